What follows belongs to an exercise in optimizing a design on an open flow for small area; a production flow would make more cautious choices.
Where RTL was checked, it was by simulation tests only, not by an equivalence proof against the original.
Runs are listed by start time; runs that overlapped did not see each other's results, and the first one shown may already differ from the original design.
Not every run is shown, and edits may drop behaviour that the tests do not exercise.
Only the layout flow was run in runs 4 and 5; the RTL was not checked for function there.
Power and IR drop assume default switching activity.

$ cat flow/run.sh
#!/bin/bash
# synth_recipe.tcl (not shown) runs the flow's synth.tcl, then flattens the netlist and writes it again
# the make line also repeats each setting of config.mk as NAME=value (left out here)
make -C /OpenROAD-flow-scripts/flow DESIGN_CONFIG=/design/flow/config.mk WORK_HOME=/design/flow/orfs CLKGATE_MAP_FILE= SYNTH_SCRIPT=/design/flow/synth_recipe.tcl finish
$ cat flow/config.mk
export PLATFORM = sky130hd
export DESIGN_NAME = reseq
export DESIGN_NICKNAME = reseq
export VERILOG_FILES = /design/flow/design.v
export SDC_FILE = /design/flow/constraint.sdc
export NUM_CORES = 4
export LEC_CHECK = 0
export CAP_MARGIN = 20
export CORE_MARGIN = 2
export CORE_UTILIZATION = 25
export PLACE_DENSITY = 0.45
export SLEW_MARGIN = 20
$ cat flow/constraint.sdc
create_clock -name core_clock -period 14.0 [get_ports {clk}]
set_input_delay 2.8000 -clock core_clock [delete_from_list [all_inputs] [get_ports {clk}]]
set_output_delay 2.8000 -clock core_clock [all_outputs]
set_load 0.01 [all_outputs]
$ cat flow/design.v
module reseq (
    input  wire        clk,
    input  wire        rst,            
    input  wire        in_valid,
    input  wire [22:0] in_seq,
    input  wire        in_sync,
    input  wire [19:0] in_handle,
    input  wire [11:0] timeout_cfg,    
    input  wire [15:0] idle_cfg,       
    output reg         out_valid,
    output reg  [22:0] out_seq,
    output reg         out_lost,
    output reg  [19:0] out_handle,
    output reg         ev_dup,
    output reg         ev_window,
    output reg         ev_late,
    output reg         ev_unsynced,
    output reg         ev_resync,
    output reg  [5:0]  ev_flushed,
    output reg         active,
    output reg  [22:0] rel_point,
    output wire [5:0]  held_count
);
    localparam W = 32;
    reg [W-1:0]  valid;
    reg [W-1:0]  fired;
    reg [11:0]   timer  [0:W-1];
    reg [19:0]   handle [0:W-1];
    reg          lim_valid;
    reg [22:0]   lim;
    reg [15:0]   idle_cnt;
    wire [22:0] r = rel_point;
    wire [4:0]  r_idx  = r[4:0];
    wire [4:0]  in_idx = in_seq[4:0];
    wire [22:0] d      = in_seq - r;
    wire d_zero   = (d == 23'd0);
    wire d_win    = (d[22:5] == 18'd0);           
    wire d_late   = d[22];                        
    reg [5:0] pop;
    integer p;
    always @* begin
        pop = 6'd0;
        for (p = 0; p < W; p = p + 1)
            pop = pop + {5'd0, valid[p]};
    end
    assign held_count = pop;
    wire start     = in_valid && !active && in_sync;
    wire unsynced  = in_valid && !active && !in_sync;
    wire resync    = in_valid && active && in_sync && !d_win;
    wire in_norm   = in_valid && active && !resync;
    wire dup       = in_norm && d_win && valid[in_idx];
    wire bypass    = in_norm && d_zero && !valid[r_idx];
    wire hold      = in_norm && d_win && !d_zero && !valid[in_idx];
    wire win_drop  = in_norm && !d_win && !d_late;
    wire late_drop = in_norm && !d_win && d_late;
    wire rel_cell = active && !resync && valid[r_idx];
    wire rel_lost = active && !resync && !valid[r_idx] && !bypass && lim_valid;
    wire advance  = rel_cell || bypass || rel_lost;
    reg        fire_any;
    reg [4:0]  fire_k;
    integer k;
    always @* begin
        fire_any = 1'b0;
        fire_k   = 5'd0;
        for (k = 1; k < W; k = k + 1) begin
            if (valid[(r_idx + k) % W] && !fired[(r_idx + k) % W] &&
                timer[(r_idx + k) % W] == 12'd0) begin
                fire_any = 1'b1;
                fire_k   = k[4:0];
            end
        end
    end
    wire [22:0] lim_d    = lim - r;
    wire        lim_move = fire_any && !resync &&
                           (!lim_valid || {18'd0, fire_k} > lim_d);
    integer i;
    always @(posedge clk) begin
        if (rst) begin
            valid       <= {W{1'b0}};
            fired       <= {W{1'b0}};
            lim_valid   <= 1'b0;
            lim         <= 23'd0;
            idle_cnt    <= 16'd0;
            active      <= 1'b0;
            rel_point   <= 23'd0;
            out_valid   <= 1'b0;
            out_seq     <= 23'd0;
            out_lost    <= 1'b0;
            out_handle  <= 20'd0;
            ev_dup      <= 1'b0;
            ev_window   <= 1'b0;
            ev_late     <= 1'b0;
            ev_unsynced <= 1'b0;
            ev_resync   <= 1'b0;
            ev_flushed  <= 6'd0;
        end else begin
            ev_dup      <= dup;
            ev_window   <= win_drop;
            ev_late     <= late_drop;
            ev_unsynced <= unsynced;
            ev_resync   <= resync;
            ev_flushed  <= resync ? pop : 6'd0;
            for (i = 0; i < W; i = i + 1) begin
                if (valid[i] && !fired[i]) begin
                    if (timer[i] == 12'd0)
                        fired[i] <= 1'b1;
                    else
                        timer[i] <= timer[i] - 12'd1;
                end
            end
            out_valid <= start || resync || advance;
            out_lost  <= !(start || resync) && rel_lost;
            if (start || resync || bypass) begin
                out_seq    <= in_seq;
                out_handle <= in_handle;
            end else if (rel_cell) begin
                out_seq    <= r;
                out_handle <= handle[r_idx];
            end else begin
                out_seq    <= r;
                out_handle <= 20'd0;
            end
            if (start || resync) begin
                active    <= 1'b1;
                rel_point <= in_seq + 23'd1;
                valid     <= {W{1'b0}};
                fired     <= {W{1'b0}};
                lim_valid <= 1'b0;
            end else begin
                if (advance) begin
                    rel_point <= r + 23'd1;
                    if (lim_valid && lim == r)
                        lim_valid <= 1'b0;
                end
                if (rel_cell) begin
                    valid[r_idx] <= 1'b0;
                    fired[r_idx] <= 1'b0;
                end
                if (hold) begin
                    valid[in_idx]  <= 1'b1;
                    fired[in_idx]  <= 1'b0;
                    timer[in_idx]  <= timeout_cfg;
                    handle[in_idx] <= in_handle;
                end
                if (lim_move) begin
                    lim_valid <= 1'b1;
                    lim       <= r + {18'd0, fire_k};
                end
            end
            if (active && !in_valid && valid == {W{1'b0}} && !lim_valid) begin
                if (idle_cnt >= idle_cfg) begin
                    active   <= 1'b0;
                    idle_cnt <= 16'd0;
                end else begin
                    idle_cnt <= idle_cnt + 16'd1;
                end
            end else begin
                idle_cnt <= 16'd0;
            end
        end
    end
endmodule
==> results.sh, run 1 <==
export IMPL_initial_utilization_pct=25.1
export IMPL_fin_setup_tns_ns=0
export IMPL_cp_common_cell="a21oi_1"
export IMPL_grt_max_degree=124
export IMPL_cp_required_ns=14.70
export IMPL_grt_pass1_vias=56100
export IMPL_cts_tree="built"
export IMPL_synth_nets=6898
export IMPL_ys_seq_elements=1213
export IMPL_yosys_top_cells_area="edfxtp_1 (42%), mux4_2 (12%), dfxtp_1 (5.2%)"
export IMPL_grt_usage_pct=19.6
export IMPL_ios=161
export IMPL_synth_area_mm2=0.0730
export IMPL_overflow=0
export IMPL_worstMarginPinSlew_ns=1.23
export IMPL_slowest_delay_ns=0.99
export IMPL_min_period_ns=10.06
export IMPL_drt_vias_per_instance=5.46
export IMPL_fin_area_mm2=0.0839
export IMPL_critPathCaptureType="flop"
export IMPL_synth_commonest_cells="edfxtp_1 (1,024), nor2_1 (727), a21oi_1 (456)"
export IMPL_start_kind="flop"
export IMPL_die_h_um=544
export IMPL_dr_pass1_iters=6
export IMPL_path_buf_inv=3
export IMPL_cts_buffer_depth=4
export IMPL_die_area_mm2=0.296
export IMPL_num_vias=58200
export IMPL_hpwl_mm=207
export IMPL_hold_path_class="reg -> reg"
export IMPL_n_fill_cell=30200
export IMPL_hold_buffers=0
export IMPL_ys_seq_area_share_pct=47.3
export IMPL_cts_buffers=151
export IMPL_die_w_um=544
export IMPL_yosys_warnings=1
export IMPL_wl_per_cell_um=28.1
export IMPL_cp_arrival_ns=10.76
export IMPL_numClockSinks=1213
export IMPL_cpLargestDelayFamily="compound AO/OA/AOI/OAI gates"
export IMPL_nNetsFinal=6881
export IMPL_cts_root_buffer="clkbuf_16"
export IMPL_period_share_pct=71.8
export IMPL_drv_slew=0
export IMPL_power_leakage_uw=0.0259
export IMPL_crit_type="reg -> reg"
export IMPL_synth_edf_count=1024
export IMPL_drive_gt1_share_pct=13.2
export IMPL_antenna_found_initial=15
export IMPL_row_count=198
export IMPL_synthToLayoutAreaGrowth_pct=14.9
export IMPL_port_buffer_count=160
export IMPL_placed_cell_area_mm2=0.0788
export IMPL_cts_setup_buffers=0
export IMPL_synth_most_common_cell="edfxtp_1"
export IMPL_cap_violations=0
export IMPL_vdd_drop_max_mv=0.0869
export IMPL_post_cts_resized=0
export IMPL_gp_congestion=0.983
export IMPL_final_instance_count_excl_fill=10700
export IMPL_drc=0
export IMPL_netlist_instances=6657
export IMPL_fin_worst_skew_ns=0.100
export IMPL_fin_ws_ns=3.94
export IMPL_ys_flop_type="edfxtp_1"
export IMPL_cpMaxStageDelayCell="a2111oi_0"
export IMPL_power_density_mw_per_mm2=110
export IMPL_status="finished clean"
export IMPL_wirelength_mm=299
export IMPL_placed_cells=10400
export IMPL_coreArea_mm2=0.291
export IMPL_setup_violations=0
export IMPL_fmax_mhz=99.4
export IMPL_slew_headroom_pct=17.4
export IMPL_drtIter0Drc=6865
export IMPL_rsz0062_at_grt="no"
export IMPL_yosysTopAreaCell="edfxtp_1"
export IMPL_synth_async_reset_ratio_pct=0
export IMPL_netlist_area_leader_share_pct=42.1
export IMPL_hold_viol=0
export IMPL_grt_pass1_wl_mm=424
export IMPL_cp_max_fo=118
export IMPL_final_antenna_net_count=0
export IMPL_synth_cell_types=96
export IMPL_clk_pin_slew_ns=0.06
export IMPL_clk_latency_ns=0.87
export IMPL_preCtsSetupSlack_ns=3.62
export IMPL_htree_levels=4
export IMPL_synth_avg_cell_area_um2=11.0
[area by class of cell]
| type | instances | area, um^2 | area share (%) |
|---|---|---|---|
| flip-flops and latches | 1213 | 34600 | 41.2 |
| clock buffers | 198 | 4090 | 4.88 |
| diodes | 5 | 12.5 | 0.0149 |
| well taps | 3900 | 4880 | 5.82 |
| inverters | 223 | 840 | 1.00 |
| clock inverters | 73 | 629 | 0.750 |
| repair buffers | 291 | 2630 | 3.13 |
| multi-input cells | 4760 | 36200 | 43.2 |
[power by group]
group / internal, uW / leakage, uW / total, uW / switching [uW]
Clock: 2240 / 0.00228 / 3870 / 1630
Combinational: 506 / 0.0129 / 1420 / 910
Sequential: 3920 / 0.0107 / 3950 / 36.2
[state kept, by name (all words and copies together) (netlist names), named ones only]
name	flops
out_lost	1
lim	23
ev_window	1
lim_valid	1
ev_flushed	6
ev_late	1
timer	384
fired	32
valid	32
ev_unsynced	1
ev_dup	1
active	1
out_seq	23
out_handle	20
handle	640
idle_cnt	16
ev_resync	1
out_valid	1
rel_point	23
[worst min-delay path: cells and delay by family (launching register included)]
kind | cells | cell delay (ns)
AOI/OAI and AO/OA | 1 | 0.05
DFF | 1 | 0.31
and+or+nand+nor | 1 | 0.06
[path summary, 6_finish.rpt]
kind                              startpoint     end  slack [ns]  depth (start not counted)
worst max register to register  rel_point[1]  lim[2]        3.94                         28
worst min-delay path                  lim[2]  lim[2]        0.46                          2
worst max-delay path            rel_point[1]  lim[2]        3.94                         28
worst min register to register        lim[2]  lim[2]        0.46                          2
[metal layers]
layer	vias up	track usage (%)	part of all wire (%)
met4	6	7.96	4.3
met5	-	0	0.014
li1	25300	-	-
met1	29700	27.1	43
met2	2655	30.1	44
met3	547	3.49	8.1
[cell usage in the layout (no fill, tap or decap), types with 46 or more instances in the layout]
cell type and instances:
edfxtp_1 1024, nor2_1 725, a21oi_1 456, nand2_1 434, mux4_2 374, nor3_1 300
o21ai_0 283, xnor2_1 267, inv_1 203, nand3_1 186, dfxtp_1 181, xor2_1 162
nor4_1 158, clkbuf_16 156, clkdlybuf4s50_1 144, ha_1 136, buf_4 136, mux2i_1 115
nand4_1 80, nand2b_1 69, nor3b_1 67, or3_1 63, nor4b_1 58, a211oi_1 51
a31oi_1 49, nor2b_1 46, or4_1 46
[metrics by stage]
stage | total power [uW] | util [%] | hold WS, ns
finish | 9240 | 28.8 | 0.464
CTS | 9310 | 28.7 | 0.463
detailed placement | 5420 | 27.1 | 0.456
global route | 9530 | 28.8 | 0.483
floorplan | 4880 | - | 0.436
global placement | 5420 | 27.1 | 0.458
[cells by family (layout without fill, tap and decap cells)]
family / count (synthesis) / after routing / synth area share, %
AO/OA/AOI/OAI: 1238 / 1238 / 10.5
flip-flops: 1213 / 1213 / 47.3
multiplexers: 514 / 514 / 13.5
buffers and inverters: 684 / 785 / 3.85
XOR/XNOR: 434 / 434 / 5.23
other: 0 / 5 / 0
adder cells (fa/ha/maj): 166 / 166 / 3.12
AND/OR/NAND/NOR: 2408 / 2408 / 16.5
==> run 2, diff against run 1 <==
==> flow/design.v (replaced) <==
module reseq (
    input  wire        clk,
    input  wire        rst,            
    input  wire        in_valid,
    input  wire [22:0] in_seq,
    input  wire        in_sync,
    input  wire [19:0] in_handle,
    input  wire [11:0] timeout_cfg,    
    input  wire [15:0] idle_cfg,       
    output reg         out_valid,
    output wire [22:0] out_seq,
    output reg         out_lost,
    output reg  [19:0] out_handle,
    output reg         ev_dup,
    output reg         ev_window,
    output reg         ev_late,
    output reg         ev_unsynced,
    output reg         ev_resync,
    output reg  [5:0]  ev_flushed,
    output reg         active,
    output wire [22:0] rel_point,
    output wire [5:0]  held_count
);
    localparam W = 32;
    reg [W-1:0]  valid;
    reg [11:0]   dl     [0:W-1];      
    reg [19:0]   handle [0:W-1];
    reg [11:0]   now;                 
    reg [5:0]    cnt;                 
    reg          lim_valid;
    reg [4:0]    ld;
    reg [15:0]   idle_cnt;
    reg [22:0]   last;                
    wire [22:0] r = last + 23'd1;
    assign rel_point = r;
    assign out_seq   = last;
    wire [4:0]  r_idx  = r[4:0];
    wire [4:0]  in_idx = in_seq[4:0];
    wire [22:0] d      = in_seq + ~last;        
    wire d_zero   = (d == 23'd0);
    wire d_win    = (d[22:5] == 18'd0);           
    wire d_late   = d[22];                        
    assign held_count = cnt;
    wire v_in = valid[in_idx];
    wire v_r  = valid[r_idx];
    wire start     = in_valid && !active && in_sync;
    wire unsynced  = in_valid && !active && !in_sync;
    wire resync    = in_valid && active && in_sync && !d_win;
    wire in_norm   = in_valid && active && !resync;
    wire dup       = in_norm && d_win && v_in;
    wire bypass    = in_norm && d_zero && !v_r;
    wire hold      = in_norm && d_win && !d_zero && !v_in;
    wire win_drop  = in_norm && !d_win && !d_late;
    wire late_drop = in_norm && !d_win && d_late;
    wire restart   = start || resync;
    wire rel_cell = active && !resync && v_r;
    wire rel_lost = active && !resync && !v_r && !bypass && lim_valid;
    wire advance  = rel_cell || bypass || rel_lost;
    reg [W-1:0] fire;
    reg [W-1:0] fire_hi;
    integer k;
    always @* begin
        for (k = 0; k < W; k = k + 1) begin
            fire[k]    = valid[k] && (dl[k] == now);
            fire_hi[k] = fire[k] && (k < r_idx);
        end
    end
    reg [4:0] pe_a, pe_b;
    always @* begin
        pe_a = 5'd0;
        pe_b = 5'd0;
        for (k = 0; k < W; k = k + 1) begin
            if (fire[k])    pe_a = k[4:0];
            if (fire_hi[k]) pe_b = k[4:0];
        end
    end
    wire       fire_any = |fire;
    wire [4:0] fire_i   = (|fire_hi) ? pe_b : pe_a;
    wire [4:0] fire_k   = fire_i - r_idx;
    wire       lim_move = fire_any && fire_k != 5'd0 && !resync &&
                          (!lim_valid || fire_k > ld);
    wire [11:0] deadline = now + timeout_cfg + 12'd1;
    integer i;
    always @(posedge clk) begin
        for (i = 0; i < W; i = i + 1) begin
            if (in_idx == i && !valid[i]) begin
                dl[i]     <= deadline;
                handle[i] <= in_handle;
            end
        end
        if (restart || bypass)
            out_handle <= in_handle;
        else if (v_r)
            out_handle <= handle[r_idx];
        else
            out_handle <= 20'd0;
        if (advance)
            ld <= lim_move ? fire_k - 5'd1 : ld - 5'd1;
        else if (lim_move)
            ld <= fire_k;
        if (rst) begin
            now         <= 12'd0;
            valid       <= {W{1'b0}};
            cnt         <= 6'd0;
            lim_valid   <= 1'b0;
            idle_cnt    <= 16'd0;
            active      <= 1'b0;
            last        <= {23{1'b1}};
            out_valid   <= 1'b0;
            out_lost    <= 1'b0;
            ev_dup      <= 1'b0;
            ev_window   <= 1'b0;
            ev_late     <= 1'b0;
            ev_unsynced <= 1'b0;
            ev_resync   <= 1'b0;
            ev_flushed  <= 6'd0;
        end else begin
            now <= now + 12'd1;
            ev_dup      <= dup;
            ev_window   <= win_drop;
            ev_late     <= late_drop;
            ev_unsynced <= unsynced;
            ev_resync   <= resync;
            ev_flushed  <= resync ? cnt : 6'd0;
            out_valid <= restart || advance;
            out_lost  <= rel_lost;
            if (restart)
                last <= in_seq;
            else if (advance)
                last <= r;
            if (restart) begin
                active    <= 1'b1;
                valid     <= {W{1'b0}};
                cnt       <= 6'd0;
                lim_valid <= 1'b0;
            end else begin
                if (advance && lim_valid && ld == 5'd0)
                    lim_valid <= 1'b0;
                if (rel_cell)
                    valid[r_idx] <= 1'b0;
                if (hold)
                    valid[in_idx] <= 1'b1;
                if (hold && !rel_cell)
                    cnt <= cnt + 6'd1;
                else if (rel_cell && !hold)
                    cnt <= cnt - 6'd1;
                if (lim_move)
                    lim_valid <= 1'b1;
            end
            if (active && !in_valid && cnt == 6'd0 && !lim_valid) begin
                if (idle_cnt >= idle_cfg) begin
                    active   <= 1'b0;
                    idle_cnt <= 16'd0;
                end else begin
                    idle_cnt <= idle_cnt + 16'd1;
                end
            end else begin
                idle_cnt <= 16'd0;
            end
        end
    end
endmodule
==> run 2 against run 1 <==
Compared with the run above: still clean on timing, DRC and antenna; area after synthesis down 31%; clock power down 16%; setup slack better by 1.4 ns; sequential share of layout area up 15 points; critical path depth down 16; worst hold slack better by 0.021 ns; sequential power down 2%; die area down 31%; first-iteration DRC count down 53%; critical path type is now reg -> out; critical endpoint is now rel_point[18]; largest power group unchanged; highest routed layer unchanged.
==> results.sh, run 2 <==
export IMPL_final_cell_mix="edfxtp_1 (1,029), xnor2_1 (425), nand2_1 (241)"
export IMPL_antenna_found_initial=4
export IMPL_coreArea_mm2=0.200
export IMPL_netlist_area_leader_share_pct=61.6
export IMPL_hold_buffers=0
export IMPL_power_leakage_uw=0.0188
export IMPL_cp_arrival_ns=5.90
export IMPL_post_cts_resized=0
export IMPL_initial_utilization_pct=25.1
export IMPL_period_share_pct=62.1
export IMPL_num_vias=32100
export IMPL_cts_setup_buffers=0
export IMPL_hpwl_mm=104
export IMPL_critPathCaptureType="primary output"
export IMPL_fin_worst_skew_ns=0.0630
export IMPL_cts_tree="built"
export IMPL_drive_gt1_share_pct=11.8
export IMPL_die_h_um=452
export IMPL_die_area_mm2=0.204
export IMPL_slowest_delay_ns=0.71
export IMPL_numClockSinks=1153
export IMPL_drtIter0Drc=3233
export IMPL_clk_latency_ns=0.77
export IMPL_netlist_instances=3559
export IMPL_cp_required_ns=11.20
export IMPL_synth_edf_count=1029
export IMPL_rsz0062_at_grt="no"
export IMPL_cp_max_fo=27
export IMPL_fmax_mhz=115
export IMPL_hold_path_class="reg -> reg"
export IMPL_synth_avg_cell_area_um2=14.1
export IMPL_synthToLayoutAreaGrowth_pct=18.0
export IMPL_cpMaxStageDelayCell="clkdlybuf4s50_1"
export IMPL_grt_usage_pct=17.0
export IMPL_wl_per_cell_um=27.1
export IMPL_seqCellArea_mm2=0.0334
export IMPL_grt_pass1_wl_mm=248
export IMPL_crit_type="reg -> out"
export IMPL_row_count=164
export IMPL_ios=161
export IMPL_final_antenna_net_count=0
export IMPL_start_kind="flop"
export IMPL_wirelength_mm=178
export IMPL_overflow=0
export IMPL_drc=0
export IMPL_vdd_drop_max_mv=0.102
export IMPL_synth_cell_types=101
export IMPL_cap_violations=0
export IMPL_multiInputGateArea_mm2=0.0157
export IMPL_worstMarginPinSlew_ns=1.04
export IMPL_synth_most_common_cell="edfxtp_1"
export IMPL_final_instance_count_excl_fill=6543
export IMPL_mostFrequentLayoutCell="edfxtp_1"
export IMPL_synth_area_mm2=0.0502
export IMPL_dr_pass1_iters=6
export IMPL_status="finished clean"
export IMPL_ys_seq_area_share_pct=66.5
export IMPL_yosys_warnings=3
export IMPL_hold_viol=0
export IMPL_cpLargestDelayFamily="simple AND/OR/NAND/NOR gates"
export IMPL_min_period_ns=8.70
export IMPL_cts_root_buffer="clkbuf_16"
export IMPL_cts_buffers=119
export IMPL_drv_slew=0
export IMPL_die_w_um=452
export IMPL_ys_seq_elements=1153
export IMPL_synth_commonest_cells="edfxtp_1 (1,029), xnor2_1 (430), nand2_1 (241)"
export IMPL_yosys_top_cells_area="edfxtp_1 (62%), xnor2_1 (7.5%), dfxtp_1 (4.9%)"
export IMPL_port_buffer_count=160
export IMPL_largest_reg_flops=640
export IMPL_synth_async_reset_ratio_pct=0
export IMPL_cp_common_cell="and3_1"
export IMPL_gp_congestion=0.867
export IMPL_synth_nets=3716
export IMPL_n_fill_cell=20000
export IMPL_regMostFlops="handle"
export IMPL_fin_area_mm2=0.0592
export IMPL_slew_headroom_pct=30.6
export IMPL_path_buf_inv=3
export IMPL_reg_top3="handle: 640 flops, dl: 384 flops, valid: 32 flops"
export IMPL_nNetsFinal=3943
export IMPL_cts_buffer_depth=3
export IMPL_grt_pass1_vias=31600
export IMPL_htree_levels=3
export IMPL_drt_vias_per_instance=4.91
export IMPL_setup_violations=0
export IMPL_crit_chain="buf_4 > ha_1 > nand2_4 > nor4_1 > and3_1 > and3_1 > and3_1 > inv_1 > nor3_1 > nand3_1 > xnor2_1 > clkdlybuf4s50_1"
export IMPL_placed_cell_area_mm2=0.0552
export IMPL_grt_max_degree=54
export IMPL_placed_cells=6321
export IMPL_ys_flop_type="edfxtp_1"
export IMPL_power_density_mw_per_mm2=133
export IMPL_clk_pin_slew_ns=0.06
export IMPL_yosysTopAreaCell="edfxtp_1"
export IMPL_fin_setup_tns_ns=0
==> run 2: area by class of cell <==
cell class / instances / area share, %
antenna: 1 / 0.00423
clock buffer: 142 / 5.36
clock inverter: 79 / 1.33
inverter: 92 / 0.588
multi-input combinational: 2136 / 26.5
sequential: 1153 / 56.4
tap: 2656 / 5.62
timing repair buffer: 284 / 4.19
==> run 2: worst paths after layout <==
path | start | end | slack [ns] | depth (start not counted)
worst max-delay path | last[0] | rel_point[18] | 5.30 | 12
worst max register to register | last[0] | ld[4] | 5.58 | 36
worst min register to register | idle_cnt[0] | idle_cnt[0] | 0.49 | 1
worst min-delay path | idle_cnt[0] | idle_cnt[0] | 0.49 | 1
==> run 2: cells by family after synthesis <==
family	synth area share [%]
buffers and inverters	3.00
xor gates and xnor gates	8.18
muxes	1.60
AOI/OAI and AO/OA	9.98
DFF	66.5
adders and majority gates	2.11
and+or+nand+nor	8.58
==> run 2: power breakdown <==
part	switching, uW	internal (uW)	total [uW]
Clock	1390	1850	3250
Combinational	530	241	771
Sequential	27.4	3830	3860
==> run 2: worst register-to-register path: cells and delay by family (launching register included) <==
kind	cells	cell delay, ns
fa+ha+maj	5	1.63
buf+inv	4	0.80
flops	1	0.31
simple gates	9	1.92
xor+xnor	2	0.46
compound gates	15	2.84
mux	1	0.27
==> run 2: through the flow <==
step | total power (uW) | util (%) | hold slack, ns | worst slack, ns
CTS | 7950 | 29.6 | 0.492 | 5.26
global placement | 4710 | 27.7 | 0.474 | 5.01
detailed placement | 4710 | 27.7 | 0.478 | 4.92
global route | 8130 | 29.6 | 0.531 | 4.96
finish | 7880 | 29.6 | 0.485 | 5.30
floorplan | 4320 | - | 0.442 | 6.90
==> run 2: metal layers <==
metal	track usage, %	vias to the layer above	routed length (um)
li1	-	14100	-
met1	22.8	16800	78000
met2	28.3	1030	84700
met3	2.39	206	9870
met4	5.35	4	4930
met5	0	-	27
==> run 3, diff against run 2 <==
--- a/flow/config.mk
+++ b/flow/config.mk
@@ -9,4 +9,5 @@
 export CORE_MARGIN = 2
-export CORE_UTILIZATION = 25
-export PLACE_DENSITY = 0.45
+export CORE_UTILIZATION = 65
+export CTS_BUF_LIST = sky130_fd_sc_hd__clkbuf_4 sky130_fd_sc_hd__clkbuf_8
+export PLACE_DENSITY = 0.75
 export SLEW_MARGIN = 20
==> run 3 against run 2 <==
Compared with the run above: still clean; utilization grew 45 points; worst hold slack lost 0.0046 ns; clock skew shrank 0.0065 ns; setup slack lost 0.030 ns; area after synthesis is the same; synthesized cell count is the same; global-route usage grew 21 points; via count grew 4.8%; die area shrank 61%; wire length shrank 17%; non-clock buffer count shrank 6; critical path type is now reg -> reg; largest cell class unchanged; highest routed layer unchanged.
==> results.sh, run 3 <==
export IMPL_overflow=0
export IMPL_drt_vias_per_instance=6.73
export IMPL_grt_usage_pct=37.5
export IMPL_slew_headroom_pct=18.9
export IMPL_port_buffer_count=160
export IMPL_grt_pass1_wl_mm=214
export IMPL_vdd_drop_max_mv=0.128
export IMPL_synth_commonest_cells="edfxtp_1 (1,029), xnor2_1 (430), nand2_1 (241)"
export IMPL_die_h_um=282
export IMPL_combPwrFrac_pct=9.8
export IMPL_drive_gt1_share_pct=14.0
export IMPL_ys_flop_type="edfxtp_1"
export IMPL_cp_max_fo=27
export IMPL_gp_congestion=1.02
export IMPL_clk_latency_ns=0.86
export IMPL_cp_required_ns=14.64
export IMPL_power_leakage_uw=0.0187
export IMPL_num_vias=33700
export IMPL_synthToLayoutAreaGrowth_pct=12.8
export IMPL_hold_buffers=0
export IMPL_initial_utilization_pct=65.8
export IMPL_period_share_pct=62.3
export IMPL_swShare_pct=25.0
export IMPL_ios=161
export IMPL_min_period_ns=8.73
export IMPL_synth_avg_cell_area_um2=14.1
export IMPL_clk_pin_slew_ns=0.06
export IMPL_cpMaxStageDelayCell="nand2_1"
export IMPL_placed_cell_area_mm2=0.0531
export IMPL_wirelength_mm=148
export IMPL_grt_pass1_vias=33400
export IMPL_internal_power_uw=5530
export IMPL_dr_pass1_iters=6
export IMPL_drc=0
export IMPL_synth_area_mm2=0.0502
export IMPL_cts_buffer_depth=3
export IMPL_status="finished clean"
export IMPL_pwr_share_seq_pct=52.4
export IMPL_cp_arrival_ns=9.37
export IMPL_cap_violations=0
export IMPL_totalPowerFinal_uw=7380
export IMPL_wl_per_cell_um=29.6
export IMPL_row_count=101
export IMPL_final_instance_count_excl_fill=5004
export IMPL_fin_worst_skew_ns=0.0565
export IMPL_reg_top3="handle: 640 flops, dl: 384 flops, valid: 32 flops"
export IMPL_nNetsFinal=3993
export IMPL_fin_setup_tns_ns=0
export IMPL_synth_nets=3716
export IMPL_drv_slew=0
export IMPL_cts_tree="built"
export IMPL_largest_reg_flops=640
export IMPL_ys_seq_elements=1153
export IMPL_die_area_mm2=0.0794
export IMPL_hpwl_mm=89.5
export IMPL_antenna_found_initial=6
export IMPL_cts_root_buffer="clkbuf_8"
export IMPL_critPathCaptureType="flop"
export IMPL_final_cell_mix="edfxtp_1 (1,029), xnor2_1 (425), nand2_1 (241)"
export IMPL_cts_buffers=175
export IMPL_power_density_mw_per_mm2=130
export IMPL_setup_violations=0
export IMPL_crit_type="reg -> reg"
export IMPL_fmax_mhz=115
export IMPL_synth_edf_count=1029
export IMPL_drtIter0Drc=4343
export IMPL_mostFrequentLayoutCell="edfxtp_1"
export IMPL_hold_path_class="reg -> reg"
export IMPL_synth_most_common_cell="edfxtp_1"
export IMPL_netlist_area_leader_share_pct=61.6
export IMPL_power_frac_clock_pct=37.8
export IMPL_final_antenna_net_count=0
export IMPL_preCtsSetupSlack_ns=5.59
export IMPL_synth_cell_types=101
export IMPL_yosys_warnings=3
export IMPL_hold_viol=0
export IMPL_numClockSinks=1153
export IMPL_ys_seq_area_share_pct=66.5
export IMPL_fin_area_mm2=0.0566
export IMPL_worstMarginPinSlew_ns=1.20
export IMPL_slowest_delay_ns=0.67
export IMPL_rsz0062_at_grt="no"
export IMPL_post_cts_resized=0
export IMPL_yosys_top_cells_area="edfxtp_1 (62%), xnor2_1 (7.5%), dfxtp_1 (4.9%)"
export IMPL_coreArea_mm2=0.0762
export IMPL_switchingPower_uw=1850
export IMPL_grt_max_degree=54
export IMPL_start_kind="flop"
export IMPL_netlist_instances=3559
export IMPL_regMostFlops="handle"
export IMPL_n_fill_cell=4731
export IMPL_htree_levels=4
export IMPL_fin_ws_ns=5.27
export IMPL_die_w_um=282
export IMPL_placed_cells=4689
export IMPL_yosysTopAreaCell="edfxtp_1"
export IMPL_synth_async_reset_ratio_pct=0
export IMPL_cts_setup_buffers=0
## run 3: power groups by stage
stage / logic (uW) / registers, uW / clock network [uW]
final: 726 / 3860 / 2790
after global routing: 766 / 3870 / 2940
after CTS: 713 / 3860 / 2810
after detailed placement: 710 / 3940 / 0
after global placement: 694 / 3930 / 0
after floorplan: 393 / 3930 / 0
## run 3: final timing paths
check	startpoint	end	slack, ns	depth (start not counted)
setup / recovery	last[0]	ld[4]	5.27	34
hold / removal	idle_cnt[0]	idle_cnt[0]	0.48	1
setup reg to reg	last[0]	ld[4]	5.27	34
hold reg to reg	idle_cnt[0]	idle_cnt[0]	0.48	1
## run 3: area by class of cell
cell class              instances  area, um^2  area share (%)
clock inverters                69         553           0.977
well taps                    1030        1290            2.28
diodes                          1        2.50         0.00442
multi-input cells            2136       15600            27.6
repair buffers                278        2410            4.25
flip-flops and latches       1153       33400            59.0
clock buffers                 245        2980            5.26
inverters                      92         348           0.615
## run 3: routing by layer
layer,up-vias,part of all wire (%),global-route usage [%]
met3,447,13,9.03
met1,16600,37,50.7
met2,2410,46,58.8
met4,4,4.4,16.1
li1,14200,-,-
met5,-,0.017,0
## run 3: cell families (layout without fill, tap and decap cells)
group	after synthesis	after routing	share of synthesized area (%)
AOI/OAI and AO/OA	692	692	9.98
other	0	1	0
adders and majority gates	82	82	2.11
buffers and inverters	270	684	3.00
muxes	60	60	1.60
xor gates and xnor gates	461	461	8.18
DFF	1153	1153	66.5
and+or+nand+nor	841	841	8.58
## run 3: worst max-delay path: cells and delay by family, from the launching register on
family                     cells  cell delay, ns
AOI/OAI and AO/OA             14            2.62
xor gates and xnor gates       2            0.36
adders and majority gates      5            1.52
buffers and inverters          6            1.30
DFF                            1            0.31
muxes                          1            0.27
and+or+nand+nor                6            2.13
## run 3: stage by stage
step	utilization, %	hold WS (ns)
final	74.3	0.481
after global placement	69.7	0.463
after floorplan	-	0.442
after global routing	74.3	0.499
after detailed placement	69.7	0.470
after CTS	74.3	0.483
==> run 4, diff against run 3 <==
--- a/flow/design.v
+++ b/flow/design.v
@@ -12,3 +12,3 @@
     output reg         out_lost,
-    output reg  [19:0] out_handle,
+    output wire [19:0] out_handle,
     output reg         ev_dup,
@@ -33,8 +33,47 @@
     reg [22:0]   last;                
-    wire [22:0] r = last + 23'd1;
+    reg  [22:0] r;                    
+    reg  [22:0] d;                    
+    reg  [11:0] now_inc, deadline;    
+    reg  [15:0] idle_inc;             
+    reg         idle_ge;              
+    reg         c, x;
+    integer     b;
+    always @* begin
+        c = 1'b1;
+        for (b = 0; b < 23; b = b + 1) begin
+            r[b] = last[b] ^ c;
+            c    = c & last[b];
+        end
+        c = 1'b0;
+        for (b = 0; b < 23; b = b + 1) begin
+            x    = in_seq[b] ^ ~last[b];
+            d[b] = x ^ c;
+            c    = (in_seq[b] & ~last[b]) | (c & x);
+        end
+        c = 1'b1;
+        for (b = 0; b < 12; b = b + 1) begin
+            now_inc[b] = now[b] ^ c;
+            c          = c & now[b];
+        end
+        c = 1'b1;
+        for (b = 0; b < 12; b = b + 1) begin
+            x           = now[b] ^ timeout_cfg[b];
+            deadline[b] = x ^ c;
+            c           = (now[b] & timeout_cfg[b]) | (c & x);
+        end
+        c = 1'b1;
+        for (b = 0; b < 16; b = b + 1) begin
+            idle_inc[b] = idle_cnt[b] ^ c;
+            c           = c & idle_cnt[b];
+        end
+        c = 1'b1;
+        for (b = 0; b < 16; b = b + 1)
+            c = (idle_cnt[b] & ~idle_cfg[b]) | (c & (idle_cnt[b] | ~idle_cfg[b]));
+        idle_ge = c;
+    end
     assign rel_point = r;
     assign out_seq   = last;
+    assign out_handle = out_lost ? 20'd0 : handle[last[4:0]];
     wire [4:0]  r_idx  = r[4:0];
     wire [4:0]  in_idx = in_seq[4:0];
-    wire [22:0] d      = in_seq + ~last;        
     wire d_zero   = (d == 23'd0);
@@ -58,4 +97,8 @@
     wire advance  = rel_cell || bypass || rel_lost;
+    reg [W-1:0] r_dec;                
+    reg [W-1:0] below_r;              
     reg [W-1:0] fire;
-    reg [W-1:0] fire_hi;
+    reg [2*W-1:0] fv;
+    reg [4:0]   fire_i;
+    reg         fire_any;
     integer k;
@@ -63,21 +106,59 @@
         for (k = 0; k < W; k = k + 1) begin
-            fire[k]    = valid[k] && (dl[k] == now);
-            fire_hi[k] = fire[k] && (k < r_idx);
-        end
-    end
-    reg [4:0] pe_a, pe_b;
-    always @* begin
-        pe_a = 5'd0;
-        pe_b = 5'd0;
-        for (k = 0; k < W; k = k + 1) begin
-            if (fire[k])    pe_a = k[4:0];
-            if (fire_hi[k]) pe_b = k[4:0];
-        end
-    end
-    wire       fire_any = |fire;
-    wire [4:0] fire_i   = (|fire_hi) ? pe_b : pe_a;
-    wire [4:0] fire_k   = fire_i - r_idx;
+            r_dec[k] = (r_idx == k);
+            fire[k]  = valid[k] && (dl[k] == now);
+        end
+        c = 1'b0;
+        for (k = W - 1; k >= 0; k = k - 1) begin
+            below_r[k] = c;
+            c = c | r_dec[k];
+        end
+        fv = {fire & below_r, fire};
+        fire_any = 1'b0;
+        fire_i   = 5'd0;
+        for (k = 2 * W - 1; k >= 0; k = k - 1) begin
+            if (fv[k] && !fire_any)
+                fire_i = fire_i | k[4:0];
+            fire_any = fire_any | fv[k];
+        end
+    end
+    reg [4:0] fire_k, fire_km1, ld_dec;
+    reg       fire_gt;
+    always @* begin
+        c = 1'b1;
+        for (b = 0; b < 5; b = b + 1) begin
+            x         = fire_i[b] ^ ~r_idx[b];
+            fire_k[b] = x ^ c;
+            c         = (fire_i[b] & ~r_idx[b]) | (c & x);
+        end
+        c = 1'b0;
+        for (b = 0; b < 5; b = b + 1) begin
+            x           = fire_i[b] ^ ~r_idx[b];
+            fire_km1[b] = x ^ c;
+            c           = (fire_i[b] & ~r_idx[b]) | (c & x);
+        end
+        c = 1'b0;
+        for (b = 0; b < 5; b = b + 1) begin
+            ld_dec[b] = ~(ld[b] ^ c);
+            c         = c | ld[b];
+        end
+        c = 1'b1;
+        for (b = 0; b < 5; b = b + 1)
+            c = (ld[b] & ~fire_k[b]) | (c & (ld[b] | ~fire_k[b]));
+        fire_gt = !c;
+    end
     wire       lim_move = fire_any && fire_k != 5'd0 && !resync &&
-                          (!lim_valid || fire_k > ld);
-    wire [11:0] deadline = now + timeout_cfg + 12'd1;
+                          (!lim_valid || fire_gt);
+    reg [5:0] cnt_inc, cnt_dec;
+    always @* begin
+        c = 1'b1;
+        for (b = 0; b < 6; b = b + 1) begin
+            cnt_inc[b] = cnt[b] ^ c;
+            c          = c & cnt[b];
+        end
+        c = 1'b0;
+        for (b = 0; b < 6; b = b + 1) begin
+            cnt_dec[b] = ~(cnt[b] ^ c);
+            c          = c | cnt[b];
+        end
+    end
     integer i;
@@ -85,3 +166,3 @@
         for (i = 0; i < W; i = i + 1) begin
-            if (in_idx == i && !valid[i]) begin
+            if (in_idx == i && (!valid[i] || restart)) begin
                 dl[i]     <= deadline;
@@ -90,10 +171,4 @@
         end
-        if (restart || bypass)
-            out_handle <= in_handle;
-        else if (v_r)
-            out_handle <= handle[r_idx];
-        else
-            out_handle <= 20'd0;
         if (advance)
-            ld <= lim_move ? fire_k - 5'd1 : ld - 5'd1;
+            ld <= lim_move ? fire_km1 : ld_dec;
         else if (lim_move)
@@ -117,3 +192,3 @@
         end else begin
-            now <= now + 12'd1;
+            now <= now_inc;
             ev_dup      <= dup;
@@ -138,10 +213,12 @@
                     lim_valid <= 1'b0;
-                if (rel_cell)
-                    valid[r_idx] <= 1'b0;
-                if (hold)
-                    valid[in_idx] <= 1'b1;
+                for (i = 0; i < W; i = i + 1) begin
+                    if (rel_cell && r_dec[i])
+                        valid[i] <= 1'b0;
+                    if (hold && in_idx == i)
+                        valid[i] <= 1'b1;
+                end
                 if (hold && !rel_cell)
-                    cnt <= cnt + 6'd1;
+                    cnt <= cnt_inc;
                 else if (rel_cell && !hold)
-                    cnt <= cnt - 6'd1;
+                    cnt <= cnt_dec;
                 if (lim_move)
@@ -150,3 +227,3 @@
             if (active && !in_valid && cnt == 6'd0 && !lim_valid) begin
-                if (idle_cnt >= idle_cfg) begin
+                if (idle_ge) begin
                     active   <= 1'b0;
@@ -154,3 +231,3 @@
                 end else begin
-                    idle_cnt <= idle_cnt + 16'd1;
+                    idle_cnt <= idle_inc;
                 end
==> flow/flow/run.sh (new file) <==
#!/bin/bash
set -euo pipefail
export BUFFER_PORTS_ARGS="-buffer_cell sky130_fd_sc_hd__buf_1"
export CTS_ARGS="-sink_clustering_enable -repair_clock_nets -dont_use_dummy_load -buf_list sky130_fd_sc_hd__clkbuf_8 -sink_clustering_size 16 -sink_clustering_max_diameter 80"
bash standard.sh > make.log 2>&1
==> flow/standard.sh (new file) <==
#!/bin/bash
# synth_recipe.tcl (not shown) runs the flow's synth.tcl, then flattens the netlist and writes it again
# the make line also repeats each setting of config.mk as NAME=value (left out here)
make -C /OpenROAD-flow-scripts/flow DESIGN_CONFIG=/design/flow/config.mk WORK_HOME=/design/flow/orfs CLKGATE_MAP_FILE= SYNTH_SCRIPT=/design/flow/synth_recipe.tcl "${@:-finish}"
--- a/flow/config.mk
+++ b/flow/config.mk
@@ -10,3 +10,2 @@
 export CORE_UTILIZATION = 65
-export CTS_BUF_LIST = sky130_fd_sc_hd__clkbuf_4 sky130_fd_sc_hd__clkbuf_8
 export PLACE_DENSITY = 0.75
removed: flow/run.sh
==> run 4 against run 3 <==
Compared with the run above: worst hold slack improved by 0.030 ns; cell count fell by 13%; critical endpoint is now handle[11][9]; still clean; clock skew rose by 0.12 ns; final area fell by 7.9%; flip-flop and latch count fell by 20; clock power fell by 46%; via count fell by 7.1%; critical path depth fell by 2; fmax fell by 32%.
==> results.sh, run 4 <==
export IMPL_crit_type="in -> reg"
export IMPL_cp_required_ns=14.32
export IMPL_dr_pass1_iters=8
export IMPL_post_route_util_pct=71.2
export IMPL_clk_latency_ns=0.75
export IMPL_cts_tree="built"
export IMPL_drtIter0Drc=5262
export IMPL_port_buffer_count=160
export IMPL_setup_violations=0
export IMPL_fmax_mhz=77.6
export IMPL_ys_seq_area_share_pct=68.5
export IMPL_synth_most_common_cell="edfxtp_1"
export IMPL_rsz0062_at_grt="no"
export IMPL_fin_hold_ws_ns=0.511
export IMPL_cts_buffer_depth=3
export IMPL_antenna_found_initial=4
export IMPL_numClockSinks=1133
export IMPL_cts_buffers=82
export IMPL_synth_nets=3389
export IMPL_die_area_mm2=0.0763
export IMPL_gp_congestion=0.935
export IMPL_cts_setup_buffers=0
export IMPL_final_antenna_net_count=0
export IMPL_yosys_warnings=5
export IMPL_initial_utilization_pct=65.8
export IMPL_hold_viol=0
export IMPL_top_layer_used="met5"
export IMPL_drv_slew=0
export IMPL_die_h_um=276
export IMPL_overflow=0
export IMPL_grt_usage_pct=39.3
export IMPL_netlist_area_leader_share_pct=64.2
export IMPL_coreArea_mm2=0.0732
export IMPL_clk_pin_slew_ns=0.09
export IMPL_start_kind="primary input"
export IMPL_grt_pass1_vias=30500
export IMPL_wl_per_cell_um=34.2
export IMPL_path_buf_inv=4
export IMPL_fin_setup_tns_ns=0
export IMPL_ys_seq_elements=1133
export IMPL_grt_max_degree=53
export IMPL_m1WireLength_mm=54.3
export IMPL_post_cts_resized=0
export IMPL_cp_common_cell="fa_1"
export IMPL_period_share_pct=92.1
export IMPL_hold_path_class="reg -> reg"
export IMPL_yosysTopAreaCell="edfxtp_1"
export IMPL_drc=0
export IMPL_synth_area_mm2=0.0482
export IMPL_drt_vias_per_instance=7.15
export IMPL_placed_cells=4291
export IMPL_cpLargestDelayFamily="adder cells"
export IMPL_vdd_drop_max_mv=0.104
export IMPL_final_instance_count_excl_fill=4375
export IMPL_critPathCaptureType="flop"
export IMPL_reg_top3="handle: 640 flops, dl: 384 flops, valid: 32 flops"
export IMPL_worstMarginPinSlew_ns=1.20
export IMPL_final_cell_mix="edfxtp_1 (1,029), xnor2_1 (376), nand2_1 (187)"
export IMPL_synth_async_reset_ratio_pct=0
export IMPL_min_period_ns=12.89
export IMPL_cp_arrival_ns=13.21
export IMPL_slowest_delay_ns=0.49
export IMPL_status="finished clean"
export IMPL_mostFrequentLayoutCell="edfxtp_1"
export IMPL_wl_met3_mm=21.3
export IMPL_wirelength_mm=150
export IMPL_cts_root_buffer="clkbuf_8"
export IMPL_cp_max_fo=32
export IMPL_htree_levels=3
export IMPL_nNetsFinal=3593
export IMPL_fin_worst_skew_ns=0.172
export IMPL_row_count=99
export IMPL_hold_buffers=0
export IMPL_synth_edf_count=1029
export IMPL_netlist_instances=3212
export IMPL_die_w_um=276
export IMPL_synth_commonest_cells="edfxtp_1 (1,029), xnor2_1 (377), nand2_1 (187)"
export IMPL_largest_reg_flops=640
export IMPL_slew_headroom_pct=19.8
export IMPL_wl_met2_mm=67.8
export IMPL_num_vias=31300
export IMPL_synth_cell_types=100
export IMPL_grt_pass1_wl_mm=214
export IMPL_cpMaxStageDelayCell="a2111oi_4"
export IMPL_drive_gt1_share_pct=11.4
export IMPL_ys_flop_type="edfxtp_1"
export IMPL_regMostFlops="handle"
export IMPL_hpwl_mm=94.8
export IMPL_power_density_mw_per_mm2=112
export IMPL_preCtsSetupSlack_ns=0.483
export IMPL_synthToLayoutAreaGrowth_pct=8.26
export IMPL_ios=161
export IMPL_fin_ws_ns=1.11
export IMPL_yosys_top_cells_area="edfxtp_1 (64%), xnor2_1 (6.9%), dfxtp_1 (4.3%)"
export IMPL_synth_avg_cell_area_um2=15.0
export IMPL_cap_violations=0
export IMPL_power_leakage_uw=0.0161
run 4: changes by cell type after synthesis, moves of 25 or more:
cell      delta
inv_1       -25
mux2i_1     -37
nand2_1     -54
nor2_1      -45
o211ai_1    -25
a21oi_1     -53
nand3_1     -26
fa_1        +33
a222oi_1    -28
xnor2_1     -53
clkbuf_1    +31
o21ai_0     -68
a22oi_1    +107
run 4: area by class of cell:
type                    instances  area, um^2
flip-flops and latches       1133       33000
fillers                      4666       21100
multi-input cells            1836       14500
repair buffers                299        2040
well taps                     959        1200
clock buffers                  82        1130
inverters                      64         240
diodes                          2        5.00
run 4: stage by stage:
stage	power, uW	area (um^2)
global route	5990	52100
detailed placement	4400	51000
global placement	4390	51000
floorplan	4140	48300
CTS	5830	52100
finish	5840	52100
run 4: worst reg2reg max path: cells and delay by family (launching register included):
| family | cells | cell delay, ns |
|---|---|---|
| flip-flops | 1 | 0.32 |
| XOR/XNOR | 2 | 0.33 |
| AO/OA/AOI/OAI | 1 | 0.57 |
| AND/OR/NAND/NOR | 3 | 0.47 |
| adder cells (fa/ha/maj) | 22 | 8.29 |
| buffers and inverters | 5 | 1.06 |
run 4: cells by family after synthesis:
kind of cell	count (synthesis)	share of synthesized area [%]
multiplexers	30	1.15
buffers and inverters	243	2.62
AND/OR/NAND/NOR	719	8.03
flip-flops	1133	68.5
AO/OA/AOI/OAI	577	8.99
adder cells (fa/ha/maj)	111	3.41
XOR/XNOR	399	7.30
run 4: worst paths after layout:
kind / cells after the start / endpoint / from / slack [ns]
max: 32 / handle[11][9] / in_seq[0] / 1.11
min: 2 / last[5] / last[5] / 0.51
max reg2reg: 33 / handle[11][9] / last[0] / 2.54
min reg2reg: 2 / last[5] / last[5] / 0.51
run 4: routing by layer:
metal,global-route usage [%],up-vias
met4,13.8,2
li1,-,12700
met3,9.79,398
met1,55.6,15600
met2,60.4,2534
met5,0,-
run 4: report_power, final:
part,internal (uW),switching (uW),leakage (uW)
Combinational,144,399,0.00534
Clock,526,975,0.000590
Sequential,3770,26.6,0.0101
Total,4440,1400,0.0161
==> run 5, diff against run 4 <==
==> flow/run.sh (new file) <==
#!/bin/bash
# synth_recipe.tcl (not shown) runs the flow's synth.tcl, then flattens the netlist and writes it again
# the make line also repeats each setting of config.mk as NAME=value (left out here)
make -C /OpenROAD-flow-scripts/flow DESIGN_CONFIG=/design/flow/config.mk WORK_HOME=/design/flow/orfs CLKGATE_MAP_FILE= SYNTH_SCRIPT=/design/flow/synth_recipe.tcl finish
--- a/flow/config.mk
+++ b/flow/config.mk
@@ -10,2 +10,5 @@
 export CORE_UTILIZATION = 65
+export CTS_BUF_LIST = sky130_fd_sc_hd__clkbuf_16
+export CTS_CLUSTER_DIAMETER = 100
+export CTS_CLUSTER_SIZE = 25
 export PLACE_DENSITY = 0.75
removed: flow/flow/run.sh
removed: flow/standard.sh
==> run 5 against run 4 <==
Compared with the run above: register-to-register slack better by 0.26 ns; still clean on timing, DRC and antenna; area after synthesis stayed put; sequential share of layout area is 1.7 points lower.
==> results.sh, run 5 <==
export IMPL_status="finished clean"
export IMPL_reg_top3="handle: 640 flops, dl: 384 flops, valid: 32 flops"
export IMPL_grt_max_degree=53
export IMPL_clk_latency_ns=0.70
export IMPL_drc=0
export IMPL_synth_most_common_cell="edfxtp_1"
export IMPL_start_kind="primary input"
export IMPL_synth_avg_cell_area_um2=15.0
export IMPL_drtIter0Drc=4643
export IMPL_vdd_drop_max_mv=0.135
export IMPL_initial_utilization_pct=65.8
export IMPL_combPwrFrac_pct=9.8
export IMPL_hold_path_class="reg -> reg"
export IMPL_wl_per_cell_um=35.0
export IMPL_dr_pass1_iters=6
export IMPL_drive_gt1_share_pct=10.8
export IMPL_cap_violations=0
export IMPL_num_vias=31300
export IMPL_hold_buffers=0
export IMPL_hold_viol=0
export IMPL_fin_ws_ns=0.745
export IMPL_overflow=0
export IMPL_die_h_um=276
export IMPL_cp_common_cell="fa_1"
export IMPL_yosysTopAreaCell="edfxtp_1"
export IMPL_ios=161
export IMPL_synth_async_reset_ratio_pct=0
export IMPL_grt_pass1_vias=30700
export IMPL_die_area_mm2=0.0763
export IMPL_port_buffer_count=160
export IMPL_placed_cell_area_mm2=0.0520
export IMPL_setup_violations=0
export IMPL_totalPowerFinal_uw=6130
export IMPL_cp_arrival_ns=13.58
export IMPL_slowest_delay_ns=0.49
export IMPL_fin_hold_ws_ns=0.509
export IMPL_power_leakage_uw=0.0167
export IMPL_regMostFlops="handle"
export IMPL_grt_usage_pct=40.0
export IMPL_grt_pass1_wl_mm=218
export IMPL_fin_worst_skew_ns=0.0691
export IMPL_min_period_ns=13.25
export IMPL_cp_required_ns=14.32
export IMPL_fin_area_mm2=0.0536
export IMPL_worstMarginPinSlew_ns=1.18
export IMPL_switchingPower_uw=1460
export IMPL_critPathCaptureType="flop"
export IMPL_htree_levels=2
export IMPL_drt_vias_per_instance=7.16
export IMPL_largest_reg_flops=640
export IMPL_final_cell_mix="edfxtp_1 (1,029), xnor2_1 (376), nand2_1 (187)"
export IMPL_final_instance_count_excl_fill=4367
export IMPL_fmax_mhz=75.4
export IMPL_drv_slew=0
export IMPL_antenna_cells=0
export IMPL_pwr_share_seq_pct=61.9
export IMPL_clk_pin_slew_ns=0.09
export IMPL_gp_congestion=0.961
export IMPL_synthToLayoutAreaGrowth_pct=11.3
export IMPL_row_count=99
export IMPL_synth_nets=3389
export IMPL_period_share_pct=94.7
export IMPL_placed_cells=4292
export IMPL_synth_commonest_cells="edfxtp_1 (1,029), xnor2_1 (377), nand2_1 (187)"
export IMPL_cpMaxStageDelayCell="clkdlybuf4s50_1"
export IMPL_netlist_area_leader_share_pct=64.2
export IMPL_mostFrequentLayoutCell="edfxtp_1"
export IMPL_cp_max_fo=29
export IMPL_cts_buffers=52
export IMPL_rsz0062_at_grt="no"
export IMPL_synth_area_mm2=0.0482
export IMPL_wirelength_mm=153
export IMPL_netlist_instances=3212
export IMPL_crit_type="in -> reg"
export IMPL_ys_seq_area_share_pct=68.5
export IMPL_final_antenna_net_count=0
export IMPL_ys_flop_type="edfxtp_1"
export IMPL_preCtsSetupSlack_ns=0.193
export IMPL_cts_buffer_depth=3
export IMPL_die_w_um=276
export IMPL_yosys_warnings=5
export IMPL_yosys_top_cells_area="edfxtp_1 (64%), xnor2_1 (6.9%), dfxtp_1 (4.3%)"
export IMPL_nNetsFinal=3565
export IMPL_slew_headroom_pct=21.0
export IMPL_post_cts_resized=0
export IMPL_internal_power_uw=4670
export IMPL_cts_tree="built"
export IMPL_cts_setup_buffers=0
export IMPL_hpwl_mm=96.7
export IMPL_ys_seq_elements=1133
export IMPL_synth_edf_count=1029
export IMPL_cts_root_buffer="clkbuf_16"
export IMPL_coreArea_mm2=0.0732
export IMPL_antenna_found_initial=3
export IMPL_power_frac_clock_pct=28.3
export IMPL_synth_cell_types=100
export IMPL_swShare_pct=23.8
export IMPL_power_density_mw_per_mm2=114
export IMPL_numClockSinks=1133
run 5: cell counts after synthesis:
Identical to the previous run, type by type.
run 5: kinds of logic (layout without fill, tap and decap cells):
group / count (synthesis) / in the layout / synth area share [%]
AOI/OAI and AO/OA: 577 / 577 / 8.99
DFF: 1133 / 1133 / 68.5
muxes: 30 / 30 / 1.15
buffers and inverters: 243 / 439 / 2.62
xor gates and xnor gates: 399 / 399 / 7.30
and+or+nand+nor: 719 / 719 / 8.03
adders and majority gates: 111 / 111 / 3.41
run 5: power groups by stage:
stage / clock network, uW / logic (uW) / registers, uW
2_1_floorplan: 0 / 278 / 3870
3_3_place_gp: 0 / 578 / 3870
3_5_place_dp: 0 / 585 / 3870
4_1_cts: 1730 / 588 / 3790
5_1_grt: 1840 / 627 / 3800
6_report: 1730 / 603 / 3790
run 5: path summary, 6_finish.rpt:
kind                   from      end  slack (ns)  depth (start not counted)
setup reg to reg    last[0]    ld[3]        2.80                         31
hold reg to reg     last[6]  last[6]        0.51                          2
hold / removal      last[6]  last[6]        0.51                          2
setup / recovery  in_seq[0]    ld[3]        0.75                         31
run 5: layout make-up:
class	count	area (um^2)
sequential	1133	33000
fill	4605	19600
multi-input combinational	1836	14500
timing repair buffer	301	3100
clock buffer	52	1300
tap	959	1200
inverter	64	240
clock inverter	22	205
run 5: metrics by stage:
stage	TNS [ns]	util [%]
2_1_floorplan	-652.53	-
3_3_place_gp	0	71.1
3_5_place_dp	0	71.1
4_1_cts	0	73.1
5_1_grt	0	73.2
6_report	0	73.2
run 5: critical path: cells and delay by family:
family / cells / cell delay (ns)
xor+xnor: 2 / 0.44
compound gates: 1 / 0.39
fa+ha+maj: 22 / 8.28
buf+inv: 3 / 0.79
simple gates: 3 / 0.86
run 5: routing by layer:
metal | track usage, % | vias to the layer above | part of all wire [%]
met5 | 0.375 | - | 0.0085
met4 | 20.4 | 2 | 6.1
met3 | 8.41 | 508 | 13
met2 | 63.7 | 2512 | 47
met1 | 52.7 | 15600 | 35
li1 | - | 12700 | -
==> run 6, diff against run 5 <==
--- a/flow/design.v
+++ b/flow/design.v
@@ -34,3 +34,5 @@
     reg  [22:0] r;                    
-    reg  [22:0] d;                    
+    reg  [17:0] r_hi1;                
+    reg         lo_lt;                
+    reg         lt22;                 
     reg  [11:0] now_inc, deadline;    
@@ -46,8 +48,15 @@
         end
+        c = 1'b1;
+        for (b = 5; b < 23; b = b + 1) begin
+            r_hi1[b-5] = r[b] ^ c;
+            c          = c & r[b];
+        end
         c = 1'b0;
-        for (b = 0; b < 23; b = b + 1) begin
-            x    = in_seq[b] ^ ~last[b];
-            d[b] = x ^ c;
-            c    = (in_seq[b] & ~last[b]) | (c & x);
-        end
+        lo_lt = 1'b0;
+        for (b = 0; b < 22; b = b + 1) begin
+            c = (~in_seq[b] & r[b]) | (c & ~(in_seq[b] ^ r[b]));
+            if (b == 4)
+                lo_lt = c;
+        end
+        lt22 = c;
         c = 1'b1;
@@ -78,5 +87,8 @@
     wire [4:0]  in_idx = in_seq[4:0];
-    wire d_zero   = (d == 23'd0);
-    wire d_win    = (d[22:5] == 18'd0);           
-    wire d_late   = d[22];                        
+    wire eq_lo    = (in_seq[4:0] == r[4:0]);
+    wire eq_hi    = (in_seq[22:5] == r[22:5]);
+    wire eq_hi1   = (in_seq[22:5] == r_hi1);
+    wire d_zero   = eq_lo && eq_hi;
+    wire d_win    = lo_lt ? eq_hi1 : eq_hi;       
+    wire d_late   = in_seq[22] ^ r[22] ^ lt22;    
     assign held_count = cnt;
@@ -104,2 +116,3 @@
     integer k;
+    reg     c2;
     always @* begin
@@ -109,6 +122,6 @@
         end
-        c = 1'b0;
+        c2 = 1'b0;
         for (k = W - 1; k >= 0; k = k - 1) begin
-            below_r[k] = c;
-            c = c | r_dec[k];
+            below_r[k] = c2;
+            c2 = c2 | r_dec[k];
         end
@@ -125,24 +138,26 @@
     reg       fire_gt;
-    always @* begin
-        c = 1'b1;
-        for (b = 0; b < 5; b = b + 1) begin
-            x         = fire_i[b] ^ ~r_idx[b];
-            fire_k[b] = x ^ c;
-            c         = (fire_i[b] & ~r_idx[b]) | (c & x);
-        end
-        c = 1'b0;
-        for (b = 0; b < 5; b = b + 1) begin
-            x           = fire_i[b] ^ ~r_idx[b];
-            fire_km1[b] = x ^ c;
-            c           = (fire_i[b] & ~r_idx[b]) | (c & x);
-        end
-        c = 1'b0;
-        for (b = 0; b < 5; b = b + 1) begin
-            ld_dec[b] = ~(ld[b] ^ c);
-            c         = c | ld[b];
-        end
-        c = 1'b1;
-        for (b = 0; b < 5; b = b + 1)
-            c = (ld[b] & ~fire_k[b]) | (c & (ld[b] | ~fire_k[b]));
-        fire_gt = !c;
+    reg       c3, x3;
+    integer   b3;
+    always @* begin
+        c3 = 1'b1;
+        for (b3 = 0; b3 < 5; b3 = b3 + 1) begin
+            x3         = fire_i[b3] ^ ~r_idx[b3];
+            fire_k[b3] = x3 ^ c3;
+            c3         = (fire_i[b3] & ~r_idx[b3]) | (c3 & x3);
+        end
+        c3 = 1'b0;
+        for (b3 = 0; b3 < 5; b3 = b3 + 1) begin
+            x3           = fire_i[b3] ^ ~r_idx[b3];
+            fire_km1[b3] = x3 ^ c3;
+            c3           = (fire_i[b3] & ~r_idx[b3]) | (c3 & x3);
+        end
+        c3 = 1'b0;
+        for (b3 = 0; b3 < 5; b3 = b3 + 1) begin
+            ld_dec[b3] = ~(ld[b3] ^ c3);
+            c3         = c3 | ld[b3];
+        end
+        c3 = 1'b1;
+        for (b3 = 0; b3 < 5; b3 = b3 + 1)
+            c3 = (ld[b3] & ~fire_k[b3]) | (c3 & (ld[b3] | ~fire_k[b3]));
+        fire_gt = !c3;
     end
@@ -151,12 +166,14 @@
     reg [5:0] cnt_inc, cnt_dec;
-    always @* begin
-        c = 1'b1;
-        for (b = 0; b < 6; b = b + 1) begin
-            cnt_inc[b] = cnt[b] ^ c;
-            c          = c & cnt[b];
-        end
-        c = 1'b0;
-        for (b = 0; b < 6; b = b + 1) begin
-            cnt_dec[b] = ~(cnt[b] ^ c);
-            c          = c | cnt[b];
+    reg       c4;
+    integer   b4;
+    always @* begin
+        c4 = 1'b1;
+        for (b4 = 0; b4 < 6; b4 = b4 + 1) begin
+            cnt_inc[b4] = cnt[b4] ^ c4;
+            c4          = c4 & cnt[b4];
+        end
+        c4 = 1'b0;
+        for (b4 = 0; b4 < 6; b4 = b4 + 1) begin
+            cnt_dec[b4] = ~(cnt[b4] ^ c4);
+            c4          = c4 | cnt[b4];
         end
==> flow/flow/run.sh (new file) <==
#!/bin/bash
set -euo pipefail
export BUFFER_PORTS_ARGS="-buffer_cell sky130_fd_sc_hd__buf_1"
export CTS_ARGS="-sink_clustering_enable -repair_clock_nets -dont_use_dummy_load -buf_list sky130_fd_sc_hd__clkbuf_8 -sink_clustering_size 14 -sink_clustering_max_diameter 70"
bash standard.sh > make.log 2>&1
==> flow/standard.sh (new file) <==
#!/bin/bash
# synth_recipe.tcl (not shown) runs the flow's synth.tcl, then flattens the netlist and writes it again
# the make line also repeats each setting of config.mk as NAME=value (left out here)
make -C /OpenROAD-flow-scripts/flow DESIGN_CONFIG=/design/flow/config.mk WORK_HOME=/design/flow/orfs CLKGATE_MAP_FILE= SYNTH_SCRIPT=/design/flow/synth_recipe.tcl "${@:-finish}"
--- a/flow/config.mk
+++ b/flow/config.mk
@@ -10,5 +10,2 @@
 export CORE_UTILIZATION = 65
-export CTS_BUF_LIST = sky130_fd_sc_hd__clkbuf_16
-export CTS_CLUSTER_DIAMETER = 100
-export CTS_CLUSTER_SIZE = 25
 export PLACE_DENSITY = 0.75
removed: flow/run.sh
==> run 6 against run 5 <==
Compared with the run above: still clean; synthesized cell count rose by 3.1%; fmax rose by 38%; die area barely moved; total power fell by 3.2%; non-clock buffer count fell by 16; clock power fell by 8%; first-iteration DRC count fell by 9.0%; area after synthesis barely moved; sequential share of layout area rose by 1.8 points; register-to-register slack improved by 1.6 ns; cell count rose by 2.5%; critical path type is now reg -> reg; largest cell class unchanged.
==> results.sh, run 6 <==
export IMPL_synth_edf_count=1029
export IMPL_cts_tree="built"
export IMPL_worstMarginPinSlew_ns=1.21
export IMPL_coreArea_mm2=0.0732
export IMPL_setup_violations=0
export IMPL_rsz0062_at_grt="no"
export IMPL_grt_busiest_layer="met2"
export IMPL_fin_setup_tns_ns=0
export IMPL_ys_seq_elements=1133
export IMPL_cts_root_buffer="clkbuf_8"
export IMPL_cts_buffers=93
export IMPL_synth_commonest_cells="edfxtp_1 (1,029), xnor2_1 (387), nand2_1 (225)"
export IMPL_synth_async_reset_ratio_pct=0
export IMPL_fin_worst_skew_ns=0.104
export IMPL_critPathCaptureType="flop"
export IMPL_grt_max_degree=50
export IMPL_mostFrequentLayoutCell="edfxtp_1"
export IMPL_htree_levels=3
export IMPL_port_buffer_count=160
export IMPL_drtIter0Drc=4227
export IMPL_gp_congestion=0.984
export IMPL_cts_setup_buffers=0
export IMPL_netlist_area_leader_share_pct=64.1
export IMPL_worstRegToRegCells=35
export IMPL_die_h_um=276
export IMPL_synth_nets=3503
export IMPL_wl_per_cell_um=32.7
export IMPL_hpwl_mm=89.6
export IMPL_dr_pass1_iters=6
export IMPL_met3_usage_pct=7.85
export IMPL_hold_buffers=0
export IMPL_hold_path_class="reg -> reg"
export IMPL_synth_avg_cell_area_um2=14.6
export IMPL_synthToLayoutAreaGrowth_pct=7.96
export IMPL_drive_gt1_share_pct=10.3
export IMPL_status="finished clean"
export IMPL_yosysTopAreaCell="edfxtp_1"
export IMPL_yosys_top_cells_area="edfxtp_1 (64%), xnor2_1 (7.0%), dfxtp_1 (4.3%)"
export IMPL_numClockSinks=1133
export IMPL_yosys_warnings=3
export IMPL_cp_common_cell="ha_1"
export IMPL_vdd_drop_max_mv=0.123
export IMPL_hold_viol=0
export IMPL_min_path_cells=2
export IMPL_slew_headroom_pct=18.7
export IMPL_synth_area_mm2=0.0482
export IMPL_post_cts_resized=0
export IMPL_crit_type="reg -> reg"
export IMPL_fin_hold_ws_ns=0.464
export IMPL_cp_max_fo=30
export IMPL_grt_use_met1_pct=49.3
export IMPL_netlist_instances=3311
export IMPL_cpMaxStageDelayCell="dfxtp_1"
export IMPL_globalRouteMet2Util_pct=62.1
export IMPL_synth_most_common_cell="edfxtp_1"
export IMPL_initial_utilization_pct=65.8
export IMPL_antenna_found_initial=1
export IMPL_die_area_mm2=0.0764
export IMPL_power_density_mw_per_mm2=114
export IMPL_drt_vias_per_instance=7.05
export IMPL_ys_seq_area_share_pct=68.4
export IMPL_cts_buffer_depth=3
export IMPL_grt_pass1_vias=31200
export IMPL_grt_usage_pct=38.5
export IMPL_final_antenna_net_count=0
export IMPL_period_share_pct=68.6
export IMPL_row_count=99
export IMPL_overflow=0
export IMPL_start_kind="flop"
export IMPL_drv_slew=0
export IMPL_n_fill_cell=4679
export IMPL_die_w_um=276
export IMPL_final_cell_mix="edfxtp_1 (1,029), xnor2_1 (386), nand2_1 (225)"
export IMPL_drc=0
export IMPL_num_vias=31600
export IMPL_regMostFlops="handle"
export IMPL_cp_arrival_ns=10.02
export IMPL_clk_pin_slew_ns=0.09
export IMPL_slowest_delay_ns=0.88
export IMPL_cp_required_ns=14.42
export IMPL_grt_pass1_wl_mm=211
export IMPL_largest_reg_flops=640
export IMPL_ys_flop_type="edfxtp_1"
export IMPL_fmax_mhz=104
export IMPL_reg_top3="handle: 640 flops, dl: 384 flops, valid: 32 flops"
export IMPL_nNetsFinal=3711
export IMPL_clk_latency_ns=0.74
export IMPL_cap_violations=0
export IMPL_ios=161
export IMPL_power_leakage_uw=0.0164
export IMPL_min_period_ns=9.60
export IMPL_synth_cell_types=81
export IMPL_wirelength_mm=147
==> run 6: changes by cell type after synthesis, sizes merged, moves of 13 or more <==
| cell | previous run | this run |
|---|---|---|
| ha | 65 | 101 |
| nand2 | 187 | 226 |
| fa | 37 | 16 |
| o21ai | 59 | 46 |
==> run 6: cell families after synthesis <==
family	share of synthesized area, %
flip-flops	68.4
AND/OR/NAND/NOR	7.94
AO/OA/AOI/OAI	9.38
XOR/XNOR	7.60
buffers and inverters	2.08
adder cells (fa/ha/maj)	3.41
multiplexers	1.17
==> run 6: worst max-delay path, delay by kind of cell, from the launching register on <==
family	cells	cell delay (ns)
AOI/OAI and AO/OA	3	0.78
xor gates and xnor gates	1	0.17
adders and majority gates	21	4.72
buffers and inverters	3	0.79
DFF	1	0.88
muxes	1	0.31
and+or+nand+nor	6	1.73
==> run 6: layout make-up <==
cell class,count,area (um^2),share of cell area (%)
Sequential cell,1133,33000,63.4
Multi-Input combinational cell,1938,14700,28.3
Timing Repair Buffer,285,1570,3.02
Clock buffer,93,1280,2.46
Tap cell,959,1200,2.31
Inverter,68,255,0.490
Antenna cell,2,5.00,0.00962
==> run 6: final timing paths <==
| check | from | endpoint | slack (ns) |
|---|---|---|---|
| hold / removal | last[16] | last[16] | 0.46 |
| setup reg to reg | last[0] | ld[4] | 4.40 |
| setup / recovery | last[0] | ld[4] | 4.40 |
| hold reg to reg | last[16] | last[16] | 0.46 |
==> run 6: metrics by stage <==
step           setup WS (ns)  utilization, %  power [uW]  instance area (um^2)  instances
6_report                4.40            71.1        5930                 52000       4478
5_1_grt                 3.79            71.1        6090                 52000       4477
4_1_cts                 4.46            71.0        5930                 52000       4474
3_5_place_dp            4.41            69.3        4410                 50700       4381
3_3_place_gp            4.62            69.3        4400                 50700       4380
2_1_floorplan           2.18               -        4170                 48200       3311
==> run 6: layer usage <==
metal  routed length (um)  part of all wire [%]
met1                50700                    35
met2                68700                    47
met3                17200                    12
met4                 9910                   6.8
met5                    0                     0
==> run 6: where the power goes <==
| part | leakage (uW) | switching [uW] | internal, uW |
|---|---|---|---|
| clock network | 0.000669 | 995 | 592 |
| logic | 0.00556 | 393 | 154 |
| registers | 0.0101 | 27.4 | 3770 |
==> run 7, diff against run 6 <==
==> flow/run.sh (new file) <==
#!/bin/bash
# synth_recipe.tcl (not shown) runs the flow's synth.tcl, then flattens the netlist and writes it again
# the make line also repeats each setting of config.mk as NAME=value (left out here)
make -C /OpenROAD-flow-scripts/flow DESIGN_CONFIG=/design/flow/config.mk WORK_HOME=/design/flow/orfs CLKGATE_MAP_FILE= SYNTH_SCRIPT=/design/flow/synth_recipe.tcl finish
--- a/flow/config.mk
+++ b/flow/config.mk
@@ -10,2 +10,5 @@
 export CORE_UTILIZATION = 65
+export CTS_BUF_LIST = sky130_fd_sc_hd__clkbuf_16
+export CTS_CLUSTER_DIAMETER = 100
+export CTS_CLUSTER_SIZE = 25
 export PLACE_DENSITY = 0.75
removed: flow/flow/run.sh
removed: flow/standard.sh
==> run 7 against run 6 <==
Compared with the run above: combinational power grew 8.9%; via count fell by 0.52%; area after synthesis unchanged; fmax is essentially flat; total power grew 3.4%; critical endpoint unchanged.
==> results.sh, run 7 <==
export IMPL_ios=161
export IMPL_post_cts_resized=0
export IMPL_cap_violations=0
export IMPL_clk_pin_slew_ns=0.10
export IMPL_synth_cell_types=81
export IMPL_hold_path_class="reg -> reg"
export IMPL_cts_buffers=53
export IMPL_cp_common_cell="ha_1"
export IMPL_worstHoldStart="last[20]"
export IMPL_final_antenna_net_count=0
export IMPL_period_share_pct=68.7
export IMPL_power_leakage_uw=0.0168
export IMPL_overflow=0
export IMPL_power_density_mw_per_mm2=115
export IMPL_drv_slew=0
export IMPL_fin_worst_skew_ns=0.0267
export IMPL_cts_tree="built"
export IMPL_die_area_mm2=0.0764
export IMPL_critPathCaptureType="flop"
export IMPL_largest_reg_flops=640
export IMPL_ys_seq_elements=1133
export IMPL_mostFrequentLayoutCell="edfxtp_1"
export IMPL_yosysTopAreaCell="edfxtp_1"
export IMPL_rsz0062_at_grt="no"
export IMPL_cp_required_ns=14.39
export IMPL_synth_avg_cell_area_um2=14.6
export IMPL_r2r_end="ld[4]"
export IMPL_final_instance_count_excl_fill=4445
export IMPL_netlist_instances=3311
export IMPL_synth_most_common_cell="edfxtp_1"
export IMPL_wirelength_mm=146
export IMPL_synth_commonest_cells="edfxtp_1 (1,029), xnor2_1 (387), nand2_1 (225)"
export IMPL_internal_power_uw=4690
export IMPL_synth_compound_area_share_pct=9.38
export IMPL_hold_viol=0
export IMPL_vdd_drop_max_mv=0.160
export IMPL_r2r_start="last[0]"
export IMPL_placed_cells=4370
export IMPL_initial_utilization_pct=65.8
export IMPL_die_h_um=276
export IMPL_worstMarginPinSlew_ns=1.19
export IMPL_power_frac_clock_pct=28.3
export IMPL_yosys_warnings=3
export IMPL_cpMaxStageDelayCell="dfxtp_1"
export IMPL_synth_async_reset_ratio_pct=0
export IMPL_synth_mux_area_share_pct=1.17
export IMPL_cts_root_buffer="clkbuf_16"
export IMPL_cp_max_fo=30
export IMPL_wl_per_cell_um=32.9
export IMPL_worstRegToRegCells=35
export IMPL_synthToLayoutAreaGrowth_pct=10.2
export IMPL_cts_buffer_depth=3
export IMPL_slowest_delay_ns=0.92
export IMPL_final_cell_mix="edfxtp_1 (1,029), xnor2_1 (386), nand2_1 (225)"
export IMPL_synth_nets=3503
export IMPL_drtIter0Drc=4309
export IMPL_cts_setup_buffers=0
export IMPL_pwr_share_seq_pct=61.9
export IMPL_switchingPower_uw=1440
export IMPL_clk_latency_ns=0.67
export IMPL_reg_top3="handle: 640 flops, dl: 384 flops, valid: 32 flops"
export IMPL_num_vias=31400
export IMPL_grt_max_degree=50
export IMPL_row_count=99
export IMPL_synth_adder_area_share_pct=3.41
export IMPL_htree_levels=2
export IMPL_combPwrFrac_pct=9.7
export IMPL_synth_xor_area_share_pct=7.60
export IMPL_hold_path_end="last[20]"
export IMPL_setup_violations=0
export IMPL_gp_congestion=0.999
export IMPL_grt_pass1_vias=31200
export IMPL_fin_setup_tns_ns=0
export IMPL_hold_buffers=0
export IMPL_swShare_pct=23.5
export IMPL_min_path_cells=2
export IMPL_drt_vias_per_instance=7.07
export IMPL_dr_pass1_iters=6
export IMPL_start_kind="flop"
export IMPL_status="finished clean"
export IMPL_synth_area_mm2=0.0482
export IMPL_min_period_ns=9.61
export IMPL_antenna_found_initial=3
export IMPL_ys_seq_area_share_pct=68.4
export IMPL_regMostFlops="handle"
export IMPL_ys_flop_type="edfxtp_1"
export IMPL_die_w_um=276
export IMPL_post_route_util_pct=72.6
export IMPL_slew_headroom_pct=20.3
export IMPL_drive_gt1_share_pct=8.72
export IMPL_synth_comb_area_leader="compound AO/OA/AOI/OAI gates"
export IMPL_hpwl_mm=88.1
export IMPL_port_buffer_count=160
export IMPL_nNetsFinal=3658
export IMPL_grt_pass1_wl_mm=209
export IMPL_grt_usage_pct=38.0
export IMPL_netlist_area_leader_share_pct=64.1
export IMPL_cp_arrival_ns=10.01
export IMPL_coreArea_mm2=0.0732
export IMPL_synth_edf_count=1029
export IMPL_drc=0
export IMPL_crit_type="reg -> reg"
export IMPL_yosys_area_share_simple_pct=7.94
export IMPL_numClockSinks=1133
export IMPL_yosys_top_cells_area="edfxtp_1 (64%), xnor2_1 (7.0%), dfxtp_1 (4.3%)"
export IMPL_fmax_mhz=104
export IMPL_r2r_slack_ns=4.39
[run 7: layer usage]
| metal | vias up | share of wire [%] | wire, um | track usage, % |
|---|---|---|---|---|
| li1 | 13000 | - | - | - |
| met1 | 15400 | 34 | 49500 | 48.6 |
| met3 | 524 | 12 | 17400 | 6.69 |
| met2 | 2394 | 48 | 69800 | 62.6 |
| met5 | - | 0.017 | 25 | 0 |
| met4 | 4 | 6.4 | 9380 | 20.3 |
[run 7: how the worst max path moves through the flow]
stage	from	end	slack, ns	cells after the start
after global routing	last[0]	ld[2]	3.79	29
after floorplan	last[0]	dl[4][0]	2.18	34
final	last[0]	ld[4]	4.39	35
after CTS	last[0]	ld[4]	4.41	35
after detailed placement	last[0]	ld[4]	4.39	35
after global placement	last[0]	ld[4]	4.68	35
[run 7: cell type report]
type,instances,area (um^2)
inverters,68,255
diodes,1,2.50
repair buffers,272,2430
well taps,959,1200
flip-flops and latches,1133,33000
clock buffers,53,1330
multi-input cells,1938,14700
clock inverters,21,195
fillers,4564,20100
[run 7: power by group through the flow]
stage               clock network [uW]  registers [uW]  logic [uW]
finish                            1740            3800         597
global route                      1850            3800         628
detailed placement                   0            3870         585
global placement                     0            3870         575
CTS                               1740            3800         588
floorplan                            0            3870         300
[run 7: cell families (layout without fill, tap and decap cells)]
logic type	Yosys count	in the layout
compound gates	602	602
xor+xnor	417	417
fa+ha+maj	123	123
buf+inv	240	414
flops	1133	1133
mux	30	30
other cells	0	1
simple gates	766	766
[run 7: critical path: cells and delay by family (launching register included)]
| kind | cells | cell delay, ns |
|---|---|---|
| mux | 1 | 0.30 |
| buf+inv | 3 | 0.78 |
| xor+xnor | 1 | 0.16 |
| simple gates | 6 | 1.64 |
| compound gates | 3 | 0.77 |
| fa+ha+maj | 21 | 4.75 |
| flops | 1 | 0.92 |
[run 7: through the flow]
stage | area [um^2] | hold slack (ns) | worst slack [ns] | power [uW]
finish | 53100 | 0.476 | 4.39 | 6130
global route | 53100 | 0.492 | 3.79 | 6280
CTS | 53100 | 0.476 | 4.41 | 6130
detailed placement | 51600 | 0.462 | 4.39 | 4460
global placement | 51600 | 0.456 | 4.68 | 4440
floorplan | 48200 | 0.462 | 2.18 | 4170
==> run 8, diff against run 7 <==
==> flow/flow/run.sh (new file) <==
#!/bin/bash
set -euo pipefail
export BUFFER_PORTS_ARGS="-buffer_cell sky130_fd_sc_hd__buf_1"
export CTS_ARGS="-sink_clustering_enable -repair_clock_nets -dont_use_dummy_load -buf_list sky130_fd_sc_hd__clkbuf_8 -sink_clustering_size 14 -sink_clustering_max_diameter 70"
bash standard.sh > make.log 2>&1
==> flow/standard.sh (new file) <==
#!/bin/bash
# synth_recipe.tcl (not shown) runs the flow's synth.tcl, then flattens the netlist and writes it again
# the make line also repeats each setting of config.mk as NAME=value (left out here)
make -C /OpenROAD-flow-scripts/flow DESIGN_CONFIG=/design/flow/config.mk WORK_HOME=/design/flow/orfs CLKGATE_MAP_FILE= SYNTH_SCRIPT=/design/flow/synth_recipe.tcl "${@:-finish}"
--- a/flow/config.mk
+++ b/flow/config.mk
@@ -10,5 +10,3 @@
 export CORE_UTILIZATION = 65
-export CTS_BUF_LIST = sky130_fd_sc_hd__clkbuf_16
-export CTS_CLUSTER_DIAMETER = 100
-export CTS_CLUSTER_SIZE = 25
+export GPL_TIMING_DRIVEN = 0
 export PLACE_DENSITY = 0.75
removed: flow/run.sh
==> run 8 against run 7 <==
Compared with the run above: synthesized cell count unchanged; register-to-register slack worse by 0.73 ns; cell count rose by 6.0%; worst hold slack got worse by 0.012 ns.
==> results.sh, run 8 <==
export IMPL_dr_pass1_iters=7
export IMPL_cp_max_fo=10
export IMPL_grt_pass1_vias=32600
export IMPL_cts_buffer_depth=3
export IMPL_initial_utilization_pct=65.8
export IMPL_synth_avg_cell_area_um2=14.6
export IMPL_die_w_um=276
export IMPL_yosys_warnings=3
export IMPL_synth_commonest_cells="edfxtp_1 (1,029), xnor2_1 (387), nand2_1 (225)"
export IMPL_die_h_um=276
export IMPL_r2r_end="handle[5][12]"
export IMPL_fin_worst_skew_ns=0.147
export IMPL_cpLargestDelayFamily="adder cells"
export IMPL_period_share_pct=73.9
export IMPL_cts_root_buffer="clkbuf_8"
export IMPL_synth_area_mm2=0.0482
export IMPL_clk_pin_slew_ns=0.10
export IMPL_drc=0
export IMPL_netlist_instances=3311
export IMPL_slowest_delay_ns=0.61
export IMPL_cts_tree="built"
export IMPL_die_area_mm2=0.0764
export IMPL_synth_cell_types=81
export IMPL_clk_latency_ns=0.80
export IMPL_start_kind="flop"
export IMPL_setup_violations=0
export IMPL_min_path_cells=2
export IMPL_drtIter0Drc=5108
export IMPL_min_period_ns=10.34
export IMPL_coreArea_mm2=0.0732
export IMPL_slew_headroom_pct=11.1
export IMPL_drt_vias_per_instance=7.02
export IMPL_wirelength_mm=155
export IMPL_final_instance_count_excl_fill=4713
export IMPL_cp_common_cell="ha_1"
export IMPL_hold_viol=0
export IMPL_hold_buffers=0
export IMPL_path_buf_inv=10
export IMPL_overflow=0
export IMPL_cts_setup_buffers=0
export IMPL_wl_per_cell_um=33.0
export IMPL_num_vias=33100
export IMPL_htree_levels=3
export IMPL_reg_top3="handle: 640 flops, dl: 384 flops, valid: 32 flops"
export IMPL_hpwl_mm=110
export IMPL_final_antenna_net_count=0
export IMPL_hold_path_end="last[19]"
export IMPL_regMostFlops="handle"
export IMPL_numClockSinks=1133
export IMPL_ys_seq_area_share_pct=68.4
export IMPL_grt_usage_pct=40.5
export IMPL_status="finished clean"
export IMPL_worstMarginPinSlew_ns=1.33
export IMPL_worstHoldStart="last[19]"
export IMPL_nNetsFinal=3945
export IMPL_cpMaxStageDelayCell="clkbuf_1"
export IMPL_drive_gt1_share_pct=12.6
export IMPL_cp_required_ns=14.55
export IMPL_cts_buffers=94
export IMPL_post_cts_resized=0
export IMPL_fmax_mhz=96.7
export IMPL_grt_pass1_wl_mm=221
export IMPL_antenna_found_initial=6
export IMPL_post_route_util_pct=73.2
export IMPL_placed_cell_area_mm2=0.0522
export IMPL_yosysTopAreaCell="edfxtp_1"
export IMPL_ys_seq_elements=1133
export IMPL_netlist_area_leader_share_pct=64.1
export IMPL_ios=161
export IMPL_synthToLayoutAreaGrowth_pct=11.2
export IMPL_r2r_start="last[0]"
export IMPL_worstRegToRegCells=40
export IMPL_synth_edf_count=1029
export IMPL_gp_congestion=0.990
export IMPL_crit_type="reg -> reg"
export IMPL_fin_area_mm2=0.0536
export IMPL_r2r_slack_ns=3.66
export IMPL_yosys_top_cells_area="edfxtp_1 (64%), xnor2_1 (7.0%), dfxtp_1 (4.3%)"
export IMPL_grt_max_degree=33
export IMPL_synth_async_reset_ratio_pct=0
export IMPL_hold_path_class="reg -> reg"
export IMPL_power_leakage_uw=0.0173
export IMPL_critPathCaptureType="flop"
export IMPL_power_density_mw_per_mm2=112
export IMPL_vdd_drop_max_mv=0.145
export IMPL_synth_nets=3503
export IMPL_final_cell_mix="edfxtp_1 (1,029), xnor2_1 (386), nand2_1 (225)"
export IMPL_row_count=99
export IMPL_largest_reg_flops=640
export IMPL_mostFrequentLayoutCell="edfxtp_1"
export IMPL_placed_cells=4614
export IMPL_cap_violations=0
export IMPL_rsz0062_at_grt="no"
export IMPL_drv_slew=0
export IMPL_cp_arrival_ns=10.89
export IMPL_ys_flop_type="edfxtp_1"
export IMPL_port_buffer_count=155
export IMPL_synth_most_common_cell="edfxtp_1"
==> run 8: area by class of cell <==
class / count / area [um^2]
flip-flops and latches: 1133 / 33000
clock buffers: 94 / 1290
diodes: 3 / 7.51
repair buffers: 346 / 2410
inverters: 68 / 255
plain buffers: 172 / 756
well taps: 959 / 1200
fillers: 4581 / 19600
multi-input cells: 1938 / 14700
==> run 8: worst max-delay path by stage <==
stage | startpoint | to | cells after the start
floorplan | last[0] | dl[4][0] | 34
global placement | last[0] | handle[6][12] | 34
detailed placement | last[0] | handle[29][6] | 37
CTS | last[0] | handle[29][1] | 37
global route | last[0] | handle[5][14] | 40
finish | last[0] | handle[5][12] | 40
==> run 8: power breakdown <==
group          switching, uW  leakage (uW)  internal [uW]
combinational            411       0.00651            179
clock                   1010      0.000676            598
sequential              22.8        0.0101           3770
==> run 8: metrics by stage <==
step | TNS (ns) | total power [uW] | hold slack (ns) | setup slack [ns]
4_1_cts | 0 | 5960 | 0.467 | 3.74
6_report | 0 | 5980 | 0.465 | 3.66
5_1_grt | 0 | 6130 | 0.486 | 3.24
2_1_floorplan | 0 | 4170 | 0.462 | 2.18
3_3_place_gp | -2214.53 | 4390 | 0.450 | -7.53
3_5_place_dp | 0 | 4440 | 0.455 | 3.77
==> run 8: kinds of logic after synthesis <==
family | count (synthesis) | synth area share (%)
AO/OA/AOI/OAI | 602 | 9.38
flip-flops | 1133 | 68.4
buffers and inverters | 240 | 2.08
AND/OR/NAND/NOR | 766 | 7.94
multiplexers | 30 | 1.17
XOR/XNOR | 417 | 7.60
adder cells (fa/ha/maj) | 123 | 3.41
==> run 8: per-layer routing <==
| layer | wire length (um) | vias to the layer above | track usage, % |
|---|---|---|---|
| li1 | - | 13600 | - |
| met1 | 51300 | 16200 | 50.0 |
| met2 | 72100 | 2630 | 64.9 |
| met3 | 19100 | 687 | 8.27 |
| met4 | 13000 | 8 | 27.8 |
| met5 | 57 | - | 0 |
==> run 8: worst min-delay path, delay by kind of cell (launching register included) <==
| kind | cells | cell delay (ns) |
|---|---|---|
| and+or+nand+nor | 2 | 0.10 |
| DFF | 1 | 0.32 |
==> run 9, diff against run 8 <==
--- a/flow/design.v
+++ b/flow/design.v
@@ -83,4 +83,4 @@
     assign rel_point = r;
-    assign out_seq   = last;
-    assign out_handle = out_lost ? 20'd0 : handle[last[4:0]];
+    assign out_seq   = out_valid ? last : 23'd0;
+    assign out_handle = (out_valid && !out_lost) ? handle[last[4:0]] : 20'd0;
     wire [4:0]  r_idx  = r[4:0];
--- a/flow/config.mk
+++ b/flow/config.mk
@@ -10,3 +10,2 @@
 export CORE_UTILIZATION = 65
-export GPL_TIMING_DRIVEN = 0
 export PLACE_DENSITY = 0.75
==> run 9 against run 8 <==
Compared with the run above: combinational power fell by 7.5%; critical path type is now reg -> out; final area is 2.0% lower; largest power group unchanged; highest routed layer unchanged; total power is 0.83% lower; utilization fell by 2.7 points; first-iteration DRC count decreased by 14%; flip-flop and latch count unchanged; die area increased by 1.5%; cell count down 4.1%; sequential share of layout area up 1.3 points; fmax grew 15%; setup slack improved by 1.4 ns; still clean on timing, DRC and antenna.
==> results.sh, run 9 <==
export IMPL_status="finished clean"
export IMPL_die_h_um=278
export IMPL_overflow=0
export IMPL_cp_max_fo=15
export IMPL_yosys_top_cells_area="edfxtp_1 (63%), xnor2_1 (7.3%), dfxtp_1 (4.3%)"
export IMPL_regMostFlops="handle"
export IMPL_synth_cell_types=92
export IMPL_drt_vias_per_instance=7.17
export IMPL_dr_pass1_iters=6
export IMPL_post_cts_resized=0
export IMPL_largest_reg_flops=640
export IMPL_clk_pin_slew_ns=0.07
export IMPL_yosys_warnings=3
export IMPL_worstHoldStart="last[8]"
export IMPL_htree_levels=3
export IMPL_placed_cells=4424
export IMPL_grt_pass1_wl_mm=214
export IMPL_wl_per_cell_um=33.2
export IMPL_hold_path_class="reg -> reg"
export IMPL_wirelength_mm=150
export IMPL_num_vias=32400
export IMPL_fmax_mhz=111
export IMPL_initial_utilization_pct=65.8
export IMPL_hpwl_mm=90.9
export IMPL_coreArea_mm2=0.0744
export IMPL_ys_seq_elements=1133
export IMPL_crit_type="reg -> out"
export IMPL_vdd_drop_max_mv=0.163
export IMPL_cp_required_ns=11.20
export IMPL_r2r_slack_ns=5.10
export IMPL_synthToLayoutAreaGrowth_pct=7.25
export IMPL_die_w_um=278
export IMPL_ios=161
export IMPL_drive_gt1_share_pct=10.3
export IMPL_fin_hold_ws_ns=0.459
export IMPL_hold_viol=0
export IMPL_final_instance_count_excl_fill=4521
export IMPL_synth_edf_count=1029
export IMPL_gp_congestion=0.978
export IMPL_synth_area_mm2=0.0490
export IMPL_rsz0062_at_grt="no"
export IMPL_synth_avg_cell_area_um2=14.6
export IMPL_antenna_found_initial=6
export IMPL_die_area_mm2=0.0775
export IMPL_cts_tree="built"
export IMPL_numClockSinks=1133
export IMPL_multiInputGateArea_mm2=0.0153
export IMPL_power_density_mw_per_mm2=113
export IMPL_setup_violations=0
export IMPL_synth_commonest_cells="edfxtp_1 (1,029), xnor2_1 (406), nand2_1 (193)"
export IMPL_cts_setup_buffers=0
export IMPL_final_cell_mix="edfxtp_1 (1,029), xnor2_1 (405), nand2_1 (193)"
export IMPL_clk_latency_ns=0.79
export IMPL_synth_nets=3555
export IMPL_period_share_pct=64.2
export IMPL_ys_flop_type="edfxtp_1"
export IMPL_cts_root_buffer="clkbuf_8"
export IMPL_drc=0
export IMPL_drv_slew=0
export IMPL_r2r_end="dl[30][10]"
export IMPL_seqCellArea_mm2=0.0330
export IMPL_row_count=100
export IMPL_power_leakage_uw=0.0164
export IMPL_netlist_area_leader_share_pct=63.1
export IMPL_final_antenna_net_count=0
export IMPL_synth_most_common_cell="edfxtp_1"
export IMPL_n_fill_cell=4893
export IMPL_hold_path_end="last[8]"
export IMPL_grt_usage_pct=38.5
export IMPL_drtIter0Drc=4377
export IMPL_grt_max_degree=65
export IMPL_nNetsFinal=3743
export IMPL_start_kind="flop"
export IMPL_fin_worst_skew_ns=0.139
export IMPL_critPathCaptureType="primary output"
export IMPL_min_path_cells=2
export IMPL_port_buffer_count=160
export IMPL_r2r_start="last[0]"
export IMPL_cts_buffer_depth=3
export IMPL_yosysTopAreaCell="edfxtp_1"
export IMPL_slew_headroom_pct=24.8
export IMPL_cp_arrival_ns=6.18
export IMPL_hold_buffers=0
export IMPL_fin_setup_tns_ns=0
export IMPL_synth_async_reset_ratio_pct=0
export IMPL_mostFrequentLayoutCell="edfxtp_1"
export IMPL_cap_violations=0
export IMPL_grt_pass1_vias=31600
export IMPL_reg_top3="handle: 640 flops, dl: 384 flops, valid: 32 flops"
export IMPL_netlist_instances=3363
export IMPL_ys_seq_area_share_pct=67.4
export IMPL_min_period_ns=8.98
export IMPL_worstRegToRegCells=31
export IMPL_worstMarginPinSlew_ns=1.11
export IMPL_crit_path_start="last[0]"
export IMPL_cts_buffers=94
[run 9: kinds of logic after synthesis]
| kind of cell | after synthesis | synth area share [%] |
|---|---|---|
| flops | 1133 | 67.4 |
| fa+ha+maj | 128 | 3.46 |
| buf+inv | 255 | 2.60 |
| compound gates | 618 | 9.48 |
| mux | 25 | 1.02 |
| xor+xnor | 417 | 7.49 |
| simple gates | 787 | 8.58 |
[run 9: area by class of cell]
cell class / instances / share of cell area, %
timing repair buffer: 273 / 2.79
inverter: 74 / 0.529
clock buffer: 94 / 2.46
tap: 969 / 2.31
antenna: 3 / 0.0143
multi-input combinational: 1975 / 29.1
sequential: 1133 / 62.8
[run 9: report_power, final]
group	internal, uW	switching [uW]
registers	3770	25.2
clock network	598	997
logic	155	391
[run 9: worst max-delay path: stages (launching register included)]
cell and delay (ns):
dfxtp_1 0.56, ha_1 0.63, and2_1 0.30, ha_1 0.17
ha_1 0.20, ha_1 0.18, ha_1 0.19, ha_1 0.20
ha_1 0.19, ha_1 0.20, ha_1 0.18, ha_1 0.18
ha_1 0.18, ha_1 0.19, ha_1 0.19, ha_1 0.18
ha_1 0.18, ha_1 0.18, ha_1 0.19, ha_1 0.19
ha_1 0.18, ha_1 0.22, xor2_1 0.23, buf_1 0.19
[run 9: metrics by stage]
stage               worst slack, ns  total power, uW  utilization, %  area [um^2]
detailed placement             5.13             4410            68.7        51200
global route                   4.58             6080            70.5        52500
finish                         5.02             5930            70.5        52500
global placement               5.25             4390            68.7        51200
floorplan                      2.23             4170               -        49000
CTS                            4.94             5930            70.5        52500
[run 9: metal layers]
layer,vias to the layer above,GRT usage [%],routed length (um)
met3,584,7.86,17800
met2,2559,62.1,70500
met5,-,0,13
li1,13300,-,-
met1,15900,49.4,51600
met4,2,21.6,10000
[run 9: worst max-delay path by stage]
| stage | endpoint | slack, ns | cells past startpoint |
|---|---|---|---|
| 2_1_floorplan | dl[5][0] | 2.23 | 32 |
| 3_3_place_gp | handle[30][14] | 5.25 | 31 |
| 3_5_place_dp | handle[30][13] | 5.13 | 31 |
| 4_1_cts | rel_point[22] | 4.94 | 23 |
| 5_1_grt | ld[4] | 4.58 | 34 |
| 6_report | rel_point[22] | 5.02 | 23 |
==> run 10, diff against run 9 <==
--- a/flow/design.v
+++ b/flow/design.v
@@ -83,4 +83,4 @@
     assign rel_point = r;
-    assign out_seq   = out_valid ? last : 23'd0;
-    assign out_handle = (out_valid && !out_lost) ? handle[last[4:0]] : 20'd0;
+    assign out_seq   = last;
+    assign out_handle = out_lost ? 20'd0 : handle[last[4:0]];
     wire [4:0]  r_idx  = r[4:0];
--- a/flow/config.mk
+++ b/flow/config.mk
@@ -7,3 +7,3 @@
 export LEC_CHECK = 0
-export CAP_MARGIN = 20
+export CAP_MARGIN = 0
 export CORE_MARGIN = 2
@@ -11,2 +11,2 @@
 export PLACE_DENSITY = 0.75
-export SLEW_MARGIN = 20
+export SLEW_MARGIN = 0
==> run 10 against run 9 <==
Compared with the run above: largest cell class unchanged; non-clock buffer count grew 9; die area shrank 1.5%; still clean; sequential share of layout area grew 0.62 points; via count shrank 2.8%; largest power group unchanged; clock power is essentially flat.
==> results.sh, run 10 <==
export IMPL_status="finished clean"
export IMPL_synth_most_common_cell="edfxtp_1"
export IMPL_cts_setup_buffers=0
export IMPL_fin_setup_tns_ns=0
export IMPL_cpMaxStageDelayCell="a211oi_4"
export IMPL_yosysTopAreaCell="edfxtp_1"
export IMPL_cts_buffer_depth=3
export IMPL_power_leakage_uw=0.0163
export IMPL_placed_cells=4380
export IMPL_synth_edf_count=1029
export IMPL_dr_pass1_iters=6
export IMPL_nNetsFinal=3708
export IMPL_synth_compound_area_share_pct=9.38
export IMPL_clk_pin_slew_ns=0.08
export IMPL_die_h_um=276
export IMPL_ys_seq_area_share_pct=68.4
export IMPL_drc=0
export IMPL_start_kind="flop"
export IMPL_row_count=99
export IMPL_hold_path_class="reg -> reg"
export IMPL_cap_violations=0
export IMPL_reg_top3="handle: 640 flops, dl: 384 flops, valid: 32 flops"
export IMPL_ys_seq_elements=1133
export IMPL_min_period_ns=9.62
export IMPL_final_antenna_net_count=0
export IMPL_post_cts_resized=0
export IMPL_fin_ws_ns=4.38
export IMPL_cp_required_ns=14.33
export IMPL_netlist_area_leader_share_pct=64.1
export IMPL_grt_usage_pct=38.3
export IMPL_synth_xor_area_share_pct=7.60
export IMPL_totalPowerFinal_uw=5920
export IMPL_final_cell_mix="edfxtp_1 (1,029), xnor2_1 (386), nand2_1 (225)"
export IMPL_die_w_um=276
export IMPL_synth_adder_area_share_pct=3.41
export IMPL_initial_utilization_pct=65.8
export IMPL_drive_gt1_share_pct=9.82
export IMPL_overflow=0
export IMPL_synth_avg_cell_area_um2=14.6
export IMPL_port_buffer_count=160
export IMPL_final_instance_count_excl_fill=4477
export IMPL_mostFrequentLayoutCell="edfxtp_1"
export IMPL_hold_viol=0
export IMPL_grt_max_degree=50
export IMPL_cp_common_cell="ha_1"
export IMPL_cp_arrival_ns=9.95
export IMPL_drtIter0Drc=4156
export IMPL_grt_pass1_vias=31300
export IMPL_hold_buffers=0
export IMPL_yosys_top_cells_area="edfxtp_1 (64%), xnor2_1 (7.0%), dfxtp_1 (4.3%)"
export IMPL_rsz0062_at_grt="no"
export IMPL_regMostFlops="handle"
export IMPL_setup_violations=0
export IMPL_drt_vias_per_instance=7.04
export IMPL_synthToLayoutAreaGrowth_pct=7.86
export IMPL_crit_type="reg -> reg"
export IMPL_drv_slew=0
export IMPL_slew_headroom_pct=12.0
export IMPL_wirelength_mm=146
export IMPL_fin_worst_skew_ns=0.107
export IMPL_yosys_warnings=3
export IMPL_power_density_mw_per_mm2=114
export IMPL_gp_congestion=0.984
export IMPL_slowest_delay_ns=1.10
export IMPL_synth_nets=3503
export IMPL_synth_area_mm2=0.0482
export IMPL_ios=161
export IMPL_hpwl_mm=89.5
export IMPL_numClockSinks=1133
export IMPL_num_vias=31500
export IMPL_synth_mux_area_share_pct=1.17
export IMPL_die_area_mm2=0.0764
export IMPL_grt_pass1_wl_mm=211
export IMPL_cts_root_buffer="clkbuf_8"
export IMPL_synth_async_reset_ratio_pct=0
export IMPL_preCtsSetupSlack_ns=4.40
export IMPL_antenna_found_initial=4
export IMPL_vdd_drop_max_mv=0.114
export IMPL_yosys_area_share_simple_pct=7.94
export IMPL_clk_latency_ns=0.74
export IMPL_netlist_instances=3311
export IMPL_fmax_mhz=104
export IMPL_synth_comb_area_leader="compound AO/OA/AOI/OAI gates"
export IMPL_wl_per_cell_um=32.7
export IMPL_coreArea_mm2=0.0732
export IMPL_cts_buffers=93
export IMPL_cts_tree="built"
export IMPL_cp_max_fo=38
export IMPL_critPathCaptureType="flop"
export IMPL_synth_cell_types=81
export IMPL_ys_flop_type="edfxtp_1"
export IMPL_synth_commonest_cells="edfxtp_1 (1,029), xnor2_1 (387), nand2_1 (225)"
export IMPL_worstMarginPinSlew_ns=1.32
export IMPL_largest_reg_flops=640
export IMPL_htree_levels=3
export IMPL_period_share_pct=68.7
==> run 10: final cells by class <==
type / count / area, um^2
Antenna cell: 4 / 10.0
Sequential cell: 1133 / 33000
Timing Repair Buffer: 282 / 1520
Tap cell: 959 / 1200
Fill cell: 4735 / 21200
Multi-Input combinational cell: 1938 / 14700
Clock buffer: 93 / 1280
Inverter: 68 / 255
==> run 10: kinds of logic (layout without fill, tap and decap cells) <==
group                    Yosys count  after routing
multiplexers                      30             30
adder cells (fa/ha/maj)          123            123
buffers and inverters            240            443
AND/OR/NAND/NOR                  766            766
flip-flops                      1133           1133
XOR/XNOR                         417            417
AO/OA/AOI/OAI                    602            602
other                              0              4
==> run 10: path summary, 6_finish.rpt <==
path / to / startpoint / depth (start not counted) / slack (ns)
setup / recovery: handle[20][5] / last[0] / 32 / 4.38
hold / removal: last[16] / last[16] / 2 / 0.47
setup reg to reg: handle[20][5] / last[0] / 32 / 4.38
hold reg to reg: last[16] / last[16] / 2 / 0.47
==> run 10: worst max-delay path: cells and delay by family (launching register included) <==
kind	cells	cell delay, ns
xor+xnor	1	0.17
buf+inv	2	0.71
fa+ha+maj	21	4.76
simple gates	6	1.46
mux	1	0.13
compound gates	1	1.10
flops	1	0.86
==> run 10: per-stage QoR <==
step | instance area, um^2 | hold WS [ns] | util, %
finish | 52000 | 0.465 | 71.0
CTS | 52000 | 0.467 | 71.0
detailed placement | 50700 | 0.458 | 69.3
global placement | 50700 | 0.450 | 69.3
floorplan | 48200 | 0.462 | -
global route | 52000 | 0.498 | 71.0
==> run 10: per-layer routing <==
layer,GRT usage (%),up-vias,routed length (um)
met5,0,-,8
met4,20.5,2,8880
met3,7.73,497,17700
met2,62.5,2308,69500
met1,48.8,15600,50400
li1,-,13100,-
==> run 10: where the power goes <==
part | internal [uW] | switching, uW | total [uW]
sequential | 3770 | 27.0 | 3800
clock | 592 | 988 | 1580
combinational | 153 | 393 | 547
total | 4510 | 1410 | 5920

[port drivers added, routing unchanged]
Ports are ideal in the flow. The routed layouts listed here were re-timed in OpenROAD.
Step 1 assumes that a clkbuf_16 drives the clock port and a buf_2 every other input.
Step 2 times the ports against the registers' clock, not the clock port: input delays grow and output delays shrink by t, the midpoint of the rising clock arrivals with the driver on.
a / b / c = ideal / step 1 / step 2; a / b = the first two.
| run | t, ns | slack for setup (ns) | hold WS [ns] | latest minus earliest clock arrival (ns) | worst data-port slew with drivers (ns) |
|---|---|---|---|---|---|
| run 1 | 0.912 | 3.943 / 3.943 / 3.668 | 0.464 / 0.464 / 0.464 | 0.104 / 0.105 | 0.09 |
| run 2 | 0.835 | 5.301 / 5.212 / 4.934 | 0.485 / 0.485 / 0.485 | 0.074 / 0.074 | 0.12 |
| run 3 | 0.897 | 5.271 / 5.271 / 5.271 | 0.481 / 0.481 / 0.481 | 0.061 / 0.061 | 0.08 |
| run 4 | 0.739 | 1.111 / 1.154 / 0.415 | 0.511 / 0.511 / 0.511 | 0.177 / 0.178 | 0.15 |
| run 5 | 0.736 | 0.745 / 0.764 / 0.028 | 0.509 / 0.509 / 0.509 | 0.069 / 0.069 | 0.07 |
| run 6 | 0.761 | 4.395 / 4.395 / 4.395 | 0.464 / 0.464 / 0.464 | 0.104 / 0.105 | 0.08 |
| run 7 | 0.720 | 4.387 / 4.387 / 4.387 | 0.476 / 0.476 / 0.476 | 0.030 / 0.030 | 0.08 |
| run 8 | 0.793 | 3.659 / 3.659 / 3.659 | 0.465 / 0.465 / 0.465 | 0.153 / 0.152 | 0.09 |
| run 9 | 0.787 | 5.019 / 4.951 / 5.095 | 0.459 / 0.459 / 0.459 | 0.139 / 0.138 | 0.08 |
| run 10 | 0.756 | 4.381 / 4.381 / 4.381 | 0.465 / 0.465 / 0.465 | 0.107 / 0.106 | 0.08 |
After both steps every run listed still meets setup and hold. For run 5, which loses most, drivers alone change the setup slack by +0.019 ns; drivers and shift together by -0.717 ns.
